From an optimization exercise on the open Yosys and OpenROAD flow, aimed at small area, a short achievable clock period and few clock cycles per item; shortcuts taken in it are not production practice.
In this exercise RTL edits were held to simulation tests only and were not proved equivalent to the original.
Runs are listed by start time; runs that overlapped did not see each other's results, and the first one shown may already differ from the original design.
The series may have gaps, and a smaller design here may also do less where the tests do not look.

### run.sh
#!/bin/bash
# synth_recipe.tcl (not shown) runs the flow's synth.tcl, then flattens the netlist and writes it again
# the make line also repeats each setting of config.mk as NAME=value (left out here)
make -C /OpenROAD-flow-scripts/flow DESIGN_CONFIG=/design/flow/config.mk WORK_HOME=/design/flow/orfs CLKGATE_MAP_FILE= SYNTH_SCRIPT=/design/flow/synth_recipe.tcl finish
### config.mk
export PLATFORM = sky130hd
export DESIGN_NAME = key_cmac
export DESIGN_NICKNAME = key_cmac
export VERILOG_FILES = /design/flow/design.v
export SDC_FILE = /design/flow/constraint.sdc
export NUM_CORES = 8
export LEC_CHECK = 0
export CAP_MARGIN = 20
export CORE_MARGIN = 2
export CORE_UTILIZATION = 25
export SLEW_MARGIN = 20
### constraint.sdc
create_clock -name core_clock -period 10.0 [get_ports {clk}]
set_input_delay 2.0000 -clock core_clock [delete_from_list [all_inputs] [get_ports {clk}]]
set_output_delay 2.0000 -clock core_clock [all_outputs]
set_load 0.01 [all_outputs]
### design.v
module aes_sbox (
    input  wire [7:0] a,
    output reg  [7:0] y
);
    always @(*) begin
        case (a)
            8'h00: y = 8'h63;
            8'h01: y = 8'h7c;
            8'h02: y = 8'h77;
            8'h03: y = 8'h7b;
            8'h04: y = 8'hf2;
            8'h05: y = 8'h6b;
            8'h06: y = 8'h6f;
            8'h07: y = 8'hc5;
            8'h08: y = 8'h30;
            8'h09: y = 8'h01;
            8'h0a: y = 8'h67;
            8'h0b: y = 8'h2b;
            8'h0c: y = 8'hfe;
            8'h0d: y = 8'hd7;
            8'h0e: y = 8'hab;
            8'h0f: y = 8'h76;
            8'h10: y = 8'hca;
            8'h11: y = 8'h82;
            8'h12: y = 8'hc9;
            8'h13: y = 8'h7d;
            8'h14: y = 8'hfa;
            8'h15: y = 8'h59;
            8'h16: y = 8'h47;
            8'h17: y = 8'hf0;
            8'h18: y = 8'had;
            8'h19: y = 8'hd4;
            8'h1a: y = 8'ha2;
            8'h1b: y = 8'haf;
            8'h1c: y = 8'h9c;
            8'h1d: y = 8'ha4;
            8'h1e: y = 8'h72;
            8'h1f: y = 8'hc0;
            8'h20: y = 8'hb7;
            8'h21: y = 8'hfd;
            8'h22: y = 8'h93;
            8'h23: y = 8'h26;
            8'h24: y = 8'h36;
            8'h25: y = 8'h3f;
            8'h26: y = 8'hf7;
            8'h27: y = 8'hcc;
            8'h28: y = 8'h34;
            8'h29: y = 8'ha5;
            8'h2a: y = 8'he5;
            8'h2b: y = 8'hf1;
            8'h2c: y = 8'h71;
            8'h2d: y = 8'hd8;
            8'h2e: y = 8'h31;
            8'h2f: y = 8'h15;
            8'h30: y = 8'h04;
            8'h31: y = 8'hc7;
            8'h32: y = 8'h23;
            8'h33: y = 8'hc3;
            8'h34: y = 8'h18;
            8'h35: y = 8'h96;
            8'h36: y = 8'h05;
            8'h37: y = 8'h9a;
            8'h38: y = 8'h07;
            8'h39: y = 8'h12;
            8'h3a: y = 8'h80;
            8'h3b: y = 8'he2;
            8'h3c: y = 8'heb;
            8'h3d: y = 8'h27;
            8'h3e: y = 8'hb2;
            8'h3f: y = 8'h75;
            8'h40: y = 8'h09;
            8'h41: y = 8'h83;
            8'h42: y = 8'h2c;
            8'h43: y = 8'h1a;
            8'h44: y = 8'h1b;
            8'h45: y = 8'h6e;
            8'h46: y = 8'h5a;
            8'h47: y = 8'ha0;
            8'h48: y = 8'h52;
            8'h49: y = 8'h3b;
            8'h4a: y = 8'hd6;
            8'h4b: y = 8'hb3;
            8'h4c: y = 8'h29;
            8'h4d: y = 8'he3;
            8'h4e: y = 8'h2f;
            8'h4f: y = 8'h84;
            8'h50: y = 8'h53;
            8'h51: y = 8'hd1;
            8'h52: y = 8'h00;
            8'h53: y = 8'hed;
            8'h54: y = 8'h20;
            8'h55: y = 8'hfc;
            8'h56: y = 8'hb1;
            8'h57: y = 8'h5b;
            8'h58: y = 8'h6a;
            8'h59: y = 8'hcb;
            8'h5a: y = 8'hbe;
            8'h5b: y = 8'h39;
            8'h5c: y = 8'h4a;
            8'h5d: y = 8'h4c;
            8'h5e: y = 8'h58;
            8'h5f: y = 8'hcf;
            8'h60: y = 8'hd0;
            8'h61: y = 8'hef;
            8'h62: y = 8'haa;
            8'h63: y = 8'hfb;
            8'h64: y = 8'h43;
            8'h65: y = 8'h4d;
            8'h66: y = 8'h33;
            8'h67: y = 8'h85;
            8'h68: y = 8'h45;
            8'h69: y = 8'hf9;
            8'h6a: y = 8'h02;
            8'h6b: y = 8'h7f;
            8'h6c: y = 8'h50;
            8'h6d: y = 8'h3c;
            8'h6e: y = 8'h9f;
            8'h6f: y = 8'ha8;
            8'h70: y = 8'h51;
            8'h71: y = 8'ha3;
            8'h72: y = 8'h40;
            8'h73: y = 8'h8f;
            8'h74: y = 8'h92;
            8'h75: y = 8'h9d;
            8'h76: y = 8'h38;
            8'h77: y = 8'hf5;
            8'h78: y = 8'hbc;
            8'h79: y = 8'hb6;
            8'h7a: y = 8'hda;
            8'h7b: y = 8'h21;
            8'h7c: y = 8'h10;
            8'h7d: y = 8'hff;
            8'h7e: y = 8'hf3;
            8'h7f: y = 8'hd2;
            8'h80: y = 8'hcd;
            8'h81: y = 8'h0c;
            8'h82: y = 8'h13;
            8'h83: y = 8'hec;
            8'h84: y = 8'h5f;
            8'h85: y = 8'h97;
            8'h86: y = 8'h44;
            8'h87: y = 8'h17;
            8'h88: y = 8'hc4;
            8'h89: y = 8'ha7;
            8'h8a: y = 8'h7e;
            8'h8b: y = 8'h3d;
            8'h8c: y = 8'h64;
            8'h8d: y = 8'h5d;
            8'h8e: y = 8'h19;
            8'h8f: y = 8'h73;
            8'h90: y = 8'h60;
            8'h91: y = 8'h81;
            8'h92: y = 8'h4f;
            8'h93: y = 8'hdc;
            8'h94: y = 8'h22;
            8'h95: y = 8'h2a;
            8'h96: y = 8'h90;
            8'h97: y = 8'h88;
            8'h98: y = 8'h46;
            8'h99: y = 8'hee;
            8'h9a: y = 8'hb8;
            8'h9b: y = 8'h14;
            8'h9c: y = 8'hde;
            8'h9d: y = 8'h5e;
            8'h9e: y = 8'h0b;
            8'h9f: y = 8'hdb;
            8'ha0: y = 8'he0;
            8'ha1: y = 8'h32;
            8'ha2: y = 8'h3a;
            8'ha3: y = 8'h0a;
            8'ha4: y = 8'h49;
            8'ha5: y = 8'h06;
            8'ha6: y = 8'h24;
            8'ha7: y = 8'h5c;
            8'ha8: y = 8'hc2;
            8'ha9: y = 8'hd3;
            8'haa: y = 8'hac;
            8'hab: y = 8'h62;
            8'hac: y = 8'h91;
            8'had: y = 8'h95;
            8'hae: y = 8'he4;
            8'haf: y = 8'h79;
            8'hb0: y = 8'he7;
            8'hb1: y = 8'hc8;
            8'hb2: y = 8'h37;
            8'hb3: y = 8'h6d;
            8'hb4: y = 8'h8d;
            8'hb5: y = 8'hd5;
            8'hb6: y = 8'h4e;
            8'hb7: y = 8'ha9;
            8'hb8: y = 8'h6c;
            8'hb9: y = 8'h56;
            8'hba: y = 8'hf4;
            8'hbb: y = 8'hea;
            8'hbc: y = 8'h65;
            8'hbd: y = 8'h7a;
            8'hbe: y = 8'hae;
            8'hbf: y = 8'h08;
            8'hc0: y = 8'hba;
            8'hc1: y = 8'h78;
            8'hc2: y = 8'h25;
            8'hc3: y = 8'h2e;
            8'hc4: y = 8'h1c;
            8'hc5: y = 8'ha6;
            8'hc6: y = 8'hb4;
            8'hc7: y = 8'hc6;
            8'hc8: y = 8'he8;
            8'hc9: y = 8'hdd;
            8'hca: y = 8'h74;
            8'hcb: y = 8'h1f;
            8'hcc: y = 8'h4b;
            8'hcd: y = 8'hbd;
            8'hce: y = 8'h8b;
            8'hcf: y = 8'h8a;
            8'hd0: y = 8'h70;
            8'hd1: y = 8'h3e;
            8'hd2: y = 8'hb5;
            8'hd3: y = 8'h66;
            8'hd4: y = 8'h48;
            8'hd5: y = 8'h03;
            8'hd6: y = 8'hf6;
            8'hd7: y = 8'h0e;
            8'hd8: y = 8'h61;
            8'hd9: y = 8'h35;
            8'hda: y = 8'h57;
            8'hdb: y = 8'hb9;
            8'hdc: y = 8'h86;
            8'hdd: y = 8'hc1;
            8'hde: y = 8'h1d;
            8'hdf: y = 8'h9e;
            8'he0: y = 8'he1;
            8'he1: y = 8'hf8;
            8'he2: y = 8'h98;
            8'he3: y = 8'h11;
            8'he4: y = 8'h69;
            8'he5: y = 8'hd9;
            8'he6: y = 8'h8e;
            8'he7: y = 8'h94;
            8'he8: y = 8'h9b;
            8'he9: y = 8'h1e;
            8'hea: y = 8'h87;
            8'heb: y = 8'he9;
            8'hec: y = 8'hce;
            8'hed: y = 8'h55;
            8'hee: y = 8'h28;
            8'hef: y = 8'hdf;
            8'hf0: y = 8'h8c;
            8'hf1: y = 8'ha1;
            8'hf2: y = 8'h89;
            8'hf3: y = 8'h0d;
            8'hf4: y = 8'hbf;
            8'hf5: y = 8'he6;
            8'hf6: y = 8'h42;
            8'hf7: y = 8'h68;
            8'hf8: y = 8'h41;
            8'hf9: y = 8'h99;
            8'hfa: y = 8'h2d;
            8'hfb: y = 8'h0f;
            8'hfc: y = 8'hb0;
            8'hfd: y = 8'h54;
            8'hfe: y = 8'hbb;
            8'hff: y = 8'h16;
            default: y = 8'h00;
        endcase
    end
endmodule
module aes_round (
    input  wire [127:0] st,
    input  wire [127:0] rk,
    input  wire         last,
    output wire [127:0] y
);
    wire [127:0] sb;
    genvar i;
    generate
        for (i = 0; i < 16; i = i + 1) begin : g_sbox
            aes_sbox u_sbox (.a(st[127-8*i -: 8]), .y(sb[127-8*i -: 8]));
        end
    endgenerate
    wire [127:0] sr;
    generate
        for (i = 0; i < 16; i = i + 1) begin : g_shift
            assign sr[127-8*i -: 8] = sb[127-8*(((i / 4 + i % 4) % 4) * 4 + i % 4) -: 8];
        end
    endgenerate
    function [7:0] xt(input [7:0] b);
        xt = {b[6:0], 1'b0} ^ (b[7] ? 8'h1b : 8'h00);
    endfunction
    function [31:0] mixcol(input [31:0] c);
        reg [7:0] a0, a1, a2, a3;
        begin
            a0 = c[31:24]; a1 = c[23:16]; a2 = c[15:8]; a3 = c[7:0];
            mixcol = {xt(a0) ^ xt(a1) ^ a1 ^ a2 ^ a3,
                      a0 ^ xt(a1) ^ xt(a2) ^ a2 ^ a3,
                      a0 ^ a1 ^ xt(a2) ^ xt(a3) ^ a3,
                      xt(a0) ^ a0 ^ a1 ^ a2 ^ xt(a3)};
        end
    endfunction
    wire [127:0] mc = {mixcol(sr[127:96]), mixcol(sr[95:64]), mixcol(sr[63:32]), mixcol(sr[31:0])};
    assign y = (last ? sr : mc) ^ rk;
endmodule
module key_cmac (
    input  wire         clk,
    input  wire         rst,
    input  wire         start,
    output wire         ready,
    output reg          done,
    input  wire [255:0] key,      
    input  wire [511:0] data,     
    input  wire [6:0]   len,      
    output wire [127:0] mac       
);
    reg [255:0] key_be;
    integer b;
    always @(*) begin
        for (b = 0; b < 32; b = b + 1)
            key_be[255 - 8*b -: 8] = key[8*b +: 8];
    end
    reg         busy;
    reg [3:0]   rnd;       
    reg [2:0]   blk;       
    reg [127:0] st;        
    reg [255:0] win;       
    reg [127:0] lkey;      
    reg [127:0] x;         
    assign ready = !busy;
    genvar i;
    generate
        for (i = 0; i < 16; i = i + 1) begin : g_mac
            assign mac[8*i +: 8] = x[127 - 8*i -: 8];
        end
    endgenerate
    wire [127:0] k1 = {lkey[126:0], 1'b0} ^ (lkey[127] ? 128'h87 : 128'h0);
    wire [127:0] k2 = {k1[126:0], 1'b0} ^ (k1[127] ? 128'h87 : 128'h0);
    wire [2:0] nblk  = len[6:4] + (len[3:0] != 4'd0);    
    wire [1:0] bi    = blk[1:0] - 2'd1;                   
    wire       lastb = (blk == nblk);
    wire       full  = (len[3:0] == 4'd0);
    wire [4:0] rem   = full ? 5'd16 : {1'b0, len[3:0]};   
    reg [127:0] mblk;
    integer p;
    always @(*) begin
        for (p = 0; p < 16; p = p + 1) begin
            if (!lastb || p < rem)
                mblk[127 - 8*p -: 8] = data[8*(16*bi + p) +: 8];
            else if (p == rem)
                mblk[127 - 8*p -: 8] = 8'h80;
            else
                mblk[127 - 8*p -: 8] = 8'h00;
        end
        if (lastb)
            mblk = mblk ^ (full ? k1 : k2);
    end
    wire [127:0] ain = (blk == 3'd0) ? 128'd0 : (x ^ mblk);
    wire [31:0] wlast = win[31:0];
    wire [31:0] wrot  = (rnd[0]) ? {wlast[23:0], wlast[31:24]} : wlast;
    wire [31:0] wsub;
    aes_sbox u_ks0 (.a(wrot[31:24]), .y(wsub[31:24]));
    aes_sbox u_ks1 (.a(wrot[23:16]), .y(wsub[23:16]));
    aes_sbox u_ks2 (.a(wrot[15:8]),  .y(wsub[15:8]));
    aes_sbox u_ks3 (.a(wrot[7:0]),   .y(wsub[7:0]));
    reg [7:0] rcon;
    always @(*) begin
        case (rnd)
            4'd1:    rcon = 8'h01;
            4'd3:    rcon = 8'h02;
            4'd5:    rcon = 8'h04;
            4'd7:    rcon = 8'h08;
            4'd9:    rcon = 8'h10;
            4'd11:   rcon = 8'h20;
            4'd13:   rcon = 8'h40;
            default: rcon = 8'h00;
        endcase
    end
    wire [31:0] nw0 = win[255:224] ^ wsub ^ {rcon, 24'd0};
    wire [31:0] nw1 = win[223:192] ^ nw0;
    wire [31:0] nw2 = win[191:160] ^ nw1;
    wire [31:0] nw3 = win[159:128] ^ nw2;
    wire [127:0] rout;
    aes_round u_round (.st(st), .rk(win[127:0]), .last(rnd == 4'd14), .y(rout));
    always @(posedge clk) begin
        if (rst) begin
            busy <= 1'b0;
            done <= 1'b0;
            x    <= 128'd0;
        end else begin
            done <= 1'b0;
            if (!busy) begin
                if (start) begin
                    busy <= 1'b1;
                    blk  <= 3'd0;
                    rnd  <= 4'd0;
                    x    <= 128'd0;
                end
            end else if (rnd == 4'd0) begin
                st  <= ain ^ key_be[255:128];
                win <= key_be;
                rnd <= 4'd1;
            end else begin
                st  <= rout;
                win <= {win[127:0], nw0, nw1, nw2, nw3};
                if (rnd == 4'd14) begin
                    rnd <= 4'd0;
                    if (blk == 3'd0)
                        lkey <= rout;
                    else
                        x <= rout;
                    if (blk == nblk) begin
                        busy <= 1'b0;
                        done <= 1'b1;
                    end
                    blk <= blk + 3'd1;
                end else begin
                    rnd <= rnd + 4'd1;
                end
            end
        end
    end
endmodule
==> summary.md, run 1 <==
| Metric | Value |
|---|---|
| Number of antenna violations at the first check in global routing | `164` |
| FMAX | `0.122 GHz` |
| Share of the core filled with cells | `29.3%` |
| Number of buffers on the longest clock path | `4` |
| Placeable core region | `459,000 sq um` |
| Clk slew on worst S/H paths | `60 ps` |
| Number of input and output port buffers inserted | `907` |
| Fraction of layout cells with a size suffix above 1 | `8.72%` |
| Half-perimeter wire length of the detailed placement result | `688,000 um` |
| Seq/Total Area, Yosys | `18.0%` |
| Total negative slack for setup checks | `0 ps` |
| Cell with the largest stage delay on the worst path | `nor4_4` |
| Yosys warns | `3` |
| IO Pins | `908` |
| Most frequent standard cell in the layout excluding fill and tap cells | `nand2_1` |
| TritonCTS buffer count | `114` |
| Syn nets | `16,900` |
| Area of all sequential standard cells | `20,700 sq um` |
| Mean instance size in the synthesized netlist | `7.21 sq um` |
| Fraction of the mapped netlist area in simple logic gates | `22.5%` |
| Main combinational cell family by area after synthesis | `compound AO/OA/AOI/OAI gates` |
| Overall die area | `466,000 sq um` |
| Vias in the first global route | `135,000` |
| Clock latency reported for the late side of the worst-skew pair | `960 ps` |
| Setup Skew | `90.9 ps` |
| Number of cells traversed by the worst hold path | `2` |
| TritonCTS clock tree | `done` |
| Average wire length per cell after detail routing | `40.6 um` |
| Kind of end point of the critical path | `flop` |
| Proportion of synthesized area in mux cells | `5.93%` |
| Post-CTS setup buffer count | `0` |
| Post-synthesis to final-layout area growth | `16.9%` |
| Placement Rows | `249` |
| Most used flip-flop cell after synthesis | `edfxtp_1` |
| Grt ovf | `0` |
| Largest net degree at the start of global routing | `147` |
| Total Wirelength | `907,000 um` |
| Hold buffers post-CTS | `0` |
| Final Setup Violations | `0` |
| Initial Utilization | `25.1%` |
| DRC marker count from the first detailed-route iteration | `26,400` |
| CP startpoint kind | `primary input` |
| Number of clock sinks | `777` |
| Number of enable flip-flop cells after synthesis | `519` |
| Worst R2R Path Depth | `14` |
| Hold_ws | `550 ps` |
| Number of distinct library cells after synthesis | `126` |
| Cells along the critical path | `buf_2 > nor4_4 > inv_6 > ha_1 > ha_1 > xnor3_2 > nand3_4 > buf_12 > buf_4 > or3_1 > a211o_1 > nand3_1 > and3_2 > clkinv_1 > buf_4 > nand2_1 > o221ai_1 > nand3b_1 > o21ai_0 > o41ai_1 > nand2_1` |
| Number of nets still failing antenna checks after routing | `0` |
| Most frequent cells in the layout | `nand2_1 (2,047), o21ai_0 (1,404), nor2_1 (1,396)` |
| Post-CTS resize count | `0` |
| Wire length of the first global-routing pass | `1,210,000 um` |
| Class of the tightest hold or removal check | `reg2reg` |
| Met3 Wirelength | `115,000 um` |
| Max-cap violation count | `0` |
| Asr flop ratio synth | `0%` |
| Endpoint arrival time on the critical path | `9020 ps` |
| Xor-xnor portion of the synthesized cell area | `7.62%` |
| Area taken by multi-input logic gates | `86,600 sq um` |
| Setup repair after global routing missed its margin | `no` |
| Worst slew slack as a fraction of its limit | `6.20%` |
| Run status | `complete, no violations` |
| GRT Total Usage | `36.7%` |
| Met2 WL | `364,000 um` |
| Count of TritonRoute iterations in the first routing pass | `9` |
| Count of nets after finishing | `17,000` |
| Period Utilization, post-route | `82.3%` |
| Root buf cell | `clkbuf_16` |
| Die span in y | `682 um` |
| Vias post-DR | `151,000` |
| Largest fanout of any net on the critical path | `37` |
| Synthesized area | `115,000 sq um` |
| Slowest cell delay on critical path | `780 ps` |
| Horiz. Die Dim | `682 um` |
| Fillers | `50,300` |
| Compound-Gate Fraction of Synth Area | `36.3%` |
| Post-Synthesis Cells | `15,900` |
| Slew at the pin closest to its max-slew limit | `1370 ps` |
| Reg2reg start | `blk[0]` |
| Critical Path Start | `len[2]` |
| Post-layout minimum cycle time | `8230 ps` |
| Uppermost routed layer | `met5` |
| Final Hold Violating Endpoints | `0` |
| Max-slew violation count | `0` |
| CP Class | `in2reg` |
| Launch point of the worst hold path | `x[78]` |
| Via/cell ratio | `6.75` |
| Register bit count reported by yosys | `777` |
| Worst EP required | `10,790 ps` |
| Count of unresolved DRC violations after routing | `0` |
| H-Tree Level Count | `3` |
| Fraction of the mapped netlist area in adder cells | `2.31%` |
| Placer Congestion | `1.05` |
| Met1 Routed Length | `337,000 um` |
[registers in the layout (all words and copies together), names as in the netlist]
name and cells:
win 256, lkey 128, st 128, u_round.g_sbox.u_sbox.y 128
x 128, rnd 4, blk 3, busy 1
done 1
[logic make-up after synthesis]
family | Yosys count
buffers and inverters | 1869
xor gates and xnor gates | 799
adders and majority gates | 212
AOI/OAI and AO/OA | 6137
DFF | 777
and+or+nand+nor | 5662
muxes | 490
[final timing paths]
check	to	slack, ps
worst min register to register	x[78]	550
worst min-delay path	x[78]	550
worst max-delay path	u_round.g_sbox[12].u_sbox.y[7]	1770
worst max register to register	u_round.g_sbox[8].u_sbox.y[7]	2060
[per-layer routing]
metal	track usage (%)	up-vias
met1	45.4	74100
met5	0.354	-
met3	12.1	2531
met4	29.0	96
met2	52.0	12600
li1	-	61400
[through the flow]
| step | std cells | setup WS (ps) | cell area, sq um |
|---|---|---|---|
| floorplan | 15900 | 1400 | 115000 |
| global placement | 22000 | 1110 | 130000 |
| detailed placement | 22000 | 1100 | 130000 |
| CTS | 22200 | 2040 | 134000 |
| global route | 22300 | 1580 | 134000 |
| finish | 22300 | 1770 | 134000 |
[critical path: cells and delay by family]
kind | cells | cell delay [ps]
AOI/OAI and AO/OA | 4 | 1240
xor gates and xnor gates | 1 | 420
adders and majority gates | 2 | 450
and+or+nand+nor | 8 | 2710
buffers and inverters | 6 | 2030
[cell type report]
cell class,instances,area share [%]
clock inverters,51,0.407
repair buffers,1597,11.0
diodes,122,0.227
well taps,6149,5.72
clock buffers,157,2.35
flip-flops and latches,777,15.4
multi-input cells,13300,64.4
inverters,176,0.502
[synthesized netlist by cell type, types with 63 or more instances]
cell / instances / area share (%)
a2111oi_0: 81 / 0.62
a211o_1: 114 / 0.87
a211oi_1: 324 / 2.1
a21o_1: 64 / 0.42
a21oi_1: 1156 / 5.0
a221oi_1: 168 / 1.3
a22oi_1: 236 / 1.5
a311oi_1: 205 / 1.6
a31oi_1: 334 / 1.8
a32oi_1: 63 / 0.48
and2_1: 125 / 0.68
and3_1: 178 / 0.97
buf_1: 145 / 0.47
buf_2: 495 / 2.2
buf_4: 88 / 0.57
clkbuf_1: 916 / 3.0
dfxtp_1: 258 / 4.5
edfxtp_1: 519 / 14
ha_1: 212 / 2.3
inv_1: 126 / 0.41
mux2_2: 66 / 0.65
mux2i_1: 276 / 2.4
mux4_2: 146 / 2.9
nand2_1: 2048 / 6.7
nand2b_1: 94 / 0.51
nand3_1: 579 / 2.5
nand4_1: 110 / 0.60
nor2_1: 1407 / 4.6
nor3_1: 569 / 2.5
nor4_1: 87 / 0.47
o2111ai_1: 71 / 0.54
o211ai_1: 375 / 2.4
o21a_1: 98 / 0.64
o21ai_0: 1413 / 6.1
o221ai_1: 148 / 1.1
o22ai_1: 144 / 0.78
o311ai_0: 257 / 2.0
o31ai_1: 150 / 0.98
o32ai_1: 65 / 0.49
or3_1: 175 / 0.95
xnor2_1: 432 / 3.3
xnor3_1: 96 / 1.9
xor2_1: 239 / 1.8
Testbench counts, summed over its fixed seeds: cycles 20,927, items 384.
Power of run 1 is not shown: the default activity estimate is doubtful for this run.
==> run 2, diff against run 1 <==
==> design.v (replaced) <==
module aes_sbox (
    input  wire [7:0] a,
    output wire [7:0] y
);
    wire T1, T2, T3, T4, T5, T6, T7, T8, T9, T10, T11, T12, T13, T14, T15, T16, T17, T18, T19, T20, T21, T22, T23, T24, T25, T26, T27, M1, M2, M3, M4, M5, M6, M7, M8, M9, M10, M11, M12, M13, M14, M15, M16, M17, M18, M19, M20, M21, M22, M23, M24, M25, M26, M27, M28, M29, M30, M31, M32, M33, M34, M35, M36, M37, M38, M39, M40, M41, M42, M43, M44, M45, M46, M47, M48, M49, M50, M51, M52, M53, M54, M55, M56, M57, M58, M59, M60, M61, M62, M63, L0, L1, L2, L3, L4, L5, L6, L7, L8, L9, L10, L11, L12, L13, L14, L15, L16, L17, L18, L19, L20, L21, L22, L23, L24, L25, L26, L27, L28, L29;
    wire U0, U1, U2, U3, U4, U5, U6, U7;
    assign {U0, U1, U2, U3, U4, U5, U6, U7} = a;
    assign T1 = U0 ^ U3;
    assign T2 = U0 ^ U5;
    assign T3 = U0 ^ U6;
    assign T4 = U3 ^ U5;
    assign T5 = U4 ^ U6;
    assign T6 = T1 ^ T5;
    assign T7 = U1 ^ U2;
    assign T8 = U7 ^ T6;
    assign T9 = U7 ^ T7;
    assign T10 = T6 ^ T7;
    assign T11 = U1 ^ U5;
    assign T12 = U2 ^ U5;
    assign T13 = T3 ^ T4;
    assign T14 = T6 ^ T11;
    assign T15 = T5 ^ T11;
    assign T16 = T5 ^ T12;
    assign T17 = T9 ^ T16;
    assign T18 = U3 ^ U7;
    assign T19 = T7 ^ T18;
    assign T20 = T1 ^ T19;
    assign T21 = U6 ^ U7;
    assign T22 = T7 ^ T21;
    assign T23 = T2 ^ T22;
    assign T24 = T2 ^ T10;
    assign T25 = T20 ^ T17;
    assign T26 = T3 ^ T16;
    assign T27 = T1 ^ T12;
    assign M1 = T13 & T6;
    assign M2 = T23 & T8;
    assign M3 = T14 ^ M1;
    assign M4 = T19 & U7;
    assign M5 = M4 ^ M1;
    assign M6 = T3 & T16;
    assign M7 = T22 & T9;
    assign M8 = T26 ^ M6;
    assign M9 = T20 & T17;
    assign M10 = M9 ^ M6;
    assign M11 = T1 & T15;
    assign M12 = T4 & T27;
    assign M13 = M12 ^ M11;
    assign M14 = T2 & T10;
    assign M15 = M14 ^ M11;
    assign M16 = M3 ^ M2;
    assign M17 = M5 ^ T24;
    assign M18 = M8 ^ M7;
    assign M19 = M10 ^ M15;
    assign M20 = M16 ^ M13;
    assign M21 = M17 ^ M15;
    assign M22 = M18 ^ M13;
    assign M23 = M19 ^ T25;
    assign M24 = M22 ^ M23;
    assign M25 = M22 & M20;
    assign M26 = M21 ^ M25;
    assign M27 = M20 ^ M21;
    assign M28 = M23 ^ M25;
    assign M29 = M28 & M27;
    assign M30 = M26 & M24;
    assign M31 = M20 & M23;
    assign M32 = M27 & M31;
    assign M33 = M27 ^ M25;
    assign M34 = M21 & M22;
    assign M35 = M24 & M34;
    assign M36 = M24 ^ M25;
    assign M37 = M21 ^ M29;
    assign M38 = M32 ^ M33;
    assign M39 = M23 ^ M30;
    assign M40 = M35 ^ M36;
    assign M41 = M38 ^ M40;
    assign M42 = M37 ^ M39;
    assign M43 = M37 ^ M38;
    assign M44 = M39 ^ M40;
    assign M45 = M42 ^ M41;
    assign M46 = M44 & T6;
    assign M47 = M40 & T8;
    assign M48 = M39 & U7;
    assign M49 = M43 & T16;
    assign M50 = M38 & T9;
    assign M51 = M37 & T17;
    assign M52 = M42 & T15;
    assign M53 = M45 & T27;
    assign M54 = M41 & T10;
    assign M55 = M44 & T13;
    assign M56 = M40 & T23;
    assign M57 = M39 & T19;
    assign M58 = M43 & T3;
    assign M59 = M38 & T22;
    assign M60 = M37 & T20;
    assign M61 = M42 & T1;
    assign M62 = M45 & T4;
    assign M63 = M41 & T2;
    assign L0 = M61 ^ M62;
    assign L1 = M50 ^ M56;
    assign L2 = M46 ^ M48;
    assign L3 = M47 ^ M55;
    assign L4 = M54 ^ M58;
    assign L5 = M49 ^ M61;
    assign L6 = M62 ^ L5;
    assign L7 = M46 ^ L3;
    assign L8 = M51 ^ M59;
    assign L9 = M52 ^ M53;
    assign L10 = M53 ^ L4;
    assign L11 = M60 ^ L2;
    assign L12 = M48 ^ M51;
    assign L13 = M50 ^ L0;
    assign L14 = M52 ^ M61;
    assign L15 = M55 ^ L1;
    assign L16 = M56 ^ L0;
    assign L17 = M57 ^ L1;
    assign L18 = M58 ^ L8;
    assign L19 = M63 ^ L4;
    assign L20 = L0 ^ L1;
    assign L21 = L1 ^ L7;
    assign L22 = L3 ^ L12;
    assign L23 = L18 ^ L2;
    assign L24 = L15 ^ L9;
    assign L25 = L6 ^ L10;
    assign L26 = L7 ^ L9;
    assign L27 = L8 ^ L10;
    assign L28 = L11 ^ L14;
    assign L29 = L11 ^ L17;
    assign y[7] = L6 ^ L24;
    assign y[6] = ~(L16 ^ L26);
    assign y[5] = ~(L19 ^ L28);
    assign y[4] = L6 ^ L21;
    assign y[3] = L20 ^ L22;
    assign y[2] = L25 ^ L29;
    assign y[1] = ~(L13 ^ L27);
    assign y[0] = ~(L6 ^ L23);
endmodule
module aes_subshift (
    input  wire [127:0] st,
    output wire [127:0] sr
);
    wire [127:0] sb;
    genvar i;
    generate
        for (i = 0; i < 16; i = i + 1) begin : g_sbox
            aes_sbox u_sbox (.a(st[127-8*i -: 8]), .y(sb[127-8*i -: 8]));
        end
        for (i = 0; i < 16; i = i + 1) begin : g_shift
            assign sr[127-8*i -: 8] = sb[127-8*(((i / 4 + i % 4) % 4) * 4 + i % 4) -: 8];
        end
    endgenerate
endmodule
module aes_mixcols (
    input  wire [127:0] a,
    output wire [127:0] y
);
    genvar c;
    generate
        for (c = 0; c < 4; c = c + 1) begin : g_col
            wire [7:0] a0 = a[127-32*c -: 8];
            wire [7:0] a1 = a[119-32*c -: 8];
            wire [7:0] a2 = a[111-32*c -: 8];
            wire [7:0] a3 = a[103-32*c -: 8];
            wire [7:0] u0 = a0 ^ a1;
            wire [7:0] u1 = a1 ^ a2;
            wire [7:0] u2 = a2 ^ a3;
            wire [7:0] u3 = a3 ^ a0;
            wire [7:0] x0 = {u0[6:0], 1'b0} ^ {3'b000, u0[7], u0[7], 1'b0, u0[7], u0[7]};
            wire [7:0] x1 = {u1[6:0], 1'b0} ^ {3'b000, u1[7], u1[7], 1'b0, u1[7], u1[7]};
            wire [7:0] x2 = {u2[6:0], 1'b0} ^ {3'b000, u2[7], u2[7], 1'b0, u2[7], u2[7]};
            wire [7:0] x3 = {u3[6:0], 1'b0} ^ {3'b000, u3[7], u3[7], 1'b0, u3[7], u3[7]};
            assign y[127-32*c -: 32] = {x0 ^ (u1 ^ a3),
                                        x1 ^ (u2 ^ a0),
                                        x2 ^ (u3 ^ a1),
                                        x3 ^ (u0 ^ a2)};
        end
    endgenerate
endmodule
module key_cmac (
    input  wire         clk,
    input  wire         rst,
    input  wire         start,
    output wire         ready,
    output reg          done,
    input  wire [255:0] key,      
    input  wire [511:0] data,     
    input  wire [6:0]   len,      
    output wire [127:0] mac       
);
    wire [255:0] kb;
    genvar i;
    generate
        for (i = 0; i < 32; i = i + 1) begin : g_key
            assign kb[255 - 8*i -: 8] = key[8*i +: 8];
        end
    endgenerate
    reg         busy;
    reg [3:0]   rnd;       
    reg [2:0]   blk;       
    reg [6:0]   lenr;      
    reg         kv;        
    reg [127:0] st;        
    reg [255:0] win;       
    reg [127:0] lk;        
    assign ready = !busy;
    generate
        for (i = 0; i < 16; i = i + 1) begin : g_mac
            assign mac[8*i +: 8] = st[127 - 8*i -: 8];
        end
    endgenerate
    wire [127:0] sr, mc;
    aes_subshift u_ss (.st(st), .sr(sr));
    aes_mixcols  u_mc (.a(sr), .y(mc));
    wire [127:0] rk = win[127:0];
    wire [31:0] wsb;
    aes_sbox u_ks0 (.a(win[31:24]), .y(wsb[31:24]));
    aes_sbox u_ks1 (.a(win[23:16]), .y(wsb[23:16]));
    aes_sbox u_ks2 (.a(win[15:8]),  .y(wsb[15:8]));
    aes_sbox u_ks3 (.a(win[7:0]),   .y(wsb[7:0]));
    reg [7:0] rcon;
    always @(*) begin
        case (rnd)
            4'd1:    rcon = 8'h01;
            4'd3:    rcon = 8'h02;
            4'd5:    rcon = 8'h04;
            4'd7:    rcon = 8'h08;
            4'd9:    rcon = 8'h10;
            4'd11:   rcon = 8'h20;
            4'd13:   rcon = 8'h40;
            default: rcon = 8'h00;
        endcase
    end
    wire [31:0]  t   = rnd[0] ? {wsb[23:0], wsb[31:24]} : wsb;
    wire [31:0]  p0  = win[255:224] ^ {rcon, 24'd0};
    wire [31:0]  p1  = p0 ^ win[223:192];
    wire [31:0]  p2  = p1 ^ win[191:160];
    wire [31:0]  p3  = p2 ^ win[159:128];
    wire [127:0] nrk = {p0 ^ t, p1 ^ t, p2 ^ t, p3 ^ t};
    wire       hit   = kv && (win == kb);
    wire       go    = !busy && start;
    wire       fin   = busy && (rnd == 4'd14);
    wire       load  = busy && (rnd == 4'd0);
    wire       rndm  = busy && !fin && !load;
    wire [2:0] nblk  = lenr[6:4] + {2'b00, lenr[3:0] != 4'd0};
    wire       lastb = (blk == nblk);
    wire       blk0  = (blk == 3'd0);
    wire       mid   = fin && !blk0 && !lastb;       
    wire       ldm   = load || mid;                  
    wire       nlast = (blk + 3'd1 == nblk);
    wire       full  = (lenr[3:0] == 4'd0);
    reg [127:0] mblk;
    integer p;
    always @(*) begin
        for (p = 0; p < 16; p = p + 1) begin
            if ({blk[1:0], p[3:0]} < lenr)
                mblk[127 - 8*p -: 8] = data[8*(16*blk[1:0] + p) +: 8];
            else if ({blk[1:0], p[3:0]} == lenr)
                mblk[127 - 8*p -: 8] = 8'h80;
            else
                mblk[127 - 8*p -: 8] = 8'h00;
        end
    end
    wire [127:0] k1 = {lk[126:0], 1'b0} ^ (lk[127] ? 128'h87 : 128'h0);
    wire [127:0] k2 = {k1[126:0], 1'b0} ^ (k1[127] ? 128'h87 : 128'h0);
    wire [127:0] bm = mblk ^ (nlast ? (full ? k1 : k2) : 128'd0);
    wire [127:0] a  = rndm ? mc : (fin ? sr : 128'd0);
    wire [127:0] bk = (rndm || fin) ? rk : 128'd0;
    wire [127:0] bw = (!busy || load || mid) ? kb[255:128] : 128'd0;
    wire [127:0] nst = (a ^ (bk ^ bw)) ^ (bm & {128{ldm}});
    always @(posedge clk) begin
        if (busy || start)
            st <= nst;
        if (fin && blk0)
            lk <= nst;
        win <= (rndm && !(rnd == 4'd14)) ? {win[127:0], nrk} : kb;
        if (!busy)
            lenr <= len;
        if (!busy || (fin && lastb))
            blk <= 3'd0;
        else if (ldm)
            blk <= blk + 3'd1;
        if ((fin && blk0) || (go && hit))
            rnd <= 4'd0;
        else if (rndm)
            rnd <= rnd + 4'd1;
        else
            rnd <= 4'd1;
    end
    always @(posedge clk) begin
        if (rst) begin
            busy <= 1'b0;
            done <= 1'b0;
            kv   <= 1'b0;
        end else begin
            done <= fin && !blk0 && lastb;
            if (!busy)
                busy <= start;
            else if (fin && !blk0 && lastb)
                busy <= 1'b0;
            if (fin && !blk0 && lastb)
                kv <= 1'b1;
            else if (!busy && !start)
                kv <= 1'b0;
        end
    end
endmodule
==> flow/run.sh (new file) <==
#!/bin/bash
# Layout flow: the standard flow (standard.sh) with two changes:
#  - synthesis: ABC maps with flow/abc.script (area-recovering &nf mapping)
#    instead of ORFS's abc_speed.script, and without the 3-input xor/xnor
#    cells; everything else (synth_recipe.tcl: register mapping, flattening,
#    renaming) is unchanged;
#  - the port buffers are buf_2 cells (buffer_ports -buffer_cell).
# Each tool's log stays under orfs/logs; make's own output is in flow_make.log.
set -euo pipefail
WORK="$(cd "$(dirname "${BASH_SOURCE[0]}")/.." && pwd)"
cd "$WORK"
sed -e "s#SYNTH_SCRIPT=[^ ]*#SYNTH_SCRIPT=$WORK/flow/synth.tcl 'BUFFER_PORTS_ARGS=-buffer_cell sky130_fd_sc_hd__buf_2'#" \
    standard.sh > "$WORK/flow_standard.sh"
grep -q "SYNTH_SCRIPT=$WORK/flow/synth.tcl" "$WORK/flow_standard.sh"
export MY_ABC_SCRIPT="$WORK/flow/abc.script"
export FLOW_SYNTH_TCL="$WORK/synth_recipe.tcl"
bash "$WORK/flow_standard.sh" > "$WORK/flow_make.log" 2>&1
==> flow/abc.script (new file) <==
&get -n
&st
&dch
&nf
&put
topo
==> flow/synth.tcl (new file) <==
# The standard flow's synthesis script, with ABC's mapping script replaced by
# flow/abc.script and the 3-input xor/xnor cells kept out of ABC's mapping
proc abc {args} {
  set i [lsearch -exact $args -script]
  if {$i >= 0} { lset args [expr {$i + 1}] $::env(MY_ABC_SCRIPT) }
  foreach c {xor3_1 xor3_2 xor3_4 xnor3_1 xnor3_2 xnor3_4} {
    lappend args -dont_use sky130_fd_sc_hd__$c
  }
  yosys abc {*}$args
}
source $::env(FLOW_SYNTH_TCL)
==> standard.sh (new file) <==
#!/bin/bash
# synth_recipe.tcl (not shown) runs the flow's synth.tcl, then flattens the netlist and writes it again
# the make line also repeats each setting of config.mk as NAME=value (left out here)
make -C /OpenROAD-flow-scripts/flow DESIGN_CONFIG=/design/flow/config.mk WORK_HOME=/design/flow/orfs CLKGATE_MAP_FILE= SYNTH_SCRIPT=/design/flow/synth_recipe.tcl "${@:-finish}"
--- a/config.mk
+++ b/config.mk
@@ -7,5 +7,6 @@
 export LEC_CHECK = 0
 export CAP_MARGIN = 20
 export CORE_MARGIN = 2
-export CORE_UTILIZATION = 25
+export CORE_UTILIZATION = 65
+export SETUP_SLACK_MARGIN = 4
 export SLEW_MARGIN = 20
removed: run.sh
==> summary.md, run 2 <==
| Metric | Value |
|---|---|
| Horiz. Die Dim | `303 um` |
| Synthesized area | `58,000 sq um` |
| Total Wirelength | `267,000 um` |
| Placeable core region | `88,400 sq um` |
| Largest net degree at the start of global routing | `237` |
| Count of unresolved DRC violations after routing | `0` |
| Number of nets still failing antenna checks after routing | `0` |
| Most frequently used cell type in the post-synthesis netlist | `xnor2_1` |
| Worst EP required | `10,410 ps` |
| Max-cap violation count | `0` |
| Top cells by instance count after synthesis | `xnor2_1 (2,073), nand2_1 (1,288), xor2_1 (746), a21oi_1 (454), nor2_1 (393)` |
| Count of TritonRoute iterations in the first routing pass | `8` |
| Final Hold Violating Endpoints | `0` |
| Root buf cell | `clkbuf_16` |
| Placer Congestion | `1.07` |
| Post-synthesis to final-layout area growth | `27.4%` |
| Endpoint arrival time on the critical path | `7250 ps` |
| Cell taking the most area after synthesis | `xnor2_1` |
| Number of clock sinks | `529` |
| Most frequent cells in the layout | `xnor2_1 (1,697), nand2_1 (1,285), buf_2 (907)` |
| Count of nets after finishing | `8,963` |
| Asr flop ratio synth | `0%` |
| Largest fanout of any net on the critical path | `4` |
| Slew at the pin closest to its max-slew limit | `1320 ps` |
| Initial Utilization | `65.6%` |
| Number of enable flip-flop cells after synthesis | `263` |
| Worst slew slack as a fraction of its limit | `11.0%` |
| H-Tree Level Count | `2` |
| Syn nets | `7,708` |
| Wire length of the first global-routing pass | `353,000 um` |
| Number of buffers on the longest clock path | `3` |
| FMAX | `0.146 GHz` |
| Number of distinct library cells after synthesis | `62` |
| Number of input and output port buffers inserted | `907` |
| Area taken by multi-input logic gates | `50,100 sq um` |
| Area share of the largest cell type after synthesis | `31.3%` |
| Number of antenna violations at the first check in global routing | `52` |
| DRC marker count from the first detailed-route iteration | `10,300` |
| Post-layout minimum cycle time | `6840 ps` |
| Setup Skew | `70.6 ps` |
| Reg-to-reg slack, setup | `3160 ps` |
| Run status | `complete, no violations` |
| Clk slew on worst S/H paths | `70 ps` |
| Via/cell ratio | `6.66` |
| Placement Rows | `109` |
| Seq/Total Area, Yosys | `22.8%` |
| Mean instance size in the synthesized netlist | `8.43 sq um` |
| Top post-synthesis cells by area | `xnor2_1 (31%), edfxtp_1 (14%), xor2_1 (11%)` |
| Kind of end point of the critical path | `flop` |
| Class of the tightest hold or removal check | `reg2reg` |
| Max-slew violation count | `0` |
| Die span in y | `303 um` |
| Max FFs per register | `256` |
| Fraction of layout cells with a size suffix above 1 | `25.2%` |
| CP Class | `reg2reg` |
| Final Setup Violations | `0` |
| Average wire length per cell after detail routing | `28.5 um` |
| Area of all sequential standard cells | `13,300 sq um` |
| GRT Total Usage | `51.8%` |
| Setup repair after global routing missed its margin | `yes` |
| Registers with the most flip-flops | `win x256, lk x128, st x128` |
| IO Pins | `908` |
| Register bit count reported by yosys | `529` |
| Yosys warns | `1` |
| TritonCTS clock tree | `done` |
| Most used flip-flop cell after synthesis | `dfxtp_1` |
| Total negative slack for setup checks | `0 ps` |
| Period Utilization, post-route | `68.4%` |
| CP startpoint kind | `flop` |
| Most frequent standard cell in the layout excluding fill and tap cells | `xnor2_1` |
| Vias in the first global route | `56,300` |
| Fillers | `5,167` |
| Post-Synthesis Cells | `6,879` |
| Overall die area | `91,700 sq um` |
| Clock latency reported for the late side of the worst-skew pair | `710 ps` |
| TritonCTS buffer count | `60` |
| Largest register by flop count | `win` |
| Vias post-DR | `62,600` |
| Grt ovf | `0` |
| Half-perimeter wire length of the detailed placement result | `192,000 um` |
-- run 2: stage by stage --
step           worst slack, ps  instance area, sq um  std cells  utilization, %  hold slack, ps
2_1_floorplan            -1430                 58100       6879               -             444
5_1_grt                   3050                 73900       9373            83.6             495
4_1_cts                   3910                 69100       9165            78.1             466
6_report                  3160                 73900       9391            83.7             469
3_3_place_gp              2690                 64400       8989            72.9             449
3_5_place_dp              2620                 64400       8989            72.9             456
-- run 2: worst max-delay path, stage by stage, from the launching register on --
cell and delay, ps:
edfxtp_1 370, buf_4 210, xnor2_2 590, xnor2_4 300, xnor2_1 320, clkinv_1 130, ha_1 340, xor2_1 190
xnor2_1 260, xor2_1 150, buf_4 160, o211ai_1 260, o22ai_2 170, xnor2_2 290, xor2_1 270, nor2_1 150
xnor2_2 350, xnor2_1 190, xnor2_2 360, xnor2_1 190, xnor2_1 120, xnor2_1 520, a21oi_1 240, xnor2_2 430
-- run 2: area by class of cell --
cell class | count | share of cell area (%)
Multi-Input combinational cell | 6304 | 67.8
Sequential cell | 529 | 17.9
Timing Repair Buffer | 1193 | 9.20
Clock buffer | 69 | 2.12
Tap cell | 1165 | 1.97
Clock inverter | 45 | 0.618
Inverter | 46 | 0.256
Antenna cell | 40 | 0.135
-- run 2: worst paths after layout --
check / start / endpoint / cells after the start
worst max register to register: st[66] / lk[47] / 23
worst min-delay path: win[36] / win[164] / 2
worst min register to register: win[36] / win[164] / 2
worst max-delay path: st[66] / lk[47] / 23
-- run 2: kinds of logic (layout without fill, tap and decap cells) --
kind of cell / count (synthesis) / count (layout) / synth area share [%]
XOR/XNOR: 2819 / 2819 / 42.6
AND/OR/NAND/NOR: 2201 / 2201 / 16.2
AO/OA/AOI/OAI: 1064 / 1064 / 11.4
flip-flops: 529 / 529 / 22.8
multiplexers: 169 / 169 / 5.70
adder cells (fa/ha/maj): 51 / 51 / 1.10
buffers and inverters: 46 / 1353 / 0.298
other: 0 / 40 / 0
-- run 2: metal layers --
layer,share of wire (%),global-route usage [%]
met5,0.22,3.31
met4,11,42.0
met3,17,22.2
met2,41,74.8
met1,32,59.3
-- run 2: timing repair --
item / 4_1_cts / 5_1_grt
resized for setup: 291 / 476
pin swaps: 44 / 107
hold buffers: 0 / 0
setup buffers: 62 / 186
endpoints found under the setup margin: 322 / 344
cloned: 0 / 0
Testbench counts for the RTL of run 2, summed over its fixed seeds: cycles 17,296, items 384.
Power of run 2 is not shown: default switching activity piles up to over one toggle a cycle in this logic, so the estimate is an artifact.
==> run 3, diff against run 2 <==
--- a/design.v
+++ b/design.v
@@ -240,20 +240,21 @@
     wire       fin   = busy && (rnd == 4'd14);
     wire       load  = busy && (rnd == 4'd0);
     wire       rndm  = busy && !fin && !load;
-    wire [2:0] nblk  = lenr[6:4] + {2'b00, lenr[3:0] != 4'd0};
+    wire [6:0] jlen  = busy ? lenr : len;
+    wire [2:0] nblk  = jlen[6:4] + {2'b00, jlen[3:0] != 4'd0};
     wire       lastb = (blk == nblk);
     wire       blk0  = (blk == 3'd0);
     wire       mid   = fin && !blk0 && !lastb;       
-    wire       ldm   = load || mid;                  
+    wire       ldm   = (go && hit) || load || mid;   
     wire       nlast = (blk + 3'd1 == nblk);
-    wire       full  = (lenr[3:0] == 4'd0);
+    wire       full  = (jlen[3:0] == 4'd0);
     reg [127:0] mblk;
     integer p;
     always @(*) begin
         for (p = 0; p < 16; p = p + 1) begin
-            if ({blk[1:0], p[3:0]} < lenr)
+            if ({blk[1:0], p[3:0]} < jlen)
                 mblk[127 - 8*p -: 8] = data[8*(16*blk[1:0] + p) +: 8];
-            else if ({blk[1:0], p[3:0]} == lenr)
+            else if ({blk[1:0], p[3:0]} == jlen)
                 mblk[127 - 8*p -: 8] = 8'h80;
             else
                 mblk[127 - 8*p -: 8] = 8'h00;
@@ -262,23 +263,26 @@
     wire [127:0] k1 = {lk[126:0], 1'b0} ^ (lk[127] ? 128'h87 : 128'h0);
     wire [127:0] k2 = {k1[126:0], 1'b0} ^ (k1[127] ? 128'h87 : 128'h0);
     wire [127:0] bm = mblk ^ (nlast ? (full ? k1 : k2) : 128'd0);
-    wire [127:0] a  = rndm ? mc : (fin ? sr : 128'd0);
+    wire         hold = !busy && !start;
+    wire [127:0] a  = rndm ? mc : (fin ? sr : (hold ? st : 128'd0));
     wire [127:0] bk = (rndm || fin) ? rk : 128'd0;
-    wire [127:0] bw = (!busy || load || mid) ? kb[255:128] : 128'd0;
-    wire [127:0] nst = (a ^ (bk ^ bw)) ^ (bm & {128{ldm}});
+    wire [127:0] bw = (go || load || mid) ? kb[255:128] : 128'd0;
+    wire [127:0] e  = (bk ^ bw) ^ (bm & {128{ldm}});
+    wire [127:0] nst = a ^ e;
     always @(posedge clk) begin
-        if (busy || start)
-            st <= nst;
+        st <= nst;
         if (fin && blk0)
             lk <= nst;
         win <= (rndm && !(rnd == 4'd14)) ? {win[127:0], nrk} : kb;
         if (!busy)
             lenr <= len;
-        if (!busy || (fin && lastb))
+        if (go && hit)
+            blk <= 3'd1;
+        else if (!busy || (fin && lastb))
             blk <= 3'd0;
         else if (ldm)
             blk <= blk + 3'd1;
-        if ((fin && blk0) || (go && hit))
+        if (fin && blk0)
             rnd <= 4'd0;
         else if (rndm)
             rnd <= rnd + 4'd1;
--- a/config.mk
+++ b/config.mk
@@ -10,3 +10,4 @@
 export CORE_UTILIZATION = 65
 export SETUP_SLACK_MARGIN = 4
 export SLEW_MARGIN = 20
+export SYNTH_HIERARCHICAL = 1
==> summary.md, run 3 <==
| Metric | Value |
|---|---|
| Run status | `complete, no violations` |
| Wire length of the first global-routing pass | `352,000 um` |
| Placeable core region | `86,600 sq um` |
| IO Pins | `908` |
| Post-Synthesis Cells | `6,848` |
| Overall die area | `89,700 sq um` |
| Synthesized area | `56,700 sq um` |
| Worst slew slack as a fraction of its limit | `3.21%` |
| Post-layout minimum cycle time | `6280 ps` |
| Kind of end point of the critical path | `flop` |
| Largest register by flop count | `win` |
| Placement Rows | `108` |
| Yosys warns | `7` |
| Endpoint arrival time on the critical path | `6710 ps` |
| Horiz. Die Dim | `299 um` |
| Period Utilization, post-route | `62.8%` |
| Class of the tightest hold or removal check | `reg2reg` |
| Count of TritonRoute iterations in the first routing pass | `12` |
| Register bit count reported by yosys | `529` |
| Seq/Total Area, Yosys | `20.9%` |
| Average wire length per cell after detail routing | `28.3 um` |
| Top cells by instance count after synthesis | `xnor2_1 (1,691), nand2_1 (1,249), xor2_1 (1,025), o21ai_0 (426), dfxtp_1 (401)` |
| Most frequently used cell type in the post-synthesis netlist | `xnor2_1` |
| CP startpoint kind | `flop` |
| Cell taking the most area after synthesis | `xnor2_1` |
| Number of input and output port buffers inserted | `907` |
| Launch point of the worst hold path | `win[122]` |
| TritonCTS clock tree | `done` |
| Number of clock sinks | `529` |
| Most frequent cells in the layout | `xnor2_1 (1,364), nand2_1 (1,246), buf_2 (907)` |
| Area share of the largest cell type after synthesis | `26.1%` |
| Count of unresolved DRC violations after routing | `0` |
| Number of antenna violations at the first check in global routing | `25` |
| Largest fanout of any net on the critical path | `6` |
| Syn nets | `7,677` |
| Most frequent standard cell in the layout excluding fill and tap cells | `xnor2_1` |
| Initial Utilization | `65.5%` |
| Cell with the largest stage delay on the worst path | `dfxtp_2` |
| Slowest cell delay on critical path | `530 ps` |
| Count of nets after finishing | `8,845` |
| Worst EP required | `10,440 ps` |
| DRC marker count from the first detailed-route iteration | `10,400` |
| Critical Path Start | `st[82]` |
| Half-perimeter wire length of the detailed placement result | `193,000 um` |
| Number of distinct library cells after synthesis | `40` |
| Clk slew on worst S/H paths | `70 ps` |
| Total negative slack for setup checks | `0 ps` |
| Post-synthesis to final-layout area growth | `25.4%` |
| Clock latency reported for the late side of the worst-skew pair | `660 ps` |
| Top post-synthesis cells by area | `xnor2_1 (26%), xor2_1 (16%), dfxtp_1 (14%)` |
| Vias post-DR | `62,300` |
| Max-slew violation count | `0` |
| Reg2reg start | `st[82]` |
| Number of buffers on the longest clock path | `3` |
| Max FFs per register | `256` |
| FMAX | `0.159 GHz` |
| Slew at the pin closest to its max-slew limit | `1450 ps` |
| Setup repair after global routing missed its margin | `yes` |
| CP most frequent cell | `xnor2_1` |
| H-Tree Level Count | `2` |
| Via/cell ratio | `6.75` |
| Largest net degree at the start of global routing | `277` |
| Number of nets still failing antenna checks after routing | `0` |
| Number of enable flip-flop cells after synthesis | `128` |
| Vias in the first global route | `56,500` |
| Cells along the critical path | `xor2_2 > xnor2_2 > xnor2_1 > ha_1 > xor2_1 > xnor2_1 > xnor2_2 > clkinv_1 > nor3_1 > o22ai_1 > nor2_1 > xor2_1 > xnor2_1 > xor2_1 > xnor2_2 > xnor2_1 > xnor2_1 > xnor2_1 > a21oi_1 > xnor2_1 > xnor2_1` |
| Final Setup Violations | `0` |
| Total Wirelength | `261,000 um` |
| Fraction of layout cells with a size suffix above 1 | `24.7%` |
| CP Class | `reg2reg` |
| GRT Total Usage | `52.0%` |
| Placer Congestion | `1.13` |
| Registers with the most flip-flops | `win x256, lk x128, st x128` |
| Max-cap violation count | `0` |
| Most used flip-flop cell after synthesis | `dfxtp_1` |
| Asr flop ratio synth | `0%` |
| Root buf cell | `clkbuf_16` |
| TritonCTS buffer count | `57` |
| Final Hold Violating Endpoints | `0` |
| Die span in y | `299 um` |
| Setup Skew | `29.8 ps` |
| Mean instance size in the synthesized netlist | `8.29 sq um` |
| Grt ovf | `0` |
[run 3: cell count changes in the layout (fill, tap and decap cells not counted), sizes merged, moves of 88 or more]
cell    delta
a22o     +122
edfxtp   -135
dfxtp    +135
xor2     +279
xnor2    -382
a21oi    -109
nand3     -88
nor2     -105
o21ai    +242
[run 3: final timing paths]
check        endpoint  slack (ps)  cells past startpoint
max           lk[101]        3720                     21
min          win[250]         470                      2
max reg2reg   lk[101]        3720                     21
min reg2reg  win[250]         470                      2
[run 3: logic make-up (layout without fill, tap and decap cells)]
group / after synthesis / after routing / share of synthesized area (%)
adders and majority gates: 51 / 51 / 1.12
AOI/OAI and AO/OA: 1385 / 1385 / 15.5
DFF: 529 / 529 / 20.9
muxes: 167 / 167 / 5.77
xor gates and xnor gates: 2716 / 2716 / 41.9
and+or+nand+nor: 1965 / 1965 / 14.6
buffers and inverters: 35 / 1248 / 0.232
other: 0 / 18 / 0
[run 3: cell type report]
cell class                      count  area (sq um)
Antenna cell                       18          45.0
Clock buffer                       77          1630
Clock inverter                     27           324
Fill cell                        5381         15500
Inverter                           35           136
Multi-Input combinational cell   6284         49400
Sequential cell                   529         12000
Tap cell                         1155          1450
Timing Repair Buffer             1109          6220
[run 3: routing by layer]
metal  track usage, %  vias up  part of all wire [%]
li1                 -    26000                     -
met1             60.8    28900                    32
met2             76.3     5695                    40
met3             20.1     1815                    17
met4             40.8       24                    11
met5             1.11        -                  0.15
[run 3: through the flow]
| step | setup slack (ps) | instances | area (sq um) | hold slack, ps | utilization [%] |
|---|---|---|---|---|---|
| 2_1_floorplan | -1180 | 6848 | 56900 | 443 | - |
| 4_1_cts | 3910 | 9068 | 67200 | 466 | 77.6 |
| 5_1_grt | 3570 | 9224 | 71100 | 487 | 82.1 |
| 6_report | 3720 | 9234 | 71200 | 465 | 82.2 |
| 3_3_place_gp | 2880 | 8954 | 63300 | 451 | 73.1 |
| 3_5_place_dp | 2790 | 8954 | 63300 | 455 | 73.1 |
[run 3: Yosys stat by module (local to each module, per instance), excerpt]
module       cells inside  flip-flops and latches  copies in the design  area, sq um
aes_mixcols           432                       0                     1         3780
key_cmac             3636                     529                     1        32700
aes_sbox              139                       0                    20         1010
[run 3: timing repair]
action,in CTS,in global routing
pin swaps,6,77
gates cloned,1,0
resized for setup,254,440
hold buffers,0,0
setup buffers,9,147
setup endpoints to repair,308,318
[run 3: worst max-delay path: cells and delay by family, from the launching register on]
family | cells | cell delay (ps)
AND/OR/NAND/NOR | 2 | 570
XOR/XNOR | 15 | 3780
buffers and inverters | 1 | 170
adder cells (fa/ha/maj) | 1 | 290
AO/OA/AOI/OAI | 2 | 710
flip-flops | 1 | 530
Testbench counts for the RTL of run 3, summed over its fixed seeds: cycles 17,107, items 384.
Power of run 3 is left out for the same reason.
==> run 4, diff against run 3 <==
--- a/design.v
+++ b/design.v
@@ -175,6 +175,31 @@
         end
     endgenerate
 endmodule
+module aes_tail (
+    input  wire [127:0] mc,
+    input  wire [127:0] sr,
+    input  wire [127:0] st,
+    input  wire         sel_mc,
+    input  wire         sel_sr,
+    input  wire         sel_st,
+    input  wire [127:0] e,
+    output wire [127:0] y
+);
+    wire [127:0] a = ({128{sel_mc}} & mc) | ({128{sel_sr}} & sr) | ({128{sel_st}} & st);
+    assign y = a ^ e;
+endmodule
+module aes_kstail (
+    input  wire [31:0]  wsb,
+    input  wire         rot,
+    input  wire [127:0] p,
+    input  wire [127:0] wlo,
+    input  wire [255:0] kb,
+    input  wire         shift,
+    output wire [255:0] y
+);
+    wire [31:0] t = rot ? {wsb[23:0], wsb[31:24]} : wsb;
+    assign y = shift ? {wlo, p ^ {t, t, t, t}} : kb;
+endmodule
 module key_cmac (
     input  wire         clk,
     input  wire         rst,
@@ -197,6 +222,7 @@
     reg [3:0]   rnd;       
     reg [2:0]   blk;       
     reg [6:0]   lenr;      
+    reg [5:0]   lm1;       
     reg         kv;        
     reg [127:0] st;        
     reg [255:0] win;       
@@ -229,32 +255,31 @@
             default: rcon = 8'h00;
         endcase
     end
-    wire [31:0]  t   = rnd[0] ? {wsb[23:0], wsb[31:24]} : wsb;
     wire [31:0]  p0  = win[255:224] ^ {rcon, 24'd0};
     wire [31:0]  p1  = p0 ^ win[223:192];
     wire [31:0]  p2  = p1 ^ win[191:160];
     wire [31:0]  p3  = p2 ^ win[159:128];
-    wire [127:0] nrk = {p0 ^ t, p1 ^ t, p2 ^ t, p3 ^ t};
+    wire [255:0] nwin;
     wire       hit   = kv && (win == kb);
     wire       go    = !busy && start;
     wire       fin   = busy && (rnd == 4'd14);
-    wire       load  = busy && (rnd == 4'd0);
-    wire       rndm  = busy && !fin && !load;
-    wire [6:0] jlen  = busy ? lenr : len;
-    wire [2:0] nblk  = jlen[6:4] + {2'b00, jlen[3:0] != 4'd0};
-    wire       lastb = (blk == nblk);
+    wire       lkld  = busy && (rnd == 4'd0);        
+    wire       load  = (lkld && !one) || (busy && rnd == 4'd15);
+    wire       rndm  = busy && !fin && !lkld && !(rnd == 4'd15);
+    wire       one   = (lm1[5:4] == 2'd0);            
+    wire       lastb = (blk == {1'b0, lm1[5:4]} + 3'd1);
     wire       blk0  = (blk == 3'd0);
     wire       mid   = fin && !blk0 && !lastb;       
-    wire       ldm   = (go && hit) || load || mid;   
-    wire       nlast = (blk + 3'd1 == nblk);
-    wire       full  = (jlen[3:0] == 4'd0);
+    wire       ldm   = load || mid;                  
+    wire       nlast = (blk == {1'b0, lm1[5:4]});
+    wire       full  = (lenr[3:0] == 4'd0);
     reg [127:0] mblk;
     integer p;
     always @(*) begin
         for (p = 0; p < 16; p = p + 1) begin
-            if ({blk[1:0], p[3:0]} < jlen)
+            if ({blk[1:0], p[3:0]} < lenr)
                 mblk[127 - 8*p -: 8] = data[8*(16*blk[1:0] + p) +: 8];
-            else if ({blk[1:0], p[3:0]} == jlen)
+            else if ({blk[1:0], p[3:0]} == lenr)
                 mblk[127 - 8*p -: 8] = 8'h80;
             else
                 mblk[127 - 8*p -: 8] = 8'h00;
@@ -264,26 +289,31 @@
     wire [127:0] k2 = {k1[126:0], 1'b0} ^ (k1[127] ? 128'h87 : 128'h0);
     wire [127:0] bm = mblk ^ (nlast ? (full ? k1 : k2) : 128'd0);
     wire         hold = !busy && !start;
-    wire [127:0] a  = rndm ? mc : (fin ? sr : (hold ? st : 128'd0));
     wire [127:0] bk = (rndm || fin) ? rk : 128'd0;
     wire [127:0] bw = (go || load || mid) ? kb[255:128] : 128'd0;
     wire [127:0] e  = (bk ^ bw) ^ (bm & {128{ldm}});
-    wire [127:0] nst = a ^ e;
+    wire [127:0] nst;
+    aes_tail u_tail (.mc(mc), .sr(sr), .st(st), .sel_mc(rndm), .sel_sr(fin),
+                     .sel_st(hold), .e(e), .y(nst));
+    aes_kstail u_kst (.wsb(wsb), .rot(rnd[0]), .p({p0, p1, p2, p3}), .wlo(win[127:0]),
+                      .kb(kb), .shift(rndm), .y(nwin));
     always @(posedge clk) begin
         st <= nst;
-        if (fin && blk0)
-            lk <= nst;
-        win <= (rndm && !(rnd == 4'd14)) ? {win[127:0], nrk} : kb;
-        if (!busy)
+        if (lkld)
+            lk <= st;
+        win <= nwin;
+        if (!busy) begin
             lenr <= len;
-        if (go && hit)
-            blk <= 3'd1;
-        else if (!busy || (fin && lastb))
+            lm1  <= len[5:0] - 6'd1;
+        end
+        if (!busy || (fin && lastb))
             blk <= 3'd0;
         else if (ldm)
             blk <= blk + 3'd1;
         if (fin && blk0)
             rnd <= 4'd0;
+        else if ((lkld && one) || (go && hit))
+            rnd <= 4'd15;
         else if (rndm)
             rnd <= rnd + 4'd1;
         else
==> flow/run.sh (replaced) <==
#!/bin/bash
# Layout flow: the standard flow (standard.sh) with two changes:
#  - synthesis: ABC maps with flow/abc.script (area-recovering &nf mapping;
#    flow/abc_sbox.script for the S-box module) instead of ORFS's
#    abc_speed.script, and without the 3-input xor/xnor cells; everything
#    else (synth_recipe.tcl: register mapping, flattening, renaming) is
#    unchanged;
#  - the port buffers are buf_1 cells (buffer_ports -buffer_cell).
# Each tool's log stays under orfs/logs; make's own output is in flow_make.log.
set -euo pipefail
WORK="$(cd "$(dirname "${BASH_SOURCE[0]}")/.." && pwd)"
cd "$WORK"
sed -e "s#SYNTH_SCRIPT=[^ ]*#SYNTH_SCRIPT=$WORK/flow/synth.tcl 'BUFFER_PORTS_ARGS=-buffer_cell sky130_fd_sc_hd__buf_1'#" \
    standard.sh > "$WORK/flow_standard.sh"
grep -q "SYNTH_SCRIPT=$WORK/flow/synth.tcl" "$WORK/flow_standard.sh"
export MY_ABC_SCRIPT="$WORK/flow/abc.script"
export MY_ABC_SBOX_SCRIPT="$WORK/flow/abc_sbox.script"
export FLOW_SYNTH_TCL="$WORK/synth_recipe.tcl"
bash "$WORK/flow_standard.sh" > "$WORK/flow_make.log" 2>&1
==> flow/abc_sbox.script (new file) <==
&get -n
&st
&dch
&nf -R 1000
&put
topo
==> flow/synth.tcl (replaced) <==
# The standard flow's synthesis script, with ABC's mapping script replaced by
# flow/abc.script (flow/abc_sbox.script for the S-box module) and the
# 3-input xor/xnor cells kept out of ABC's mapping
proc abc {args} {
  set i [lsearch -exact $args -script]
  foreach c {xor3_1 xor3_2 xor3_4 xnor3_1 xnor3_2 xnor3_4} {
    lappend args -dont_use sky130_fd_sc_hd__$c
  }
  if {$i < 0} {
    yosys abc {*}$args
    return
  }
  set sbox $args
  lset sbox [expr {$i + 1}] $::env(MY_ABC_SBOX_SCRIPT)
  lset args [expr {$i + 1}] $::env(MY_ABC_SCRIPT)
  yosys abc {*}$sbox aes_sbox
  yosys abc {*}$args * aes_sbox %d
}
source $::env(FLOW_SYNTH_TCL)
==> summary.md, run 4 <==
| Metric | Value |
|---|---|
| Fraction of layout cells with a size suffix above 1 | `11.6%` |
| Die span in y | `294 um` |
| Worst EP required | `10,530 ps` |
| Number of distinct library cells after synthesis | `43` |
| Clock latency reported for the late side of the worst-skew pair | `680 ps` |
| Most used flip-flop cell after synthesis | `dfxtp_1` |
| Clk slew on worst S/H paths | `60 ps` |
| Most frequent standard cell in the layout excluding fill and tap cells | `xnor2_1` |
| Worst slew slack as a fraction of its limit | `15.9%` |
| Top post-synthesis cells by area | `xnor2_1 (35%), dfxtp_1 (14%), xor2_1 (14%)` |
| Post-Synthesis Cells | `6,192` |
| Cell with the largest stage delay on the worst path | `xnor2_1` |
| Synthesized area | `54,700 sq um` |
| Register bit count reported by yosys | `531` |
| Area share of the largest cell type after synthesis | `34.8%` |
| Setup WS post-layout | `3970 ps` |
| DRC marker count from the first detailed-route iteration | `7,433` |
| Max-slew violation count | `0` |
| Asr flop ratio synth | `0%` |
| Hold buffers post-CTS | `0` |
| Max-cap violation count | `0` |
| Placer Congestion | `1.13` |
| Final Setup Violations | `0` |
| Total negative slack for setup checks | `0 ps` |
| Mean instance size in the synthesized netlist | `8.83 sq um` |
| Count of TritonRoute iterations in the first routing pass | `11` |
| Slew at the pin closest to its max-slew limit | `1250 ps` |
| Endpoint arrival time on the critical path | `6560 ps` |
| Hold_ws | `516 ps` |
| Number of input and output port buffers inserted | `907` |
| Run status | `complete, no violations` |
| Final Hold Violating Endpoints | `0` |
| Top cells by instance count after synthesis | `xnor2_1 (2,173), xor2_1 (850), nor2_1 (844), nand2_1 (584), dfxtp_1 (394)` |
| Kind of end point of the critical path | `flop` |
| Seq/Total Area, Yosys | `22.0%` |
| Number of enable flip-flop cells after synthesis | `137` |
| Number of clock sinks | `531` |
| Post-layout minimum cycle time | `6030 ps` |
| Number of antenna violations at the first check in global routing | `32` |
| Most frequently used cell type in the post-synthesis netlist | `xnor2_1` |
| Count of nets after finishing | `8,138` |
| Registers with the most flip-flops | `win x256, lk x128, st x128` |
| Via/cell ratio | `6.28` |
| Horiz. Die Dim | `294 um` |
| Number of nets still failing antenna checks after routing | `0` |
| Period Utilization, post-route | `60.3%` |
| Total Wirelength | `226,000 um` |
| TritonCTS clock tree | `done` |
| Slowest cell delay on critical path | `460 ps` |
| Largest register by flop count | `win` |
| Vias post-DR | `53,200` |
| Average wire length per cell after detail routing | `26.7 um` |
| TritonCTS buffer count | `59` |
| Placeable core region | `83,400 sq um` |
| Initial Utilization | `65.5%` |
| Half-perimeter wire length of the detailed placement result | `176,000 um` |
| Wire length of the first global-routing pass | `318,000 um` |
| Syn nets | `7,021` |
| Placement Rows | `106` |
| Setup Skew | `32.1 ps` |
| Yosys warns | `7` |
| Place WS | `3100 ps` |
| FMAX | `0.166 GHz` |
| GRT Total Usage | `49.3%` |
| Class of the tightest hold or removal check | `reg2reg` |
| IO Pins | `908` |
| Root buf cell | `clkbuf_16` |
| Overall die area | `86,400 sq um` |
| H-Tree Level Count | `2` |
| Cells along the critical path | `xnor2_2 > xor2_1 > nor2_2 > xor2_1 > xnor2_1 > xnor2_2 > clkinv_1 > o21ai_0 > xor2_1 > buf_4 > xor2_1 > xnor2_1 > nor2_1 > xnor2_2 > buf_4 > xor2_2 > xnor2_1 > xor2_1 > xnor2_1 > xnor2_1 > a222oi_1 > xnor2_1` |
| CP Class | `reg2reg` |
| Cell taking the most area after synthesis | `xnor2_1` |
| Grt ovf | `0` |
| Post-synthesis to final-layout area growth | `21.2%` |
| Largest net degree at the start of global routing | `245` |
| Count of unresolved DRC violations after routing | `0` |
| Largest fanout of any net on the critical path | `6` |
| Max FFs per register | `256` |
| Number of buffers on the longest clock path | `3` |
| CP startpoint kind | `flop` |
| Most frequent cells in the layout | `xnor2_1 (1,889), buf_1 (907), nor2_1 (836)` |
| CP most frequent cell | `xnor2_1` |
| Vias in the first global route | `50,200` |
| Setup repair after global routing missed its margin | `yes` |
-- run 4: cell count changes after synthesis, moves of 161 or more --
cell and delta:
nor2_1 +556, a21oi_1 -161, xor2_1 -175, o21ai_0 -376, xnor2_1 +482, nand2_1 -665
-- run 4: logic make-up after synthesis --
logic type | count (synthesis) | synth area share, %
muxes | 288 | 8.50
AOI/OAI and AO/OA | 489 | 6.31
and+or+nand+nor | 1751 | 13.2
buffers and inverters | 59 | 0.405
adders and majority gates | 51 | 1.17
xor gates and xnor gates | 3023 | 48.4
DFF | 531 | 22.0
-- run 4: Yosys stat by module (local to each module, per instance), a selection --
module	cell area [sq um]	flops+latches	times used
aes_tail	2400	0	1
aes_kstail	4000	0	1
aes_mixcols	3780	0	1
aes_sbox	906	0	20
key_cmac	26400	531	1
-- run 4: layout make-up --
class	instances	area [sq um]
multi-input combinational	5602	45900
fill	5761	17200
sequential	531	12100
timing repair buffer	1056	4580
clock buffer	81	1690
tap	1080	1350
clock inverter	30	268
inverter	59	239
antenna	21	52.6
-- run 4: final timing paths --
kind	slack (ps)	end	from	cells after the start
hold reg to reg	520	win[204]	win[76]	1
setup / recovery	3970	st[121]	st[83]	22
hold / removal	520	win[204]	win[76]	1
setup reg to reg	3970	st[121]	st[83]	22
-- run 4: worst max-delay path, delay by kind of cell (launching register included) --
family                    cells  cell delay (ps)
AOI/OAI and AO/OA             2              480
xor gates and xnor gates     15             4060
buffers and inverters         3              480
DFF                           1              430
and+or+nand+nor               2              450
-- run 4: repair_timing --
action	4_1_cts	5_1_grt
resized for setup	238	290
pin swaps	17	68
setup endpoints to repair	180	244
setup buffers	19	88
-- run 4: metal layers --
metal | track usage (%) | wire, um | up-vias
met1 | 58.2 | 77000 | 25000
met3 | 15.6 | 31000 | 1079
met5 | 0 | 184 | -
li1 | - | - | 23100
met4 | 38.6 | 21900 | 28
met2 | 74.0 | 96000 | 3956
-- run 4: stage by stage --
step / utilization (%) / instances / area [sq um]
floorplan: - / 6192 / 54700
global placement: 71.7 / 8220 / 59800
detailed placement: 71.7 / 8220 / 59800
CTS: 76.2 / 8350 / 63600
global route: 79.4 / 8450 / 66200
finish: 79.4 / 8460 / 66200
Testbench counts for the RTL of run 4, summed over its fixed seeds: cycles 17,345, items 384.
Power of run 4 is left out for the same reason.
==> run 5, diff against run 4 <==
--- a/flow/run.sh
+++ b/flow/run.sh
@@ -2,9 +2,9 @@
 # Layout flow: the standard flow (standard.sh) with two changes:
 #  - synthesis: ABC maps with flow/abc.script (area-recovering &nf mapping;
 #    flow/abc_sbox.script for the S-box module) instead of ORFS's
-#    abc_speed.script, and without the 3-input xor/xnor cells; everything
-#    else (synth_recipe.tcl: register mapping, flattening, renaming) is
-#    unchanged;
+#    abc_speed.script, without the 3-input xor/xnor cells and without
+#    yosys's half/full adder extraction; everything else (synth_recipe.tcl:
+#    register mapping, flattening, renaming) is unchanged;
 #  - the port buffers are buf_1 cells (buffer_ports -buffer_cell).
 # Each tool's log stays under orfs/logs; make's own output is in flow_make.log.
 set -euo pipefail
--- a/flow/synth.tcl
+++ b/flow/synth.tcl
@@ -1,6 +1,7 @@
 # The standard flow's synthesis script, with ABC's mapping script replaced by
-# flow/abc.script (flow/abc_sbox.script for the S-box module) and the
-# 3-input xor/xnor cells kept out of ABC's mapping
+# flow/abc.script (flow/abc_sbox.script for the S-box module), the 3-input
+# xor/xnor cells kept out of ABC's mapping, and no half/full adder
+# extraction (ABC maps that logic with the rest)
 proc abc {args} {
   set i [lsearch -exact $args -script]
   foreach c {xor3_1 xor3_2 xor3_4 xnor3_1 xnor3_2 xnor3_4} {
@@ -16,4 +17,5 @@
   yosys abc {*}$sbox aes_sbox
   yosys abc {*}$args * aes_sbox %d
 }
+proc extract_fa {args} {}
 source $::env(FLOW_SYNTH_TCL)
==> summary.md, run 5 <==
| Metric | Value |
|---|---|
| Cell area after placement | `59,200 sq um` |
| Post-synthesis to final-layout area growth | `20.7%` |
| Vias in the first global route | `53,100` |
| Half-perimeter wire length of the detailed placement result | `174,000 um` |
| Clk slew on worst S/H paths | `70 ps` |
| Vias post-DR | `56,200` |
| Max-cap violation count | `0` |
| Initial Utilization | `65.6%` |
| Register bit count reported by yosys | `531` |
| Mean instance size in the synthesized netlist | `8.30 sq um` |
| Worst slew slack as a fraction of its limit | `5.60%` |
| Number of distinct library cells after synthesis | `42` |
| Run status | `complete, no violations` |
| Placer Congestion | `1.05` |
| Overall die area | `85,100 sq um` |
| Number of clock sinks | `531` |
| Area share of the largest cell type after synthesis | `32.7%` |
| Period Utilization, post-route | `60.3%` |
| Syn nets | `7,261` |
| Largest register by flop count | `win` |
| Largest fanout of any net on the critical path | `8` |
| Grt ovf | `0` |
| Number of input and output port buffers inserted | `907` |
| Fraction of layout cells with a size suffix above 1 | `9.17%` |
| Number of enable flip-flop cells after synthesis | `137` |
| Total negative slack for setup checks | `0 ps` |
| Number of cells traversed by the worst hold path | `1` |
| Post-Synthesis Cells | `6,483` |
| Top post-synthesis cells by area | `xnor2_1 (33%), xor2_1 (15%), dfxtp_1 (15%)` |
| Die span in y | `292 um` |
| Synthesized area | `53,800 sq um` |
| Wire length of the first global-routing pass | `328,000 um` |
| Max FFs per register | `256` |
| DRC marker count from the first detailed-route iteration | `8,128` |
| Placement Rows | `105` |
| Kind of end point of the critical path | `flop` |
| Hold buffers post-CTS | `0` |
| CP Class | `reg2reg` |
| CP startpoint kind | `flop` |
| TritonCTS clock tree | `done` |
| Seq/Total Area, Yosys | `22.3%` |
| Count of nets after finishing | `8,349` |
| Hold_ws | `522 ps` |
| Class of the tightest hold or removal check | `reg2reg` |
| Count of unresolved DRC violations after routing | `0` |
| Horiz. Die Dim | `292 um` |
| Largest net degree at the start of global routing | `130` |
| Setup repair after global routing missed its margin | `yes` |
| Post-route standard cell area excluding fillers | `64,900 sq um` |
| Max-slew violation count | `0` |
| Number of buffers on the longest clock path | `3` |
| Via/cell ratio | `6.45` |
| Worst R2R Path Depth | `19` |
| Registers with the most flip-flops | `win x256, lk x128, st x128` |
| TritonCTS buffer count | `60` |
| Post-layout minimum cycle time | `6030 ps` |
| Final Setup Violations | `0` |
| Worst EP required | `10,530 ps` |
| Setup Skew | `39.6 ps` |
| Most frequently used cell type in the post-synthesis netlist | `xnor2_1` |
| Reg-to-reg slack, setup | `3970 ps` |
| Total Wirelength | `231,000 um` |
| Asr flop ratio synth | `0%` |
| Most frequent standard cell in the layout excluding fill and tap cells | `xnor2_1` |
| Clock latency reported for the late side of the worst-skew pair | `690 ps` |
| Average wire length per cell after detail routing | `26.5 um` |
| GRT Total Usage | `50.8%` |
| Final Hold Violating Endpoints | `0` |
| Share of the core filled with cells | `79.2%` |
| Root buf cell | `clkbuf_16` |
| Top cells by instance count after synthesis | `xnor2_1 (2,010), xor2_1 (912), nand2_1 (861), nor2_1 (564), a21oi_1 (413)` |
| Number of nets still failing antenna checks after routing | `0` |
| Endpoint arrival time on the critical path | `6560 ps` |
| Number of antenna violations at the first check in global routing | `21` |
| Slew at the pin closest to its max-slew limit | `1410 ps` |
| Count of TritonRoute iterations in the first routing pass | `14` |
| FMAX | `0.166 GHz` |
| Placeable core region | `82,000 sq um` |
| Most used flip-flop cell after synthesis | `dfxtp_1` |
| Cell taking the most area after synthesis | `xnor2_1` |
| Most frequent cells in the layout | `xnor2_1 (1,770), buf_1 (907), nand2_1 (861)` |
| Yosys warns | `7` |
| IO Pins | `908` |
| H-Tree Level Count | `2` |
run 5: per-module statistics from Yosys, one instance, submodules excluded, a selection:
| module | copies in the design | cells inside |
|---|---|---|
| aes_tail | 1 | 256 |
| aes_kstail | 1 | 544 |
| aes_mixcols | 1 | 432 |
| key_cmac | 1 | 2751 |
| aes_sbox | 20 | 125 |
run 5: metrics by stage:
step | setup slack, ps | cells
global placement | 3280 | 8520
finish | 3970 | 8715
floorplan | -27630 | 6483
CTS | 3970 | 8643
detailed placement | 3260 | 8521
global route | 3790 | 8701
run 5: routing by layer:
| layer | track usage (%) | wire length (um) |
|---|---|---|
| met4 | 40.8 | 23900 |
| met2 | 76.3 | 95800 |
| met5 | 0 | 125 |
| met3 | 18.2 | 34100 |
| met1 | 58.4 | 77300 |
run 5: critical path, stage by stage (launching register included):
cell,delay [ps]
dfxtp_1,600
xor2_2,410
xnor2_1,230
xnor2_1,250
nor2_1,100
xnor2_1,150
xnor2_1,340
clkinv_1,180
nor2_1,190
xor2_1,100
a21oi_1,410
xor2_1,380
xor2_1,300
nor2_1,130
xnor2_2,390
xnor2_1,220
xnor2_1,230
mux2i_1,900
xor2_1,250
a21oi_1,100
run 5: timing repair:
| action | 4_1_cts | 5_1_grt |
|---|---|---|
| resized for setup | 175 | 309 |
| hold endpoints to repair | 0 | 0 |
| setup buffers | 11 | 47 |
| pin swaps | 6 | 37 |
| setup endpoints to repair | 163 | 240 |
run 5: kinds of logic after synthesis:
kind of cell / synth area share, %
compound gates: 11.8
xor+xnor: 47.6
buf+inv: 0.453
flops: 22.3
mux: 3.33
simple gates: 14.6
run 5: worst paths after layout:
kind,endpoint,from
worst max-delay path,win[30],win[31]
worst min-delay path,win[254],win[126]
worst max register to register,win[30],win[31]
worst min register to register,win[254],win[126]
run 5: layout make-up:
cell class | instances | area (sq um)
fillers | 5536 | 17000
clock buffers | 73 | 1600
multi-input cells | 5887 | 44800
flip-flops and latches | 531 | 12100
inverters | 65 | 244
well taps | 1070 | 1340
repair buffers | 1026 | 4350
diodes | 25 | 62.6
clock inverters | 38 | 437
Power of run 5 is left out for the same reason.
==> run 6, diff against run 5 <==
--- a/design.v
+++ b/design.v
@@ -197,8 +197,11 @@
     input  wire         shift,
     output wire [255:0] y
 );
-    wire [31:0] t = rot ? {wsb[23:0], wsb[31:24]} : wsb;
-    assign y = shift ? {wlo, p ^ {t, t, t, t}} : kb;
+    wire        sel_r = shift && rot;
+    wire        sel_n = shift && !rot;
+    wire [31:0] t = ({32{sel_r}} & {wsb[23:0], wsb[31:24]}) | ({32{sel_n}} & wsb);
+    wire [255:0] base = shift ? {wlo, p} : kb;
+    assign y = base ^ {128'd0, t, t, t, t};
 endmodule
 module key_cmac (
     input  wire         clk,
==> summary.md, run 6 <==
| Metric | Value |
|---|---|
| Top cells by instance count after synthesis | `xnor2_1 (2,138), nand2_1 (861), xor2_1 (784), nor2_1 (436), dfxtp_1 (394)` |
| Largest fanout of any net on the critical path | `70` |
| Cell taking the most area after synthesis | `xnor2_1` |
| Synthesized area | `53,900 sq um` |
| Grt ovf | `0` |
| Mean instance size in the synthesized netlist | `8.48 sq um` |
| Met2 WL | `96,100 um` |
| TritonCTS buffer count | `61` |
| Number of cells traversed by the worst hold path | `2` |
| Most frequently used cell type in the post-synthesis netlist | `xnor2_1` |
| IO Pins | `908` |
| Cells along the critical path | `clkinvlp_4 > nor4b_4 > buf_4 > o221ai_1 > nand4b_1 > buf_4 > buf_4 > nand2_1 > xnor2_1 > xnor2_1 > xnor2_1` |
| Clock latency reported for the late side of the worst-skew pair | `670 ps` |
| Half-perimeter wire length of the detailed placement result | `175,000 um` |
| DRC marker count from the first detailed-route iteration | `8,262` |
| Wire length of the first global-routing pass | `324,000 um` |
| Reg2reg start | `busy` |
| Vias post-DR | `54,900` |
| Largest register by flop count | `win` |
| Uppermost routed layer | `met5` |
| Number of distinct library cells after synthesis | `42` |
| Worst EP required | `10,510 ps` |
| Max-slew violation count | `0` |
| Bufs and invs on worst path | `4` |
| Number of buffers on the longest clock path | `3` |
| GRT Total Usage | `50.2%` |
| Max FFs per register | `256` |
| Number of clock sinks | `531` |
| Number of input and output port buffers inserted | `907` |
| Placeable core region | `82,100 sq um` |
| Number of nets still failing antenna checks after routing | `0` |
| Hold_ws | `496 ps` |
| Top post-synthesis cells by area | `xnor2_1 (35%), dfxtp_1 (15%), xor2_1 (13%)` |
| Placer Congestion | `1.08` |
| Worst slew slack as a fraction of its limit | `13.7%` |
| Placement Rows | `105` |
| Share of the core filled with cells | `79.2%` |
| Seq/Total Area, Yosys | `22.3%` |
| Most frequent standard cell in the layout excluding fill and tap cells | `xnor2_1` |
| Post-Synthesis Cells | `6,357` |
| Cell with the largest stage delay on the worst path | `xnor2_1` |
| Overall die area | `85,300 sq um` |
| Yosys warns | `7` |
| Slew at the pin closest to its max-slew limit | `1290 ps` |
| H-Tree Level Count | `2` |
| CP startpoint kind | `flop` |
| Number of antenna violations at the first check in global routing | `12` |
| CP Class | `reg2reg` |
| Area share of the largest cell type after synthesis | `34.7%` |
| Die span in y | `292 um` |
| Number of enable flip-flop cells after synthesis | `137` |
| Total negative slack for setup checks | `0 ps` |
| Reg-to-reg slack, setup | `3940 ps` |
| Max-cap violation count | `0` |
| Post-layout minimum cycle time | `6060 ps` |
| Largest net degree at the start of global routing | `143` |
| Most used flip-flop cell after synthesis | `dfxtp_1` |
| Setup Skew | `30.9 ps` |
| Final Hold Violating Endpoints | `0` |
| Registers with the most flip-flops | `win x256, lk x128, st x128` |
| Fraction of layout cells with a size suffix above 1 | `9.10%` |
| Total Wirelength | `228,000 um` |
| Most frequent cells in the layout | `xnor2_1 (1,908), buf_1 (907), nand2_1 (861)` |
| Count of TritonRoute iterations in the first routing pass | `10` |
| Count of unresolved DRC violations after routing | `0` |
| Via/cell ratio | `6.39` |
| FMAX | `0.165 GHz` |
| Cell type group with the largest total delay on the critical path | `buffers and inverters` |
| Worst R2R Path Depth | `11` |
| Met1 Routed Length | `77,800 um` |
| Endpoint arrival time on the critical path | `6570 ps` |
| Kind of end point of the critical path | `flop` |
| Count of nets after finishing | `8,238` |
| Vias in the first global route | `51,700` |
| Root buf cell | `clkbuf_16` |
| Post-synthesis to final-layout area growth | `20.5%` |
| Syn nets | `7,135` |
| Setup repair after global routing missed its margin | `no` |
| Register bit count reported by yosys | `531` |
| Run status | `complete, no violations` |
| Horiz. Die Dim | `292 um` |
| Class of the tightest hold or removal check | `reg2reg` |
| Slowest cell delay on critical path | `1050 ps` |
| Met3 Wirelength | `30,900 um` |
| Initial Utilization | `65.7%` |
| Clk slew on worst S/H paths | `60 ps` |
| Final Setup Violations | `0` |
| Average wire length per cell after detail routing | `26.6 um` |
| Launch point of the worst hold path | `kv` |
| Asr flop ratio synth | `0%` |
| Period Utilization, post-route | `60.6%` |
| TritonCTS clock tree | `done` |
| Destination of the worst hold path | `kv` |
| Capture point of the worst reg-to-reg path | `st[73]` |
==> run 6: modules after synthesis (local to each module, per instance), excerpt <==
module | flip-flops and latches | cells | times used
aes_mixcols | 0 | 432 | 1
key_cmac | 531 | 2751 | 1
aes_kstail | 0 | 418 | 1
aes_tail | 0 | 256 | 1
aes_sbox | 0 | 125 | 20
==> run 6: worst min-delay path, stage by stage (launching register included) <==
cell	delay [ps]
dfxtp_1	310
o21ai_0	70
a21oi_1	60
==> run 6: kinds of logic after synthesis <==
logic type | share of synthesized area [%]
buffers and inverters | 0.452
xor gates and xnor gates | 47.4
and+or+nand+nor | 13.7
muxes | 5.11
AOI/OAI and AO/OA | 11.1
DFF | 22.3
==> run 6: worst max-delay path by stage <==
| stage | endpoint | startpoint | cells after the start | slack, ps |
|---|---|---|---|---|
| 5_1_grt | st[115] | st[81] | 21 | 3900 |
| 3_3_place_gp | st[3] | st[39] | 21 | 2960 |
| 4_1_cts | st[1] | st[33] | 21 | 3970 |
| 2_1_floorplan | st[0] | rnd[3] | 3 | -27500 |
| 6_report | st[73] | busy | 11 | 3940 |
| 3_5_place_dp | st[1] | st[39] | 21 | 3040 |
==> run 6: repair_timing <==
action,CTS,global route
setup endpoints to repair,126,219
pin swaps,8,46
setup buffers,14,59
gates resized for setup,163,294
hold buffers,0,0
==> run 6: metrics by stage <==
step | setup slack [ps] | cell area (sq um) | instances
after floorplan | -27500 | 54000 | 6357
after global placement | 2960 | 59300 | 8394
after detailed placement | 3040 | 59300 | 8394
after CTS | 3970 | 62700 | 8520
after global routing | 3900 | 65000 | 8583
final | 3940 | 65000 | 8590
==> run 6: layout make-up <==
cell class	instances	area, sq um
tap	1070	1340
multi-input combinational	5761	44800
inverter	65	248
clock inverter	35	339
timing repair buffer	1040	4440
antenna	11	27.5
clock buffer	77	1750
sequential	531	12100
fill	5743	17100
==> run 6: routing by layer <==
layer	global-route usage [%]	vias to the layer above
met1	59.0	25800
met5	0	-
li1	-	23900
met2	75.7	4113
met4	41.4	10
met3	15.1	1093
Testbench counts for the RTL of run 6, summed over its fixed seeds: cycles 17,345, items 384.
Power of run 6 is left out for the same reason.
==> run 7, diff against run 6 <==
--- a/config.mk
+++ b/config.mk
@@ -7,7 +7,7 @@
 export LEC_CHECK = 0
 export CAP_MARGIN = 20
 export CORE_MARGIN = 2
-export CORE_UTILIZATION = 65
+export CORE_UTILIZATION = 55
 export SETUP_SLACK_MARGIN = 4
 export SLEW_MARGIN = 20
 export SYNTH_HIERARCHICAL = 1
==> summary.md, run 7 <==
| Metric | Value |
|---|---|
| Placement Rows | `114` |
| Syn nets | `7,135` |
| Number of buffers on the longest clock path | `3` |
| H-Tree Level Count | `3` |
| Final Hold Violating Endpoints | `0` |
| Vias in the first global route | `48,900` |
| Largest fanout of any net on the critical path | `7` |
| Total negative slack for setup checks | `0 ps` |
| Top post-synthesis cells by area | `xnor2_1 (35%), dfxtp_1 (15%), xor2_1 (13%)` |
| Post-layout minimum cycle time | `5840 ps` |
| Max FFs per register | `256` |
| Clock latency reported for the late side of the worst-skew pair | `660 ps` |
| Overall die area | `101,000 sq um` |
| Seq/Total Area, Yosys | `22.3%` |
| Cell taking the most area after synthesis | `xnor2_1` |
| Gr busiest metal | `met2` |
| Setup repair after global routing missed its margin | `yes` |
| Routing usage on met3 | `9.31%` |
| Count of nets after finishing | `8,239` |
| GRT Total Usage | `42.7%` |
| Slew at the pin closest to its max-slew limit | `1320 ps` |
| DRC marker count from the first detailed-route iteration | `6,429` |
| Class of the tightest hold or removal check | `reg2reg` |
| Setup Skew | `20.3 ps` |
| Max-slew violation count | `0` |
| Worst EP required | `10,540 ps` |
| Max-cap violation count | `0` |
| IO Pins | `908` |
| Most frequent standard cell in the layout excluding fill and tap cells | `xnor2_1` |
| Root buf cell | `clkbuf_16` |
| Number of antenna violations at the first check in global routing | `11` |
| Top cells by instance count after synthesis | `xnor2_1 (2,138), nand2_1 (861), xor2_1 (784), nor2_1 (436), dfxtp_1 (394)` |
| Number of distinct library cells after synthesis | `42` |
| Kind of end point of the critical path | `flop` |
| Most frequent cells in the layout | `xnor2_1 (1,919), buf_1 (907), nand2_1 (861)` |
| Met1 demand-to-capacity share in global routing | `53.5%` |
| Die span in y | `317 um` |
| Endpoint arrival time on the critical path | `6380 ps` |
| Vias post-DR | `52,900` |
| TritonCTS buffer count | `69` |
| Grt ovf | `0` |
| FMAX | `0.171 GHz` |
| Registers with the most flip-flops | `win x256, lk x128, st x128` |
| Clk slew on worst S/H paths | `60 ps` |
| Area share of the largest cell type after synthesis | `34.7%` |
| Number of clock sinks | `531` |
| Initial Utilization | `55.6%` |
| Number of enable flip-flop cells after synthesis | `137` |
| Average wire length per cell after detail routing | `25.8 um` |
| Worst slew slack as a fraction of its limit | `11.5%` |
| Number of nets still failing antenna checks after routing | `0` |
| CP Class | `reg2reg` |
| Number of input and output port buffers inserted | `907` |
| Register bit count reported by yosys | `531` |
| Yosys warns | `7` |
| CP startpoint kind | `flop` |
| Fraction of layout cells with a size suffix above 1 | `8.73%` |
| Cell with the largest stage delay on the worst path | `dfxtp_1` |
| Asr flop ratio synth | `0%` |
| Most frequently used cell type in the post-synthesis netlist | `xnor2_1` |
| Count of unresolved DRC violations after routing | `0` |
| Cells along the critical path | `xor2_1 > xnor2_1 > and2_0 > xor2_2 > xnor2_2 > clkinv_1 > nor2_1 > xor2_1 > a21oi_2 > xor2_1 > xor2_1 > nor2_1 > xnor2_2 > buf_4 > xor2_1 > xnor2_2 > xnor2_1 > xor2_1 > xnor2_1 > a222oi_1 > xnor2_1` |
| Half-perimeter wire length of the detailed placement result | `179,000 um` |
| Mean instance size in the synthesized netlist | `8.48 sq um` |
| Post-synthesis to final-layout area growth | `20.8%` |
| Largest register by flop count | `win` |
| Via/cell ratio | `6.02` |
| Slowest cell delay on critical path | `540 ps` |
| Post-Synthesis Cells | `6,357` |
| Period Utilization, post-route | `58.4%` |
| CP most frequent cell | `xor2_1` |
| Run status | `complete, no violations` |
| Final Setup Violations | `0` |
| Total Wirelength | `227,000 um` |
| Most used flip-flop cell after synthesis | `dfxtp_1` |
| TritonCTS clock tree | `done` |
| Met2 usage in global routing | `67.8%` |
| Placer Congestion | `1.04` |
| Largest net degree at the start of global routing | `163` |
| Wire length of the first global-routing pass | `318,000 um` |
| Synthesized area | `53,900 sq um` |
| Horiz. Die Dim | `317 um` |
| Count of TritonRoute iterations in the first routing pass | `10` |
| Placeable core region | `97,000 sq um` |
-- run 7: cell types whose count changed in the layout (fill, tap and decap cells not counted), moves of 9 or more --
cell / previous run / this run
xor2_1: 681 / 693
xor2_2: 95 / 79
clkbuf_1: 5 / 15
xnor2_1: 1908 / 1919
buf_4: 130 / 121
-- run 7: repair_timing --
item                                   CTS  global route
endpoints found under the hold margin    0             0
setup buffers                           18            34
hold buffers                             0             0
setup endpoints to repair              124           209
pin swaps                               13            38
resized for setup                      173           263
-- run 7: cells by family after synthesis --
kind of cell | synth area share, %
XOR/XNOR | 47.4
AND/OR/NAND/NOR | 13.7
AO/OA/AOI/OAI | 11.1
flip-flops | 22.3
multiplexers | 5.11
buffers and inverters | 0.452
-- run 7: per-stage QoR --
step,cell area [sq um],setup slack (ps),std cells,hold WS [ps],utilization (%)
6_report,65100,4160,8794,484,67.2
5_1_grt,65100,3890,8792,523,67.2
4_1_cts,63200,3950,8754,483,65.2
3_5_place_dp,59700,3130,8614,475,61.6
3_3_place_gp,59700,3020,8614,472,61.6
2_1_floorplan,54000,-27500,6357,448,-
-- run 7: layout make-up --
type	instances	area, sq um
Antenna cell	6	15.0
Fill cell	8366	31900
Clock buffer	98	2010
Timing Repair Buffer	1033	4410
Inverter	65	248
Multi-Input combinational cell	5761	44600
Tap cell	1276	1600
Clock inverter	24	181
Sequential cell	531	12100
-- run 7: path summary, 6_finish.rpt --
kind / from / endpoint / slack, ps / cells after the start
min reg2reg: kv / kv / 480 / 2
min: kv / kv / 480 / 2
max: st[10] / st[91] / 4160 / 21
max reg2reg: st[10] / st[91] / 4160 / 21
-- run 7: modules after synthesis (local to each module, per instance), excerpt --
| module | cells inside | flops+latches | area [sq um] |
|---|---|---|---|
| aes_kstail | 418 | 0 | 4140 |
| aes_tail | 256 | 0 | 2400 |
| aes_sbox | 125 | 0 | 898 |
| aes_mixcols | 432 | 0 | 3780 |
| key_cmac | 2751 | 531 | 25600 |
-- run 7: metal layers --
layer | up-vias | part of all wire (%)
met5 | - | 0.0092
met1 | 25400 | 38
met2 | 3065 | 45
met4 | 4 | 6.6
met3 | 624 | 11
li1 | 23900 | -
-- run 7: critical path: cells and delay by family (launching register included) --
kind | cells | cell delay [ps]
xor gates and xnor gates | 14 | 3700
AOI/OAI and AO/OA | 2 | 470
buffers and inverters | 2 | 350
and+or+nand+nor | 3 | 640
DFF | 1 | 540
Power of run 7 is left out for the same reason.

[re-timing with driven ports]
The flow's constraints put no driver on any port. The routed layouts listed below were extracted and timed again, unchanged, in two steps.
Step 1: set_driving_cell puts a clkbuf_16 on clk and a buf_2 on each other input, an assumption about the parent block.
Step 2 also shifts input and output timing later by t, the mid clock arrival at the registers, as if the neighbouring blocks saw the same clock.
Three values: ideal ports, drivers, drivers and shift; two values: the first two.
run | shift t [ns] | setup WS [ns] | worst data-port slew with drivers (ns)
run 1 | 1.025 | 1.770 / 1.854 / 0.829 | 0.36
run 2 | 0.754 | 3.156 / 3.156 / 3.156 | 0.19
run 3 | 0.716 | 3.725 / 3.725 / 3.274 | 0.28
run 4 | 0.743 | 3.972 / 3.972 / 3.972 | 0.23
run 5 | 0.747 | 3.969 / 3.969 / 3.969 | 0.14
run 6 | 0.728 | 3.940 / 3.940 / 3.940 | 0.14
run 7 | 0.728 | 4.159 / 4.159 / 4.159 | 0.14
After both steps every run listed still meets setup and hold. The setup slack of run 1, which loses most, moves by +0.084 ns with the drivers and by -0.941 ns with both steps.
